Background: an optimization exercise with open tools, aiming at small area, a short achievable clock period and few clock cycles per item. Do not read the settings as production practice.
At most, simulation tests tie the RTL to the original design; equivalence was not proved.
The runs stand in the order in which they began. Some may have run side by side, so a run need not build on the results above it, and the first need not be the original design.
Some runs may be left out. An edit can pass the tests and still lose a function that they never use.
No functional check of the RTL was part of runs 3 and 4.

==> design/flow/design.v <==
module loop_engine (
    input  wire        clk,
    input  wire        rst,
    input  wire        req_valid,
    output wire        req_ready,
    input  wire [2:0]  req_ch,
    input  wire        req_arm,
    input  wire        req_fired,
    input  wire [2:0]  req_func,
    input  wire [17:0] req_v,
    input  wire [17:0] req_i,
    input  wire [15:0] req_kff,
    input  wire [15:0] req_kp,
    input  wire [15:0] req_ki,
    input  wire [15:0] req_kpc,
    input  wire [15:0] req_kic,
    input  wire [17:0] req_vset,
    input  wire [17:0] req_iset,
    input  wire [15:0] req_z,
    input  wire [15:0] req_gcr,
    input  wire [17:0] req_pset,
    input  wire [16:0] req_vfloor,
    input  wire [15:0] req_gfl,
    input  wire [17:0] req_ihi,
    input  wire [17:0] req_ilo,
    input  wire [17:0] req_vhi,
    input  wire [17:0] req_vlo,
    output reg         resp_valid,
    output reg  [2:0]  resp_ch,
    output reg  [17:0] resp_code,
    output reg  [1:0]  resp_compl,
    output reg         resp_event,
    output reg         resp_clip
);
    localparam [2:0] F_OFF = 3'd0, F_FV = 3'd1, F_FI = 3'd2, F_FVZ = 3'd3,
                     F_CR  = 3'd4, F_CP = 3'd5, F_MV = 3'd6, F_MI  = 3'd7;
    localparam signed [35:0] MONE = -36'sd16777216;          
    localparam signed [35:0] UMAX = 36'sd16777088;           
    localparam signed [35:0] HYST = 36'sd16768;              
    localparam [1:0] S_IDLE = 2'd0, S_TGT = 2'd1, S_DIV = 2'd2, S_LAW = 2'd3;
    function signed [35:0] mul;
        input signed [35:0] x;
        input signed [15:0] c;
        reg signed [51:0] p;
        begin
            p   = x * c;
            mul = p[47:12];
        end
    endfunction
    function signed [35:0] q17;
        input [17:0] s;
        begin
            q17 = {{11{s[17]}}, s, 7'd0};
        end
    endfunction
    function signed [35:0] clampu;
        input signed [35:0] x;
        begin
            if (x > UMAX)      clampu = UMAX;
            else if (x < MONE) clampu = MONE;
            else               clampu = x;
        end
    endfunction
    function [17:0] to_code;
        input signed [25:0] u;
        reg [25:0] mag;
        reg [25:0] rnd;
        reg signed [25:0] sr;
        begin
            if (u < 0) begin
                mag = -u;
                rnd = (mag + 26'd64) >> 7;
                sr  = -$signed(rnd);
            end else begin
                rnd = ($unsigned(u) + 26'd64) >> 7;
                sr  = $signed(rnd);
            end
            to_code = 18'h20000 + sr[17:0];
        end
    endfunction
    reg signed [35:0] integ_q [0:7];
    reg signed [25:0] u_q     [0:7];
    reg signed [1:0]  sat_q   [0:7];
    reg        [1:0]  compl_q [0:7];
    reg [1:0]  state;
    reg [2:0]  ch;
    reg        fired;
    reg [2:0]  func;
    reg [17:0] v, i;
    reg [15:0] kff, kp, ki, kpc, kic, zc, gcr, gfl;
    reg [17:0] vset, iset, pset, ihi, ilo, vhi, vlo;
    reg [16:0] vfloor;
    reg signed [35:0] r_q;
    reg               clip_q;
    reg [4:0]  div_cnt;
    reg [17:0] div_d;
    reg [18:0] div_rem;
    reg [17:0] div_num;
    reg [25:0] div_quo;
    reg        div_neg;
    assign req_ready = (state == S_IDLE);
    wire signed [35:0] v24 = q17(v);
    wire signed [35:0] i24 = q17(i);
    wire signed [35:0] ilo24 = q17(ilo);
    wire signed [35:0] ihi24 = q17(ihi);
    wire [17:0] v_abs = v[17] ? (~v + 18'd1) : v;
    wire [17:0] p_abs = pset[17] ? (~pset + 18'd1) : pset;
    wire        cp_div = (v_abs >= {1'b0, vfloor});
    reg signed [35:0] x_cmd;
    reg signed [35:0] r_tgt;
    reg               clip_tgt;
    always @* begin
        x_cmd    = 36'sd0;
        r_tgt    = 36'sd0;
        clip_tgt = 1'b0;
        case (func)
            F_FV:  r_tgt = q17(vset);
            F_FVZ: r_tgt = q17(vset) - mul(i24, zc);
            F_FI:  r_tgt = q17(iset);
            F_CR, F_CP: begin
                if (func == F_CR)
                    x_cmd = -mul(v24, gcr);
                else
                    x_cmd = -mul(v24, gfl);
                if (x_cmd > ihi24) begin
                    r_tgt = ihi24; clip_tgt = 1'b1;
                end else if (x_cmd < ilo24) begin
                    r_tgt = ilo24; clip_tgt = 1'b1;
                end else
                    r_tgt = x_cmd;
            end
            default: r_tgt = 36'sd0;
        endcase
    end
    wire signed [35:0] x_div = div_neg ? -$signed({10'd0, div_quo}) : $signed({10'd0, div_quo});
    reg signed [35:0] r_div;
    reg               clip_div;
    always @* begin
        if (x_div > ihi24) begin
            r_div = ihi24; clip_div = 1'b1;
        end else if (x_div < ilo24) begin
            r_div = ilo24; clip_div = 1'b1;
        end else begin
            r_div = x_div; clip_div = 1'b0;
        end
    end
    wire signed [35:0] integ_s = integ_q[ch];
    wire signed [35:0] ub      = {{10{u_q[ch][25]}}, u_q[ch]};
    wire signed [1:0]  sb      = sat_q[ch];
    wire [1:0]         cb      = compl_q[ch];
    wire on_v = (func == F_FV) || (func == F_FVZ);
    wire signed [35:0] q_n  = on_v ? v24 : i24;        
    wire [17:0]        m_s  = on_v ? i : v;            
    wire [17:0]        lp_s = on_v ? ihi : vhi;
    wire [17:0]        ln_s = on_v ? ilo : vlo;
    wire signed [35:0] m_n  = q17(m_s);
    wire signed [35:0] e_main = r_q - q_n;
    wire signed [35:0] ff_t   = mul(r_q, kff);
    wire signed [35:0] kp_t   = mul(e_main, kp);
    wire signed [35:0] ki_t   = mul(e_main, ki);
    wire rel_pos = (cb == 2'd1) && (q_n >= r_q + HYST);
    wire rel_neg = (cb == 2'd2) && (q_n <= r_q - HYST);
    wire release_now = rel_pos || rel_neg;
    wire signed [35:0] integ_m0 = release_now ? (ub - (ff_t + kp_t)) : integ_s;
    wire               hold_m   = ((sb == 2'sd1) && (e_main > 0)) || ((sb == -2'sd1) && (e_main < 0));
    wire signed [35:0] integ_m  = hold_m ? integ_m0 : clampu(integ_m0 + ki_t);
    wire signed [35:0] u_m_raw  = ff_t + kp_t + integ_m;
    wire ent_pos = ($signed(m_s) >= $signed(lp_s));
    wire ent_neg = ($signed(m_s) <= $signed(ln_s));
    wire [1:0] ent = (cb != 2'd0) ? 2'd0 : ent_pos ? 2'd1 : ent_neg ? 2'd2 : 2'd0;
    wire [1:0]         c_mode = (ent != 2'd0) ? ent : ((cb != 2'd0) && !release_now) ? cb : 2'd0;
    wire signed [35:0] lim_n  = (c_mode == 2'd1) ? q17(lp_s) : q17(ln_s);
    wire signed [35:0] e_c    = lim_n - m_n;
    wire signed [35:0] kpc_t  = mul(e_c, kpc);
    wire signed [35:0] kic_t  = mul(e_c, kic);
    wire signed [35:0] integ_c0 = (ent != 2'd0) ? (ub - kpc_t) : integ_s;
    wire               hold_c = ((sb == 2'sd1) && (e_c > 0)) || ((sb == -2'sd1) && (e_c < 0));
    wire signed [35:0] integ_c  = hold_c ? integ_c0 : clampu(integ_c0 + kic_t);
    wire signed [35:0] u_c_raw  = kpc_t + integ_c;
    wire use_c = (c_mode != 2'd0);
    wire signed [35:0] u_raw   = use_c ? u_c_raw : u_m_raw;
    wire signed [35:0] integ_n = use_c ? integ_c : integ_m;
    wire signed [1:0]  sat_n   = (u_raw > UMAX) ? 2'sd1 : (u_raw < MONE) ? -2'sd1 : 2'sd0;
    wire signed [35:0] u_n     = clampu(u_raw);
    wire [17:0] mq_s = (func == F_MV) ? v : i;
    wire ent_pos_m = ($signed(mq_s) >= $signed((func == F_MV) ? vhi : ihi));
    wire ent_neg_m = ($signed(mq_s) <= $signed((func == F_MV) ? vlo : ilo));
    wire [1:0] meas_compl = ent_pos_m ? 2'd1 : ent_neg_m ? 2'd2 : 2'd0;
    integer k;
    always @(posedge clk) begin
        if (rst) begin
            state      <= S_IDLE;
            resp_valid <= 1'b0;
            for (k = 0; k < 8; k = k + 1) begin
                integ_q[k] <= 36'sd0;
                u_q[k]     <= 26'sd0;
                sat_q[k]   <= 2'sd0;
                compl_q[k] <= 2'd0;
            end
        end else begin
            resp_valid <= 1'b0;
            case (state)
                S_IDLE: begin
                    if (req_valid) begin
                        ch     <= req_ch;
                        fired  <= req_fired;
                        func   <= req_func;
                        v      <= req_v;
                        i      <= req_i;
                        kff    <= req_kff;
                        kp     <= req_kp;
                        ki     <= req_ki;
                        kpc    <= req_kpc;
                        kic    <= req_kic;
                        vset   <= req_vset;
                        iset   <= req_iset;
                        zc     <= req_z;
                        gcr    <= req_gcr;
                        pset   <= req_pset;
                        vfloor <= req_vfloor;
                        gfl    <= req_gfl;
                        ihi    <= req_ihi;
                        ilo    <= req_ilo;
                        vhi    <= req_vhi;
                        vlo    <= req_vlo;
                        if (req_arm) begin
                            integ_q[req_ch] <= 36'sd0;
                            u_q[req_ch]     <= 26'sd0;
                            sat_q[req_ch]   <= 2'sd0;
                            compl_q[req_ch] <= 2'd0;
                        end
                        state <= S_TGT;
                    end
                end
                S_TGT: begin
                    if (func == F_CP && cp_div) begin
                        div_d   <= v_abs;
                        div_num <= p_abs;
                        div_neg <= (pset[17] == v[17]) && (pset != 18'd0);
                        div_cnt <= 5'd25;
                        div_quo <= 26'd0;
                        div_rem <= {3'd0, p_abs[17:2]};
                        if ({2'b00, p_abs} >= {v_abs, 2'b00})
                            div_cnt <= 5'd31;        
                        state <= S_DIV;
                    end else begin
                        r_q    <= r_tgt;
                        clip_q <= clip_tgt;
                        state  <= S_LAW;
                    end
                end
                S_DIV: begin
                    if (div_cnt == 5'd31) begin
                        div_quo <= 26'h3FFFFFF;
                        div_cnt <= 5'd30;
                    end else if (div_cnt == 5'd30) begin
                        r_q    <= r_div;
                        clip_q <= clip_div;
                        state  <= S_LAW;
                    end else begin
                        if ({div_rem[17:0], (div_cnt >= 5'd24) ? div_num[div_cnt - 5'd24] : 1'b0} >= {1'b0, div_d}) begin
                            div_rem <= {div_rem[17:0], (div_cnt >= 5'd24) ? div_num[div_cnt - 5'd24] : 1'b0} - {1'b0, div_d};
                            div_quo[div_cnt] <= 1'b1;
                        end else begin
                            div_rem <= {div_rem[17:0], (div_cnt >= 5'd24) ? div_num[div_cnt - 5'd24] : 1'b0};
                        end
                        div_cnt <= (div_cnt == 5'd0) ? 5'd30 : div_cnt - 5'd1;
                    end
                end
                S_LAW: begin
                    resp_valid <= 1'b1;
                    resp_ch    <= ch;
                    resp_event <= 1'b0;
                    resp_clip  <= clip_q;
                    if (func == F_OFF) begin
                        resp_code  <= 18'h20000;
                        resp_compl <= 2'd0;
                    end else if (func == F_MV || func == F_MI) begin
                        resp_code  <= to_code(u_q[ch]);
                        resp_compl <= meas_compl;
                    end else if (!fired) begin
                        resp_code  <= to_code(u_q[ch]);
                        resp_compl <= cb;
                    end else begin
                        integ_q[ch] <= integ_n;
                        u_q[ch]     <= u_n[25:0];
                        sat_q[ch]   <= sat_n;
                        compl_q[ch] <= c_mode;
                        resp_code   <= to_code(u_n[25:0]);
                        resp_compl  <= c_mode;
                        resp_event  <= (ent != 2'd0);
                    end
                    state <= S_IDLE;
                end
            endcase
        end
    end
endmodule
==> design/flow/run.sh <==
#!/bin/bash
# synth_recipe.tcl (not shown) runs the flow's synth.tcl, then flattens the netlist and writes it again
# the make line also repeats each setting of config.mk as NAME=value (left out here)
make -C /OpenROAD-flow-scripts/flow DESIGN_CONFIG=/design/flow/config.mk WORK_HOME=/design/flow/orfs CLKGATE_MAP_FILE= SYNTH_SCRIPT=/design/flow/synth_recipe.tcl finish
==> design/flow/config.mk <==
export PLATFORM = sky130hd
export DESIGN_NAME = loop_engine
export DESIGN_NICKNAME = loop_engine
export VERILOG_FILES = /design/flow/design.v
export SDC_FILE = /design/flow/constraint.sdc
export NUM_CORES = 4
export LEC_CHECK = 0
export CAP_MARGIN = 20
export CORE_MARGIN = 2
export CORE_UTILIZATION = 40
export PLACE_DENSITY = 0.6
export SLEW_MARGIN = 20
==> design/flow/constraint.sdc <==
create_clock -name core_clock -period 26.0 [get_ports {clk}]
set_input_delay 5.2000 -clock core_clock [delete_from_list [all_inputs] [get_ports {clk}]]
set_output_delay 5.2000 -clock core_clock [all_outputs]
set_load 0.01 [all_outputs]
==> run_results.csv, run 1 <==
group,metric,value,unit
clock_tree,cts_tree,"built",
sta,clock_skew,87.4,ps
die,start_util,40.1,%
critical_path,worst_setup_path_start_kind,"flip-flop",
clock_tree,cts_root_buf,"clkbuf_16",
critical_path,worst_path_max_delay_cell,"a2111oi_0",
grt,grt-ovfl-total,0,
finish,area_delta_synth_final,9.32,%
drt,viasPerCell,5.39,
yosys,synth_edf_count,990,
critical_path,required,26670,ps
critical_path,worstSetupPathType,"reg2reg",
finish,layout-drive-gt1-share,6.66,%
critical_path,crit_fanout,24,
die,std_cell_rows,251,
worst_hold_path,hold_depth,0,
sta,relSlewSlack,16.2,%
critical_path,reg2reg_from,"func[2]",
clock_tree,cts_buffers,123,
sta,fmax,40.1,MHz
drt,dr.pass1.iters,6,
yosys,ys_ff_latch,996,
grt,grt_pass1_vias,147445,
finish,fill_cells,45391,
sta,fin_crit_sh,95.9,%
drt,drt-initial-drc-count,11743,
grt,antenna_found_initial,64,
critical_path,r2r-end,"resp_code[16]",
drt,vias,142255,
die,design.core.area,0.466,mm²
sta,worst_pin_slew,1220,ps
drt,avgRoutedWirePerCell,24.4,µm
clock_tree,cts_max_level,3,
die,die_height,688,µm
sta,slew_viol_final,0,
yosys,synthArstFlopShare,0,%
yosys,syn_area,0.187,mm²
critical_path,r2r_cells,107,
clock_tree,cts_max_path_buffers,4,
grt,grt_usage,27.3,%
drt,drt_wl_total,644000,µm
place,placed_cell_area,0.200,mm²
clock_tree,cts_sinks,996,
grt,grt_first_pass_wirelength,962000,µm
yosys,synthesis.area_per_instance,9.36,µm²
clock_tree,clock_latency,950,ps
yosys,synth_cell_types,122,
clock_tree,cts.reportedPaths.clkPinSlew,60,ps
yosys,seq_area_frac_synth,16.0,%
yosys,ys_warn_count,1,
sta,finalHoldViolations,0,
yosys,synthFlopType,"edfxtp_1",
critical_path,crit_path_end_kind,"flip-flop",
critical_path,critPathMaxStageDelay,660,ps
sta,setup_viol,0,
place,dpl.hpwl,506000,µm
drt,detail-route-antenna-nets,0,
die,dieArea,0.473,mm²
worst_hold_path,worstHoldEndpoint,"resp_clip",
finish,nets,25048,
worst_hold_path,min_from,"clip_q",
finish,layout_common_cells,"3,832 x inv_1, 3,235 x fa_1, 2,557 x nand2_1",
place,gp_congestion,1.01,
drt,drc_errors,0,
die,die_w,688,µm
sta,finalCriticalPeriod,24940,ps
worst_hold_path,min_path_type,"reg2reg",
finish,fin_area,0.204,mm²
critical_path,path_common_cell,"ha_1",
place,place.port_buffers,344,
finish,layout_commonest_cell,"inv_1",
clock_tree,cts_hold_buf,0,
run,cap_violations,0,
critical_path,r2r_setup_slack,1060,ps
critical_path,crit_arrival,25610,ps
yosys,netlist_instances,19986,
outcome,status,"timing/DRC/antenna clean",
yosys,syn_nets,24960,
grt,grt_max_degree,77,
die,ios,345,
metrics by stage:
step / setup WS, ps / hold slack, ps / utilization [%] / TNS, ps / std cells
detailed placement: 239 / 412 / 42.8 / 0 / 26125
finish: 1060 / 389 / 43.8 / 0 / 26389
global route: -75.2 / 384 / 43.8 / -284 / 26375
CTS: 72.6 / 365 / 43.7 / 0 / 26345
floorplan: 40.2 / 400 / - / 0 / 19986
global placement: 480 / 403 / 42.8 / 0 / 26122
cells in the mapped netlist, types with 136 or more instances:
cell | number | area share [%]
a21o_1 | 222 | 0.89
a21oi_1 | 608 | 1.6
and2_1 | 1136 | 3.8
clkbuf_1 | 871 | 1.7
edfxtp_1 | 990 | 16
fa_1 | 3235 | 35
ha_1 | 1421 | 9.5
inv_1 | 3832 | 7.7
mux2_2 | 152 | 0.92
mux2i_1 | 201 | 1.1
mux4_2 | 136 | 1.6
nand2_1 | 2564 | 5.1
nand2b_1 | 284 | 0.95
nand3_1 | 139 | 0.37
nor2_1 | 1147 | 2.3
nor2b_1 | 178 | 0.60
nor3_1 | 174 | 0.47
o21ai_0 | 446 | 1.2
xnor2_1 | 598 | 2.8
xor2_1 | 230 | 1.1
kinds of logic (layout without fill, tap and decap cells):
| logic type | after synthesis | in the layout | synth area share, % |
|---|---|---|---|
| AO/OA/AOI/OAI | 2110 | 2110 | 7.26 |
| XOR/XNOR | 838 | 838 | 3.99 |
| adder cells (fa/ha/maj) | 4657 | 4657 | 44.1 |
| buffers and inverters | 4801 | 4984 | 9.66 |
| flip-flops | 996 | 996 | 16.0 |
| multiplexers | 491 | 491 | 3.65 |
| other | 0 | 22 | 0 |
| AND/OR/NAND/NOR | 6093 | 6093 | 15.4 |
layer usage:
layer  vias up  part of all wire, %  GRT usage (%)
met3      1140                  8.4           5.39
met2      5544                   45           43.8
met1     72718                   40           35.7
li1      62827                    -              -
met5         -                0.025              0
met4        26                  5.9           12.8
worst max-delay path, delay by kind of cell, from the launching register on:
| family | cells | cell delay [ps] |
|---|---|---|
| xor gates and xnor gates | 4 | 680 |
| AOI/OAI and AO/OA | 39 | 9070 |
| and+or+nand+nor | 32 | 5760 |
| DFF | 1 | 430 |
| muxes | 2 | 860 |
| adders and majority gates | 15 | 5820 |
| buffers and inverters | 15 | 2020 |
sequential cells by signal, indices dropped and copies added (netlist names), 17 cells and up, named ones only:
register and flops:
vhi 18, resp_code 18, u_q 208, i 18, div_rem 18, vlo 18
div_num 18, ilo 18, vset 18, vfloor 17, div_d 18, div_quo 26
pset 18, integ_q 288, v 18, iset 18, ihi 18, r_q 36
how the worst max path moves through the flow:
stage / startpoint / endpoint / slack (ps) / cells past startpoint
final: func[2] / resp_code[16] / 1060 / 107
after global routing: r_q[11] / resp_code[16] / -80 / 118
after CTS: r_q[11] / resp_code[12] / 70 / 113
after detailed placement: r_q[11] / resp_code[12] / 240 / 113
after global placement: r_q[11] / resp_code[15] / 480 / 111
after floorplan: r_q[12] / resp_code[12] / 40 / 114
what timing repair did:
item | in CTS | in global routing
setup buffers | 0 | 22
resized for setup | 0 | 111
setup endpoints to repair | 0 | 196
endpoints found under the hold margin | 0 | 0
area by class of cell:
class	count	area (µm²)	area share, %
Inverter	3833	14400	7.04
Clock buffer	139	3180	1.55
Timing Repair Buffer	931	7890	3.86
Tap cell	6198	7750	3.79
Sequential cell	996	29900	14.6
Antenna cell	22	55.1	0.0269
Clock inverter	81	992	0.485
Multi-Input combinational cell	14189	140000	68.6
Testbench counts, summed over its fixed seeds: cycles 79,432, items 12,800.
Power of run 1 is left out: the tool's default activity adds up to more than one toggle a clock period on the data nets, which glitch-free logic cannot reach.
==> run 2, diff against run 1 <==
==> design/flow/design.v (replaced) <==
module loop_engine (
    input  wire        clk,
    input  wire        rst,
    input  wire        req_valid,
    output wire        req_ready,
    input  wire [2:0]  req_ch,
    input  wire        req_arm,
    input  wire        req_fired,
    input  wire [2:0]  req_func,
    input  wire [17:0] req_v,
    input  wire [17:0] req_i,
    input  wire [15:0] req_kff,
    input  wire [15:0] req_kp,
    input  wire [15:0] req_ki,
    input  wire [15:0] req_kpc,
    input  wire [15:0] req_kic,
    input  wire [17:0] req_vset,
    input  wire [17:0] req_iset,
    input  wire [15:0] req_z,
    input  wire [15:0] req_gcr,
    input  wire [17:0] req_pset,
    input  wire [16:0] req_vfloor,
    input  wire [15:0] req_gfl,
    input  wire [17:0] req_ihi,
    input  wire [17:0] req_ilo,
    input  wire [17:0] req_vhi,
    input  wire [17:0] req_vlo,
    output reg         resp_valid,
    output reg  [2:0]  resp_ch,
    output reg  [17:0] resp_code,
    output reg  [1:0]  resp_compl,
    output reg         resp_event,
    output reg         resp_clip
);
    localparam [2:0] F_OFF = 3'd0, F_FV = 3'd1, F_FI = 3'd2, F_FVZ = 3'd3,
                     F_CR  = 3'd4, F_CP = 3'd5, F_MV = 3'd6, F_MI  = 3'd7;
    localparam integer DIV_K = 6;
    localparam integer DIV_N = 24 / DIV_K;
    reg        ready_q;
    reg        a_val;
    reg [2:0]  a_ch;
    reg        a_arm, a_fired;
    reg [2:0]  a_func;
    reg [17:0] a_v, a_i;
    reg [15:0] a_kff, a_kp, a_ki, a_kpc, a_kic;
    reg [17:0] a_set;       
    reg [15:0] a_coef;      
    reg [16:0] a_vfl;
    reg [17:0] a_ihi, a_ilo, a_vhi, a_vlo;
    assign req_ready = ready_q;
    wire take = req_valid && ready_q;
    reg [2:0]  d_cnt;
    reg [17:0] d_v;         
    reg [17:0] d_r;         
    reg [23:0] d_q;
    wire a_cp = (a_func == F_CP);
    wire [17:0] a_vabs = a_v[17] ? (~a_v + 18'd1) : a_v;
    wire [17:0] a_pabs = a_set[17] ? (~a_set + 18'd1) : a_set;
    wire a_isdiv = a_cp && (a_vabs >= {1'b0, a_vfl});
    wire d_first = (d_cnt == 3'd0);
    wire d_last  = (d_cnt == DIV_N - 1);
    wire a_adv   = !a_val || !a_isdiv || d_last;
    reg [17:0] dv_r;
    reg [23:0] dv_q;
    reg [17:0] dv_d;
    reg [18:0] dv_t;
    integer s;
    always @* begin
        dv_d = d_first ? a_vabs : d_v;
        dv_r = d_first ? a_pabs : d_r;
        dv_q = d_first ? 24'd0 : d_q;
        for (s = 0; s < DIV_K; s = s + 1) begin
            dv_t = {dv_r, 1'b0} - {1'b0, dv_d};
            dv_q = {dv_q[22:0], !dv_t[18]};
            dv_r = dv_t[18] ? {dv_r[16:0], 1'b0} : dv_t[17:0];
        end
    end
    always @(posedge clk) begin
        if (rst) begin
            ready_q <= 1'b1;
            a_val   <= 1'b0;
            d_cnt   <= 3'd0;
        end else begin
            if (a_val && a_isdiv && !d_last) begin
                d_cnt <= d_cnt + 3'd1;
                d_v   <= dv_d;
                d_r   <= dv_r;
                d_q   <= dv_q;
            end else
                d_cnt <= 3'd0;
            if (take)
                ready_q <= (req_func != F_CP);
            else if (a_val && a_isdiv && !d_last)
                ready_q <= (d_cnt == DIV_N - 2);
            else
                ready_q <= 1'b1;
            if (a_adv)
                a_val <= take;
        end
        if (take) begin
            a_ch    <= req_ch;
            a_arm   <= req_arm;
            a_fired <= req_fired;
            a_func  <= req_func;
            a_v     <= req_v;
            a_i     <= req_i;
            a_kff   <= req_kff;
            a_kp    <= req_kp;
            a_ki    <= req_ki;
            a_kpc   <= req_kpc;
            a_kic   <= req_kic;
            a_set   <= (req_func == F_FI) ? req_iset : (req_func == F_CP) ? req_pset : req_vset;
            a_coef  <= (req_func == F_FVZ) ? req_z : (req_func == F_CR) ? req_gcr :
                       (req_func == F_CP) ? req_gfl : 16'd0;
            a_vfl   <= req_vfloor;
            a_ihi   <= req_ihi;
            a_ilo   <= req_ilo;
            a_vhi   <= req_vhi;
            a_vlo   <= req_vlo;
        end
    end
    wire a_onv = (a_func == F_FV) || (a_func == F_FVZ) || (a_func == F_MI);
    wire [17:0] a_q  = a_onv ? a_v : a_i;
    wire [17:0] a_m  = a_onv ? a_i : a_v;
    wire [17:0] a_lp = a_onv ? a_ihi : a_vhi;
    wire [17:0] a_ln = a_onv ? a_ilo : a_vlo;
    wire signed [17:0] a_smp = (a_func == F_FVZ) ? $signed(a_i) : $signed(a_v);
    wire signed [33:0] a_prod = a_smp * $signed(a_coef);
    wire signed [28:0] a_pm = a_prod[33:5];                
    wire a_big = (a_pabs > a_vabs);
    wire a_eq  = (a_pabs == a_vabs);
    wire [25:0] a_mag = a_big ? 26'h3FFFFFF : a_eq ? 26'h1000000 : {2'b00, dv_q};
    reg        b_val;
    reg [2:0]  b_ch;
    reg        b_arm, b_fired;
    reg [2:0]  b_func;
    reg [28:0] b_pm;
    reg        b_padd;      
    reg [17:0] b_a;         
    reg [17:0] b_ilo;
    reg [17:0] b_q;
    reg [18:0] b_ecp, b_ecn;
    reg        b_entp, b_entn;
    reg [15:0] b_kff, b_kp, b_ki, b_kpc, b_kic;
    always @(posedge clk) begin
        if (rst)
            b_val <= 1'b0;
        else
            b_val <= a_val && a_adv;
        b_ch    <= a_ch;
        b_arm   <= a_arm;
        b_fired <= a_fired;
        b_func  <= a_func;
        b_pm    <= a_isdiv ? {3'd0, a_mag} : a_pm;
        b_padd  <= a_isdiv && !((a_set[17] == a_v[17]));
        b_a     <= (a_func == F_CR || a_func == F_CP) ? a_ihi : a_set;
        b_ilo   <= a_ilo;
        b_q     <= a_q;
        b_ecp   <= {a_lp[17], a_lp} - {a_m[17], a_m};
        b_ecn   <= {a_ln[17], a_ln} - {a_m[17], a_m};
        b_entp  <= ($signed(a_m) >= $signed(a_lp));
        b_entn  <= ($signed(a_m) <= $signed(a_ln));
        b_kff   <= a_kff;
        b_kp    <= a_kp;
        b_ki    <= a_ki;
        b_kpc   <= a_kpc;
        b_kic   <= a_kic;
    end
    localparam signed [29:0] HYST = 30'sd16768;
    reg [1:0] compl_q [0:7];
    wire b_crcp = (b_func == F_CR) || (b_func == F_CP);
    wire b_loop = b_fired && (b_func != F_OFF) && (b_func != F_MV) && (b_func != F_MI);
    wire b_meas = (b_func == F_MV) || (b_func == F_MI);
    wire signed [29:0] b_set24 = {{5{b_a[17]}}, b_a, 7'd0};
    wire signed [29:0] b_ihi24 = {{5{b_a[17]}}, b_a, 7'd0};
    wire signed [29:0] b_ilo24 = {{5{b_ilo[17]}}, b_ilo, 7'd0};
    wire signed [29:0] b_q24   = {{5{b_q[17]}}, b_q, 7'd0};
    wire signed [29:0] b_base  = b_crcp ? 30'sd0 : b_set24;
    wire signed [29:0] b_pm30  = {b_pm[28], b_pm};
    wire signed [29:0] b_x     = b_padd ? (b_base + b_pm30) : (b_base - b_pm30);
    reg signed [29:0] b_r;
    reg               b_clip;
    always @* begin
        b_r    = b_x;
        b_clip = 1'b0;
        if (b_crcp) begin
            if (b_x > b_ihi24) begin
                b_r = b_ihi24; b_clip = 1'b1;
            end else if (b_x < b_ilo24) begin
                b_r = b_ilo24; b_clip = 1'b1;
            end
        end
    end
    wire signed [29:0] b_e = b_r - b_q24;
    wire [1:0] b_cb = b_arm ? 2'd0 : compl_q[b_ch];
    wire b_rel = ((b_cb == 2'd1) && (b_e <= -HYST)) || ((b_cb == 2'd2) && (b_e >= HYST));
    wire [1:0] b_ent = (b_cb != 2'd0) ? 2'd0 : b_entp ? 2'd1 : b_entn ? 2'd2 : 2'd0;
    wire [1:0] b_mode = (b_ent != 2'd0) ? b_ent : ((b_cb != 2'd0) && !b_rel) ? b_cb : 2'd0;
    wire b_main = (b_mode == 2'd0);
    wire signed [29:0] b_ec = (b_mode == 2'd1) ? {{4{b_ecp[18]}}, b_ecp, 7'd0}
                                               : {{4{b_ecn[18]}}, b_ecn, 7'd0};
    wire signed [29:0] b_E = b_main ? b_e : b_ec;
    integer k;
    always @(posedge clk) begin
        if (rst) begin
            for (k = 0; k < 8; k = k + 1)
                compl_q[k] <= 2'd0;
        end else if (b_val) begin
            if (b_loop)
                compl_q[b_ch] <= b_mode;
            else if (b_arm)
                compl_q[b_ch] <= 2'd0;
        end
    end
    localparam [1:0] K_OFF = 2'd0, K_HOLD = 2'd1, K_LAW = 2'd2;
    reg        c_val;
    reg [2:0]  c_ch;
    reg        c_arm;
    reg [1:0]  c_kind;
    reg [1:0]  c_compl;
    reg        c_event, c_clip;
    reg [29:0] c_r, c_E;
    reg [15:0] c_kff, c_k2, c_k3;
    reg        c_rb;        
    reg        c_hp, c_hn;  
    always @(posedge clk) begin
        if (rst)
            c_val <= 1'b0;
        else
            c_val <= b_val;
        c_ch    <= b_ch;
        c_arm   <= b_arm;
        c_kind  <= b_loop ? K_LAW : (b_func == F_OFF) ? K_OFF : K_HOLD;
        c_compl <= b_loop ? b_mode : b_meas ? {b_entn & ~b_entp, b_entp} :
                   (b_func == F_OFF) ? 2'd0 : b_cb;
        c_event <= b_loop && (b_ent != 2'd0);
        c_clip  <= b_crcp && b_clip;
        c_r     <= b_r;
        c_E     <= b_E;
        c_kff   <= b_main ? b_kff : 16'd0;
        c_k2    <= b_main ? b_kp : b_kpc;
        c_k3    <= b_main ? b_ki : b_kic;
        c_rb    <= b_rel || (b_ent != 2'd0);
        c_hp    <= (b_E > 0);
        c_hn    <= b_E[29];
    end
    wire signed [45:0] c_p1 = $signed(c_r) * $signed(c_kff);
    wire signed [45:0] c_p2 = $signed(c_E) * $signed(c_k2);
    wire signed [45:0] c_p3 = $signed(c_E) * $signed(c_k3);
    wire signed [33:0] c_F  = $signed(c_p1[45:12]) + $signed(c_p2[45:12]);
    reg        d_val;
    reg [2:0]  d_ch;
    reg        d_arm;
    reg [1:0]  d_kind;
    reg [1:0]  d_compl;
    reg        d_event, d_clip;
    reg [33:0] d_F;
    reg [33:0] d_K;
    reg        d_rb, d_hp, d_hn;
    always @(posedge clk) begin
        if (rst)
            d_val <= 1'b0;
        else
            d_val <= c_val;
        d_ch    <= c_ch;
        d_arm   <= c_arm;
        d_kind  <= c_kind;
        d_compl <= c_compl;
        d_event <= c_event;
        d_clip  <= c_clip;
        d_F     <= c_F;
        d_K     <= c_p3[45:12];
        d_rb    <= c_rb;
        d_hp    <= c_hp;
        d_hn    <= c_hn;
    end
    localparam signed [35:0] MONE = -36'sd16777216;
    localparam signed [35:0] UMAX = 36'sd16777088;
    reg signed [32:0] integ_q [0:7];
    reg signed [25:0] u_q     [0:7];
    reg        [1:0]  sat_q   [0:7];    
    wire signed [35:0] d_is = d_arm ? 36'sd0 : {{3{integ_q[d_ch][32]}}, integ_q[d_ch]};
    wire signed [35:0] d_ub = d_arm ? 36'sd0 : {{10{u_q[d_ch][25]}}, u_q[d_ch]};
    wire        [1:0]  d_sb = d_arm ? 2'd0 : sat_q[d_ch];
    wire signed [35:0] d_F36 = {{2{d_F[33]}}, d_F};
    wire signed [35:0] d_K36 = {{2{d_K[33]}}, d_K};
    wire d_hold = (d_sb == 2'd1 && d_hp) || (d_sb == 2'd2 && d_hn);
    wire signed [35:0] d_base = d_rb ? (d_ub - d_F36) : d_is;
    wire signed [35:0] d_t    = d_base + d_K36;
    wire signed [35:0] d_tc   = (d_t > UMAX) ? UMAX : (d_t < MONE) ? MONE : d_t;
    wire signed [35:0] d_in   = d_hold ? d_base : d_tc;
    wire signed [35:0] d_uu   = d_F36 + d_in;
    wire        [1:0]  d_sn   = (d_uu > UMAX) ? 2'd1 : (d_uu < MONE) ? 2'd2 : 2'd0;
    wire signed [35:0] d_un   = (d_uu > UMAX) ? UMAX : (d_uu < MONE) ? MONE : d_uu;
    reg        e_val;
    reg [2:0]  e_ch;
    reg [1:0]  e_compl;
    reg        e_event, e_clip, e_off;
    reg [25:0] e_u;
    integer j;
    always @(posedge clk) begin
        if (rst) begin
            e_val <= 1'b0;
            for (j = 0; j < 8; j = j + 1) begin
                integ_q[j] <= 33'sd0;
                u_q[j]     <= 26'sd0;
                sat_q[j]   <= 2'd0;
            end
        end else begin
            e_val <= d_val;
            if (d_val) begin
                if (d_kind == K_LAW) begin
                    integ_q[d_ch] <= d_in[32:0];
                    u_q[d_ch]     <= d_un[25:0];
                    sat_q[d_ch]   <= d_sn;
                end else if (d_arm) begin
                    integ_q[d_ch] <= 33'sd0;
                    u_q[d_ch]     <= 26'sd0;
                    sat_q[d_ch]   <= 2'd0;
                end
            end
        end
        e_ch    <= d_ch;
        e_compl <= d_compl;
        e_event <= d_event;
        e_clip  <= d_clip;
        e_off   <= (d_kind == K_OFF);
        e_u     <= (d_kind == K_LAW) ? d_un[25:0] : d_ub[25:0];
    end
    wire [25:0] e_rnd = e_u + (e_u[25] ? 26'd63 : 26'd64);
    wire [17:0] e_code = e_off ? 18'h20000 : {~e_rnd[24], e_rnd[23:7]};
    always @(posedge clk) begin
        if (rst)
            resp_valid <= 1'b0;
        else
            resp_valid <= e_val;
        resp_ch    <= e_ch;
        resp_code  <= e_code;
        resp_compl <= e_compl;
        resp_event <= e_event;
        resp_clip  <= e_clip;
    end
endmodule
==> run 2 against run 1 <==
Against the previous run:
- wire length decreased by 42%
- critical path depth fell by 21
- synthesized area shrank 34%
- flip-flop and latch count increased by 291
- sequential share of layout area is 10 points higher
- non-clock buffer count shrank 423
- fmax rose by 5.6%
- synthesized cell count decreased by 37%
- via count decreased by 37%
- critical endpoint is now d_r[12]
- largest cell class unchanged
==> run_results.csv, run 2 <==
group,metric,value,unit
outcome,status,"timing/DRC/antenna clean",
critical_path,r2r_setup_slack,2390,ps
drt,drt_wl_total,376000,µm
critical_path,critPathMaxStageDelay,780,ps
clock_tree,cts_max_level,4,
drt,viasPerCell,5.27,
critical_path,crit_family,"compound AO/OA/AOI/OAI gates",
grt,grt_usage,24.3,%
die,die_height,559,µm
yosys,ys_warn_count,1,
sta,worst_pin_slew,1220,ps
clock_tree,cts_resized,0,
die,design.core.area,0.306,mm²
finish,nets,15563,
critical_path,crit_fanout,29,
yosys,synth_edf_count,805,
critical_path,r2r_cells,86,
die,die_w,559,µm
worst_hold_path,hold_depth,0,
worst_hold_path,min_from,"c_compl[0]",
finish,top_register,"integ_q",
yosys,netlist_instances,12654,
drt,avgRoutedWirePerCell,22.1,µm
clock_tree,cts_tree,"built",
worst_hold_path,min_path_type,"reg2reg",
die,dieArea,0.312,mm²
yosys,synthTopCellsByCount,"2,045 x inv_1, 1,670 x fa_1, 1,510 x nand2_1",
critical_path,crit_buf_inv,6,
critical_path,required,26540,ps
finish,layout_commonest_cell,"inv_1",
yosys,synth_top_cell_area_share,27.2,%
sta,clock_skew,52.3,ps
clock_tree,cts_hold_buf,0,
sta,setup_viol,0,
drt,vias,89475,
critical_path,worst_setup_path_start_kind,"flip-flop",
yosys,syn_nets,15458,
run,cap_violations,0,
critical_path,r2r-end,"d_r[12]",
sta,slew_viol_final,0,
critical_path,worstSetupPathType,"reg2reg",
drt,detail-route-antenna-nets,0,
finish,layout-drive-gt1-share,5.05,%
drt,drc_errors,0,
sta,relSlewSlack,17.9,%
clock_tree,cts_setup_buffers,0,
yosys,synthMostInstantiatedCell,"inv_1",
die,ios,345,
die,std_cell_rows,203,
sta,finalCriticalPeriod,23610,ps
yosys,synth_cell_types,101,
sta,fin_crit_sh,90.8,%
clock_tree,cts_root_buf,"clkbuf_16",
grt,grt_pass1_vias,91715,
clock_tree,cts_buffers,151,
clock_tree,clock_latency,840,ps
finish,top_regs,"integ_q (264), u_q (208)",
clock_tree,cts.reportedPaths.clkPinSlew,60,ps
critical_path,crit_arrival,24150,ps
sta,grt_setup_unrepaired,"no",
drt,dr.pass1.iters,8,
worst_hold_path,worstHoldEndpoint,"d_compl[0]",
place,gp_congestion,0.925,
clock_tree,cts_sinks,1287,
critical_path,reg2reg_from,"a_v[3]",
finish,layout_common_cells,"2,043 x inv_1, 1,670 x fa_1, 1,508 x nand2_1",
yosys,synthArstFlopShare,0,%
yosys,synth_area_leader_cell,"fa_1",
yosys,seq_area_frac_synth,27.5,%
critical_path,crit_path_end_kind,"flip-flop",
grt,antenna_found_initial,16,
grt,grt_max_degree,127,
critical_path,worst_path_max_delay_cell,"o21ai_0",
sta,finalHoldViolations,0,
finish,largest_register_ff_count,264,
yosys,ys_ff_latch,1287,
grt,grt_first_pass_wirelength,573000,µm
place,place.port_buffers,344,
clock_tree,cts_max_path_buffers,4,
yosys,synthFlopType,"edfxtp_1",
sta,finalSetupTns,0,ps
die,start_util,40.2,%
grt,grt-ovfl-total,0,
sta,fmax,42.4,MHz
drt,drt-initial-drc-count,7311,
place,dpl.hpwl,275000,µm
yosys,syn_area,0.123,mm²
yosys,synthesis.area_per_instance,9.72,µm²
finish,area_delta_synth_final,10.6,%
yosys,ys_top_cells_by_area,"fa_1 27%, edfxtp_1 20%, ha_1 8.3%, dfxtp_1 7.8%, inv_1 6.2%",
[run 2: changes by cell type after synthesis, moves of 349 or more]
cell / delta
ha_1: -605
clkbuf_1: -349
inv_1: -1787
and2_1: -488
nand2_1: -1054
fa_1: -1565
dfxtp_1: +476
[run 2: how the worst max path moves through the flow]
stage                         from  endpoint  slack [ps]  depth (start not counted)
after floorplan           d_cnt[0]   d_r[17]        6220                         98
after global placement      a_v[3]    d_r[4]        2690                         87
after detailed placement    a_v[3]   d_r[12]        2660                         86
after CTS                   a_v[3]   d_r[12]        2550                         86
after global routing        a_v[3]    d_r[6]         700                         89
final                       a_v[3]   d_r[12]        2390                         86
[run 2: final cells by class]
type	instances	area, µm²
Fill cell	29378	170000
Multi-Input combinational cell	8762	79600
Sequential cell	1287	33800
Inverter	2049	7700
Tap cell	4100	5130
Timing Repair Buffer	508	4710
Clock buffer	205	4260
Clock inverter	69	708
Antenna cell	8	20.0
[run 2: kinds of logic after synthesis]
| family | share of synthesized area (%) |
|---|---|
| xor gates and xnor gates | 3.33 |
| buffers and inverters | 7.96 |
| and+or+nand+nor | 14.7 |
| muxes | 1.78 |
| DFF | 27.5 |
| adders and majority gates | 35.5 |
| AOI/OAI and AO/OA | 9.19 |
[run 2: worst reg2reg max path: cells and delay by family, from the launching register on]
kind                     cells  cell delay [ps]
AND/OR/NAND/NOR             28             6080
flip-flops                   1              510
adder cells (fa/ha/maj)      6             2030
multiplexers                 3             1050
XOR/XNOR                     4             1830
AO/OA/AOI/OAI               39            10650
buffers and inverters        6             1140
[run 2: metal layers]
layer	part of all wire, %	track usage [%]
met5	0.011	0
met4	4.0	8.58
met3	7.0	3.30
met2	47	40.6
met1	42	32.3
[run 2: per-stage QoR]
| stage | hold WS, ps | cells | utilization (%) | worst slack [ps] | instance area [µm²] |
|---|---|---|---|---|---|
| after floorplan | 310 | 12654 | - | 6220 | 123000 |
| after global placement | 313 | 16706 | 42.8 | 2690 | 131000 |
| after detailed placement | 312 | 16706 | 42.8 | 2660 | 131000 |
| after CTS | 311 | 16980 | 44.5 | 2550 | 136000 |
| after global routing | 309 | 16985 | 44.5 | 697 | 136000 |
| final | 313 | 16988 | 44.5 | 2390 | 136000 |
Testbench counts for the RTL of run 2, summed over its fixed seeds: cycles 18,622, items 12,800.
Power of run 2 is left out for the same reason.
==> run 3, diff against run 2 <==
==> design/flow/design.v (replaced) <==
module le_bmul #(parameter AW = 30) (
    input  wire [AW-1:0]    a,
    input  wire [15:0]      b,
    output wire [AW+15:0]   p
);
    localparam PW = AW + 16;
    reg [PW-1:0] acc;
    reg [AW+1:0] row;
    reg [2:0]    trip;
    reg          neg, one, two;
    reg [PW-1:0] cst;
    integer j;
    always @* begin
        acc = {PW{1'b0}};
        cst = {PW{1'b0}};
        for (j = 0; j < 8; j = j + 1) begin
            trip = (j == 0) ? {b[1:0], 1'b0} : {b[2*j+1], b[2*j], b[2*j-1]};
            neg  = trip[2] & ~(trip[1] & trip[0]);
            one  = trip[1] ^ trip[0];
            two  = (trip == 3'b011) || (trip == 3'b100);
            row  = ({(AW+2){one}} & {{2{a[AW-1]}}, a}) | ({(AW+2){two}} & {a[AW-1], a, 1'b0});
            row  = row ^ {(AW+2){neg}};
            acc  = acc + ({{(PW-AW-2){1'b0}}, ~row[AW+1], row[AW:0]} << (2*j))
                       + ({{(PW-1){1'b0}}, neg} << (2*j));
            cst  = cst + ({{(PW-1){1'b0}}, 1'b1} << (AW + 1 + 2*j));
        end
        acc = acc - cst;
    end
    assign p = acc;
endmodule
module loop_engine (
    input  wire        clk,
    input  wire        rst,
    input  wire        req_valid,
    output wire        req_ready,
    input  wire [2:0]  req_ch,
    input  wire        req_arm,
    input  wire        req_fired,
    input  wire [2:0]  req_func,
    input  wire [17:0] req_v,
    input  wire [17:0] req_i,
    input  wire [15:0] req_kff,
    input  wire [15:0] req_kp,
    input  wire [15:0] req_ki,
    input  wire [15:0] req_kpc,
    input  wire [15:0] req_kic,
    input  wire [17:0] req_vset,
    input  wire [17:0] req_iset,
    input  wire [15:0] req_z,
    input  wire [15:0] req_gcr,
    input  wire [17:0] req_pset,
    input  wire [16:0] req_vfloor,
    input  wire [15:0] req_gfl,
    input  wire [17:0] req_ihi,
    input  wire [17:0] req_ilo,
    input  wire [17:0] req_vhi,
    input  wire [17:0] req_vlo,
    output reg         resp_valid,
    output reg  [2:0]  resp_ch,
    output reg  [17:0] resp_code,
    output reg  [1:0]  resp_compl,
    output reg         resp_event,
    output reg         resp_clip
);
    localparam [2:0] F_OFF = 3'd0, F_FV = 3'd1, F_FI = 3'd2, F_FVZ = 3'd3,
                     F_CR  = 3'd4, F_CP = 3'd5, F_MV = 3'd6, F_MI  = 3'd7;
    reg        ready_q;
    reg        a_val;
    reg [2:0]  a_ch;
    reg        a_arm, a_fired;
    reg [2:0]  a_func;
    reg [17:0] a_v, a_i;
    reg [15:0] a_kff, a_kp, a_ki, a_kpc, a_kic;
    reg [17:0] a_set;       
    reg [15:0] a_coef;      
    reg [16:0] a_vfl;
    reg [17:0] a_ihi, a_ilo, a_vhi, a_vlo;
    assign req_ready = ready_q;
    always @(posedge clk) begin
        if (ready_q) begin
            a_ch    <= req_ch;
            a_arm   <= req_arm;
            a_fired <= req_fired;
            a_func  <= req_func;
            a_v     <= req_v;
            a_i     <= req_i;
            a_kff   <= req_kff;
            a_kp    <= req_kp;
            a_ki    <= req_ki;
            a_kpc   <= req_kpc;
            a_kic   <= req_kic;
            a_set   <= (req_func == F_FI) ? req_iset : (req_func == F_CP) ? req_pset : req_vset;
            a_coef  <= (req_func == F_FVZ) ? req_z : (req_func == F_CR) ? req_gcr :
                       (req_func == F_CP) ? req_gfl : 16'd0;
            a_vfl   <= req_vfloor;
            a_ihi   <= req_ihi;
            a_ilo   <= req_ilo;
            a_vhi   <= req_vhi;
            a_vlo   <= req_vlo;
        end
    end
    wire a_onv = (a_func == F_FV) || (a_func == F_FVZ) || (a_func == F_MI);
    wire [17:0] a_q  = a_onv ? a_v : a_i;
    wire [17:0] a_m  = a_onv ? a_i : a_v;
    wire [17:0] a_lp = a_onv ? a_ihi : a_vhi;
    wire [17:0] a_ln = a_onv ? a_ilo : a_vlo;
    wire [17:0] a_smp = (a_func == F_FVZ) ? a_i : a_v;
    wire [33:0] a_prod;
    le_bmul #(.AW(18)) u_tmul (.a(a_smp), .b(a_coef), .p(a_prod));
    wire [28:0] a_pm = a_prod[33:5];
    wire a_cp = (a_func == F_CP);
    wire [17:0] a_vabs = a_v[17] ? (~a_v + 18'd1) : a_v;
    wire [17:0] a_pabs = a_set[17] ? (~a_set + 18'd1) : a_set;
    wire a_cpd  = a_cp && (a_vabs >= {1'b0, a_vfl});
    wire a_big  = (a_pabs > a_vabs);
    wire a_eq   = (a_pabs == a_vabs);
    wire a_rdiv = a_cpd && !a_big && !a_eq;
    reg        b_busy;
    reg [1:0]  dv_cnt;
    reg [16:0] dv_r;
    reg [17:0] dv_q;
    reg [17:0] dv_m1;
    reg [19:0] dv_m3, dv_m5, dv_m7;
    wire dv_last = b_busy && (dv_cnt == 2'd3);
    reg [19:0] dv_mk [1:7];
    reg [16:0] dv_rn;
    reg [23:0] dv_qn;
    reg [20:0] dv_r8;
    reg [21:0] dv_t;
    reg [2:0]  dv_d;
    integer s, k;
    always @* begin
        dv_mk[1] = {2'd0, dv_m1};
        dv_mk[2] = {1'd0, dv_m1, 1'b0};
        dv_mk[3] = dv_m3;
        dv_mk[4] = {dv_m1, 2'b0};
        dv_mk[5] = dv_m5;
        dv_mk[6] = {dv_m3[18:0], 1'b0};
        dv_mk[7] = dv_m7;
        dv_rn = dv_r;
        dv_qn = {dv_q, 6'd0};
        for (s = 0; s < 2; s = s + 1) begin
            dv_r8 = {1'b0, dv_rn, 3'b000};
            dv_d  = 3'd0;
            for (k = 1; k < 8; k = k + 1) begin
                dv_t = {1'b0, dv_r8} - {2'b0, dv_mk[k]};
                if (!dv_t[21])
                    dv_d = k;
            end
            dv_t  = {1'b0, dv_r8} - ((dv_d == 3'd0) ? 22'd0 : {2'b0, dv_mk[dv_d]});
            dv_rn = dv_t[16:0];
            dv_qn[5-3*s -: 3] = dv_d;
        end
    end
    always @(posedge clk) begin
        if (rst) begin
            b_busy <= 1'b0;
            dv_cnt <= 2'd0;
        end else if (b_busy) begin
            dv_cnt <= dv_cnt + 2'd1;
            dv_r   <= dv_rn;
            dv_q   <= dv_qn[17:0];
            if (dv_last)
                b_busy <= 1'b0;
        end else if (a_val && a_rdiv) begin
            b_busy <= 1'b1;
            dv_cnt <= 2'd0;
            dv_r   <= a_pabs[16:0];
            dv_q   <= 18'd0;
            dv_m1  <= a_vabs;
            dv_m3  <= {2'd0, a_vabs} + {1'b0, a_vabs, 1'b0};
            dv_m5  <= {2'd0, a_vabs} + {a_vabs, 2'b0};
            dv_m7  <= {a_vabs, 3'b0} - {2'd0, a_vabs};
        end
    end
    wire r0_adv = a_val && !b_busy;
    wire a_val_n = ready_q ? req_valid : a_val;
    wire busy_n  = b_busy ? !dv_last : (r0_adv && a_rdiv);
    always @(posedge clk) begin
        if (rst) begin
            a_val   <= 1'b0;
            ready_q <= 1'b1;
        end else begin
            a_val   <= a_val_n;
            ready_q <= !a_val_n || !busy_n;
        end
    end
    reg        b_val;
    reg [2:0]  b_ch;
    reg        b_arm, b_fired;
    reg [2:0]  b_func;
    reg [28:0] b_pm;
    reg        b_padd;      
    reg [17:0] b_a;         
    reg [17:0] b_ilo;
    reg [17:0] b_q;
    reg [18:0] b_ecp, b_ecn;
    reg        b_entp, b_entn;
    reg [15:0] b_kff, b_kp, b_ki, b_kpc, b_kic;
    always @(posedge clk) begin
        if (rst)
            b_val <= 1'b0;
        else if (!b_busy)
            b_val <= r0_adv;
        if (!b_busy) begin
            b_ch    <= a_ch;
            b_arm   <= a_arm;
            b_fired <= a_fired;
            b_func  <= a_func;
            b_pm    <= !a_cpd ? a_pm : a_big ? 29'h3FFFFFF : a_eq ? 29'h1000000 : 29'd0;
            b_padd  <= a_cpd && (a_set[17] != a_v[17]);
            b_a     <= (a_func == F_CR || a_func == F_CP) ? a_ihi : a_set;
            b_ilo   <= a_ilo;
            b_q     <= a_q;
            b_ecp   <= {a_lp[17], a_lp} - {a_m[17], a_m};
            b_ecn   <= {a_ln[17], a_ln} - {a_m[17], a_m};
            b_entp  <= ($signed(a_m) >= $signed(a_lp));
            b_entn  <= ($signed(a_m) <= $signed(a_ln));
            b_kff   <= a_kff;
            b_kp    <= a_kp;
            b_ki    <= a_ki;
            b_kpc   <= a_kpc;
            b_kic   <= a_kic;
        end else if (dv_last)
            b_pm    <= {5'd0, dv_qn};
    end
    wire b_go   = b_val && !b_busy;
    wire b_crcp = (b_func == F_CR) || (b_func == F_CP);
    wire signed [29:0] b_a24   = {{5{b_a[17]}}, b_a, 7'd0};
    wire signed [29:0] b_ilo24 = {{5{b_ilo[17]}}, b_ilo, 7'd0};
    wire signed [29:0] b_pm30  = {b_pm[28], b_pm};
    wire signed [29:0] b_base  = b_crcp ? 30'sd0 : b_a24;
    wire signed [29:0] b_x     = b_padd ? (b_base + b_pm30) : (b_base - b_pm30);
    wire b_hi = b_padd ? (b_pm30 > b_a24)   : (b_pm30 + b_a24 < 0);
    wire b_lo = b_padd ? (b_pm30 < b_ilo24) : (b_pm30 + b_ilo24 > 0);
    wire signed [29:0] b_r = !b_crcp ? b_x : b_hi ? b_a24 : b_lo ? b_ilo24 : b_x;
    wire b_clip = b_crcp && (b_hi || b_lo);
    reg        c_val;
    reg [2:0]  c_ch;
    reg        c_arm, c_fired;
    reg [2:0]  c_func;
    reg [29:0] c_r;
    reg        c_clip;
    reg [17:0] c_q;
    reg [18:0] c_ecp, c_ecn;
    reg        c_entp, c_entn;
    reg [15:0] c_kff, c_kp, c_ki, c_kpc, c_kic;
    always @(posedge clk) begin
        if (rst)
            c_val <= 1'b0;
        else
            c_val <= b_go;
        c_ch    <= b_ch;
        c_arm   <= b_arm;
        c_fired <= b_fired;
        c_func  <= b_func;
        c_r     <= b_r;
        c_clip  <= b_clip;
        c_q     <= b_q;
        c_ecp   <= b_ecp;
        c_ecn   <= b_ecn;
        c_entp  <= b_entp;
        c_entn  <= b_entn;
        c_kff   <= b_kff;
        c_kp    <= b_kp;
        c_ki    <= b_ki;
        c_kpc   <= b_kpc;
        c_kic   <= b_kic;
    end
    localparam signed [29:0] HYST = 30'sd16768;
    reg [1:0] compl_q [0:7];
    wire c_loop = c_fired && (c_func != F_OFF) && (c_func != F_MV) && (c_func != F_MI);
    wire c_meas = (c_func == F_MV) || (c_func == F_MI);
    wire signed [29:0] c_q24 = {{5{c_q[17]}}, c_q, 7'd0};
    wire signed [29:0] c_rs  = c_r;
    wire signed [29:0] c_e   = c_rs - c_q24;
    wire c_relp = (c_rs - c_q24 + HYST <= 0);        
    wire c_reln = (c_rs - c_q24 - HYST >= 0);        
    wire c_epos = (c_rs - c_q24 > 0);
    wire c_eneg = (c_rs < c_q24);
    wire [1:0] c_cb = c_arm ? 2'd0 : compl_q[c_ch];
    wire c_rel = ((c_cb == 2'd1) && c_relp) || ((c_cb == 2'd2) && c_reln);
    wire [1:0] c_ent = (c_cb != 2'd0) ? 2'd0 : c_entp ? 2'd1 : c_entn ? 2'd2 : 2'd0;
    wire [1:0] c_mode = (c_ent != 2'd0) ? c_ent : ((c_cb != 2'd0) && !c_rel) ? c_cb : 2'd0;
    wire c_main = (c_mode == 2'd0);
    wire [18:0] c_ec = (c_mode == 2'd1) ? c_ecp : c_ecn;
    wire signed [29:0] c_E = c_main ? c_e : {{4{c_ec[18]}}, c_ec, 7'd0};
    wire c_hp = c_main ? c_epos : (!c_ec[18] && (c_ec != 19'd0));
    wire c_hn = c_main ? c_eneg : c_ec[18];
    integer kk;
    always @(posedge clk) begin
        if (rst) begin
            for (kk = 0; kk < 8; kk = kk + 1)
                compl_q[kk] <= 2'd0;
        end else if (c_val) begin
            if (c_loop)
                compl_q[c_ch] <= c_mode;
            else if (c_arm)
                compl_q[c_ch] <= 2'd0;
        end
    end
    localparam [1:0] K_OFF = 2'd0, K_HOLD = 2'd1, K_LAW = 2'd2;
    reg        d_val;
    reg [2:0]  d_ch;
    reg        d_arm;
    reg [1:0]  d_kind;
    reg [1:0]  d_compl;
    reg        d_event, d_clip;
    reg [29:0] d_r, d_E;
    reg [15:0] d_kff, d_k2, d_k3;
    reg        d_rb;        
    reg        d_hp, d_hn;  
    always @(posedge clk) begin
        if (rst)
            d_val <= 1'b0;
        else
            d_val <= c_val;
        d_ch    <= c_ch;
        d_arm   <= c_arm;
        d_kind  <= c_loop ? K_LAW : (c_func == F_OFF) ? K_OFF : K_HOLD;
        d_compl <= c_loop ? c_mode : c_meas ? {c_entn & ~c_entp, c_entp} :
                   (c_func == F_OFF) ? 2'd0 : c_cb;
        d_event <= c_loop && (c_ent != 2'd0);
        d_clip  <= c_clip;
        d_r     <= c_r;
        d_E     <= c_E;
        d_kff   <= c_main ? c_kff : 16'd0;
        d_k2    <= c_main ? c_kp : c_kpc;
        d_k3    <= c_main ? c_ki : c_kic;
        d_rb    <= c_rel || (c_ent != 2'd0);
        d_hp    <= c_hp;
        d_hn    <= c_hn;
    end
    wire [45:0] d_p1, d_p2, d_p3;
    le_bmul #(.AW(30)) u_m1 (.a(d_r), .b(d_kff), .p(d_p1));
    le_bmul #(.AW(30)) u_m2 (.a(d_E), .b(d_k2),  .p(d_p2));
    le_bmul #(.AW(30)) u_m3 (.a(d_E), .b(d_k3),  .p(d_p3));
    reg        e_val;
    reg [2:0]  e_ch;
    reg        e_arm;
    reg [1:0]  e_kind;
    reg [1:0]  e_compl;
    reg        e_event, e_clip;
    reg [33:0] e_ff, e_kp, e_ki;
    reg        e_rb, e_hp, e_hn;
    always @(posedge clk) begin
        if (rst)
            e_val <= 1'b0;
        else
            e_val <= d_val;
        e_ch    <= d_ch;
        e_arm   <= d_arm;
        e_kind  <= d_kind;
        e_compl <= d_compl;
        e_event <= d_event;
        e_clip  <= d_clip;
        e_ff    <= d_p1[45:12];
        e_kp    <= d_p2[45:12];
        e_ki    <= d_p3[45:12];
        e_rb    <= d_rb;
        e_hp    <= d_hp;
        e_hn    <= d_hn;
    end
    localparam signed [35:0] MONE = -36'sd16777216;
    localparam signed [35:0] UMAX = 36'sd16777088;
    reg signed [32:0] integ_q [0:7];
    reg signed [25:0] u_q     [0:7];
    reg        [1:0]  sat_q   [0:7];    
    wire signed [35:0] e_F  = $signed(e_ff) + $signed(e_kp);
    wire signed [35:0] e_K  = $signed(e_ki);
    wire signed [35:0] e_o1 = e_rb ? ($signed(e_ki) - $signed(e_ff) - $signed(e_kp)) : e_K;
    wire signed [35:0] e_o2 = e_rb ? e_K : ($signed(e_ff) + $signed(e_kp) + $signed(e_ki));
    wire signed [35:0] e_fu = $signed(e_ff) + $signed(e_kp) + UMAX;
    wire signed [35:0] e_fm = $signed(e_ff) + $signed(e_kp) + MONE;
    reg        f_val;
    reg [2:0]  f_ch;
    reg        f_arm;
    reg [1:0]  f_kind;
    reg [1:0]  f_compl;
    reg        f_event, f_clip;
    reg [35:0] f_o1, f_o2, f_o3;
    reg        f_rb, f_hp, f_hn;
    reg [25:0] f_utov, f_utun;
    reg [1:0]  f_stov, f_stun;
    reg [32:0] f_integ;     
    reg [25:0] f_u;
    reg [1:0]  f_sat;
    reg        f_byp;       
    wire f_wr = f_val && ((f_kind == K_LAW) || f_arm);
    always @(posedge clk) begin
        if (rst)
            f_val <= 1'b0;
        else
            f_val <= e_val;
        f_ch    <= e_ch;
        f_arm   <= e_arm;
        f_kind  <= e_kind;
        f_compl <= e_compl;
        f_event <= e_event;
        f_clip  <= e_clip;
        f_o1    <= e_o1;
        f_o2    <= e_o2;
        f_o3    <= e_rb ? ~e_F : e_F;
        f_rb    <= e_rb;
        f_hp    <= e_hp;
        f_hn    <= e_hn;
        f_utov  <= (e_fu > UMAX) ? UMAX[25:0] : (e_fu < MONE) ? MONE[25:0] : e_fu[25:0];
        f_stov  <= (e_fu > UMAX) ? 2'd1 : (e_fu < MONE) ? 2'd2 : 2'd0;
        f_utun  <= (e_fm > UMAX) ? UMAX[25:0] : (e_fm < MONE) ? MONE[25:0] : e_fm[25:0];
        f_stun  <= (e_fm > UMAX) ? 2'd1 : (e_fm < MONE) ? 2'd2 : 2'd0;
        f_integ <= e_arm ? 33'd0 : integ_q[e_ch];
        f_u     <= e_arm ? 26'd0 : u_q[e_ch];
        f_sat   <= e_arm ? 2'd0 : sat_q[e_ch];
        f_byp   <= !e_arm && f_wr && (f_ch == e_ch);
    end
    reg        g_val;
    reg [2:0]  g_ch;
    reg [1:0]  g_compl;
    reg        g_event, g_clip, g_off;
    reg [32:0] g_integ;
    reg [25:0] g_u;
    reg [1:0]  g_sat;
    wire signed [35:0] f_is = f_byp ? {{3{g_integ[32]}}, g_integ} : {{3{f_integ[32]}}, f_integ};
    wire signed [35:0] f_us = f_byp ? {{10{g_u[25]}}, g_u} : {{10{f_u[25]}}, f_u};
    wire        [1:0]  f_sb = f_byp ? g_sat : f_sat;
    wire signed [35:0] f_S  = f_rb ? f_us : f_is;
    wire signed [35:0] f_a1 = f_S + $signed(f_o1);                  
    wire signed [35:0] f_a2 = f_S + $signed(f_o2);                  
    wire signed [35:0] f_a3 = f_S + $signed(f_o3) + f_rb;           
    wire f_hold = (f_sb == 2'd1 && f_hp) || (f_sb == 2'd2 && f_hn);
    wire f_tov  = (f_a1 > UMAX);
    wire f_tun  = (f_a1 < MONE);
    wire signed [35:0] f_in = f_hold ? (f_rb ? f_a3 : f_is) : f_tov ? UMAX : f_tun ? MONE : f_a1;
    wire signed [35:0] f_uh = f_rb ? f_us : f_a3;                   
    wire signed [35:0] f_uc = f_hold ? f_uh : f_a2;
    wire f_cov = (f_uc > UMAX);
    wire f_cun = (f_uc < MONE);
    reg [25:0] f_un;
    reg [1:0]  f_sn;
    always @* begin
        if (!f_hold && f_tov) begin
            f_un = f_utov; f_sn = f_stov;
        end else if (!f_hold && f_tun) begin
            f_un = f_utun; f_sn = f_stun;
        end else begin
            f_un = f_cov ? UMAX[25:0] : f_cun ? MONE[25:0] : f_uc[25:0];
            f_sn = f_cov ? 2'd1 : f_cun ? 2'd2 : 2'd0;
        end
    end
    wire f_law = (f_kind == K_LAW);
    integer j;
    always @(posedge clk) begin
        if (rst) begin
            g_val <= 1'b0;
            for (j = 0; j < 8; j = j + 1) begin
                integ_q[j] <= 33'sd0;
                u_q[j]     <= 26'sd0;
                sat_q[j]   <= 2'd0;
            end
        end else begin
            g_val <= f_val;
            if (f_wr) begin
                integ_q[f_ch] <= f_law ? f_in[32:0] : 33'sd0;
                u_q[f_ch]     <= f_law ? f_un : 26'sd0;
                sat_q[f_ch]   <= f_law ? f_sn : 2'd0;
            end
        end
        g_ch    <= f_ch;
        g_compl <= f_compl;
        g_event <= f_event;
        g_clip  <= f_clip;
        g_off   <= (f_kind == K_OFF);
        g_integ <= f_law ? f_in[32:0] : 33'sd0;
        g_u     <= f_law ? f_un : f_us[25:0];
        g_sat   <= f_law ? f_sn : 2'd0;
    end
    wire [25:0] g_rnd = g_u + (g_u[25] ? 26'd63 : 26'd64);
    wire [17:0] g_code = g_off ? 18'h20000 : {~g_rnd[24], g_rnd[23:7]};
    always @(posedge clk) begin
        if (rst)
            resp_valid <= 1'b0;
        else
            resp_valid <= g_val;
        resp_ch    <= g_ch;
        resp_code  <= g_code;
        resp_compl <= g_compl;
        resp_event <= g_event;
        resp_clip  <= g_clip;
    end
endmodule
==> design/flow/config.mk (replaced) <==
export PLATFORM = sky130hd
export DESIGN_NAME = loop_engine
export DESIGN_NICKNAME = loop_engine
export VERILOG_FILES = /design/flow/design.v
export SDC_FILE = /design/flow/constraint.sdc
export NUM_CORES = 4
export LEC_CHECK = 0
export ABC_AREA = 1
export CAP_MARGIN = 70
export CORE_MARGIN = 2
export CORE_UTILIZATION = 55
export PLACE_DENSITY = 0.7
export SLEW_MARGIN = 70
==> run 3 against run 2 <==
Against the previous run:
- non-clock buffer count rose by 173
- cell count increased by 12%
- register-to-register slack better by 13000 ps
- critical endpoint is now dv_r[16]
- synthesized cell count rose by 23%
- largest cell class unchanged
- synthesized area rose by 11%
- setup slack better by 13000 ps
- clock skew rose by 45 ps
- first-iteration DRC count grew 47%
- still clean on timing, DRC and antenna
- count of clock-buffer cells in the layout up 65
- core utilization up 18 points
- sequential share of layout area increased by 5.9 points
- die area down 19%
==> run_results.csv, run 3 <==
group,metric,value,unit
outcome,status,"timing/DRC/antenna clean",
clock_tree,cts.reportedPaths.clkPinSlew,60,ps
critical_path,worst_setup_path_start_kind,"flip-flop",
clock_tree,cts_setup_buffers,0,
critical_path,crit_family,"simple AND/OR/NAND/NOR gates",
yosys,synthArstFlopShare,0,%
place,place.port_buffers,344,
yosys,ys_top_cells_by_area,"edfxtp_1 24%, dfxtp_1 11%, ha_1 11%, fa_1 9.8%, xor2_1 8.1%",
critical_path,worstSetupPathType,"reg2reg",
die,std_cell_rows,182,
place,dpl.hpwl,317000,µm
sta,slew_viol_final,0,
run,cap_violations,0,
critical_path,r2r_setup_slack,15630,ps
grt,grt_pass1_vias,108962,
clock_tree,cts_max_path_buffers,3,
sta,finalSetupTns,0,ps
finish,layout_common_cells,"2,014 x nand2_1, 1,857 x inv_1, 1,523 x nor2_1",
yosys,synthFlopType,"edfxtp_1",
die,start_util,55.3,%
critical_path,crit_arrival,11020,ps
finish,largest_register_ff_count,264,
clock_tree,cts_sinks,1828,
drt,avgRoutedWirePerCell,22.1,µm
die,design.core.area,0.246,mm²
drt,dr.pass1.iters,7,
yosys,ys_ff_latch,1828,
yosys,syn_nets,17717,
clock_tree,cts_resized,0,
finish,top_regs,"integ_q (264), u_q (208)",
yosys,synth_area_leader_cell,"edfxtp_1",
finish,layout_commonest_cell,"nand2_1",
sta,setup_viol,0,
finish,layout-drive-gt1-share,7.79,%
clock_tree,cts_root_buf,"clkbuf_16",
drt,detail-route-antenna-nets,0,
die,dieArea,0.251,mm²
drt,vias,111476,
yosys,synth_cell_types,80,
worst_hold_path,hold_depth,0,
sta,worst_pin_slew,465,ps
yosys,synthTopCellsByCount,"2,060 x nand2_1, 1,923 x inv_1, 1,559 x nor2_1",
worst_hold_path,min_path_type,"reg2reg",
critical_path,crit_fanout,24,
sta,fmax,96.4,MHz
clock_tree,cts_buffers,195,
sta,relSlewSlack,68.1,%
grt,antenna_found_initial,12,
drt,drt_wl_total,422000,µm
grt,grt_max_degree,92,
critical_path,required,26650,ps
grt,grt-ovfl-total,0,
place,placed_cell_area,0.146,mm²
yosys,synth_edf_count,1071,
clock_tree,cts_tree,"built",
clock_tree,cts_hold_buf,0,
place,gp_congestion,0.982,
drt,drc_errors,0,
sta,fin_crit_sh,39.9,%
critical_path,worst_path_max_delay_cell,"edfxtp_1",
drt,viasPerCell,5.84,
yosys,synth_top_cell_area_share,23.6,%
yosys,syn_area,0.136,mm²
drt,drt-initial-drc-count,10734,
die,die_height,501,µm
finish,top_register,"integ_q",
yosys,synthMostInstantiatedCell,"nand2_1",
yosys,seq_area_frac_synth,34.8,%
critical_path,r2r_cells,48,
finish,area_delta_synth_final,12.9,%
yosys,netlist_instances,15522,
critical_path,critPathMaxStageDelay,490,ps
clock_tree,cts_max_level,4,
grt,grt_first_pass_wirelength,642000,µm
critical_path,r2r-end,"dv_r[16]",
critical_path,reg2reg_from,"dv_m1[12]",
critical_path,crit_buf_inv,8,
finish,fill_cells,20835,
finish,fin_area,0.154,mm²
finish,nets,17898,
clock_tree,clock_latency,930,ps
sta,finalCriticalPeriod,10370,ps
sta,grt_setup_unrepaired,"no",
yosys,synthesis.area_per_instance,8.77,µm²
critical_path,crit_path_end_kind,"flip-flop",
worst_hold_path,worstHoldEndpoint,"c_ecn[0]",
critical_path,path_common_cell,"nand2_1",
sta,finalHoldViolations,0,
die,ios,345,
sta,clock_skew,97.5,ps
yosys,ys_warn_count,24,
grt,grt_usage,33.1,%
worst_hold_path,min_from,"b_ecn[0]",
die,die_w,501,µm
-- run 3: changes by cell type in the layout (fill, tap and decap cells not counted), sizes merged, moves of 180 or more --
cell / delta
nand2: +560
ha: +394
nor2: +644
fa: -1003
nand2b: -180
o22ai: +906
a22oi: -215
dfxtp: +275
and2: -644
nand3: +198
o21ai: +544
edfxtp: +266
xor2: +1110
a21oi: +445
-- run 3: final cells by class --
type / count / area, µm² / area share (%)
multi-input cells: 10986 / 80400 / 52.3
flip-flops and latches: 1828 / 47400 / 30.8
inverters: 2011 / 7730 / 5.03
repair buffers: 681 / 7080 / 4.61
clock buffers: 270 / 5620 / 3.66
well taps: 3220 / 4030 / 2.62
clock inverters: 97 / 1390 / 0.905
diodes: 3 / 7.51 / 0.00489
-- run 3: metrics by stage --
step / utilization [%] / hold WS, ps / worst slack (ps) / cells
6_report: 62.5 / 308 / 15630 / 19096
5_1_grt: 62.5 / 324 / 14900 / 19095
4_1_cts: 62.2 / 315 / 15820 / 19070
3_5_place_dp: 59.4 / 313 / 15850 / 18703
3_3_place_gp: 58.0 / 312 / 14290 / 18592
2_1_floorplan: - / 310 / 15020 / 15522
-- run 3: cells by family (layout without fill, tap and decap cells) --
| logic type | count (synthesis) | after routing | synth area share [%] |
|---|---|---|---|
| adder cells (fa/ha/maj) | 1877 | 1877 | 20.9 |
| buffers and inverters | 2708 | 3059 | 7.48 |
| AND/OR/NAND/NOR | 4368 | 4368 | 13.2 |
| flip-flops | 1828 | 1828 | 34.8 |
| XOR/XNOR | 1464 | 1464 | 9.44 |
| other | 0 | 3 | 0 |
| multiplexers | 58 | 58 | 0.451 |
| AO/OA/AOI/OAI | 3219 | 3219 | 13.7 |
-- run 3: worst max path at each step --
stage	from	endpoint	slack, ps	depth (start not counted)
after floorplan	ready_q	req_ready	15020	0
after global placement	dv_r[16]	dv_r[16]	14290	45
after detailed placement	dv_r[14]	dv_r[16]	15850	45
after CTS	dv_r[14]	dv_r[16]	15820	45
after global routing	dv_m1[12]	dv_r[16]	14900	48
final	dv_m1[12]	dv_r[16]	15630	48
-- run 3: worst reg2reg max path, delay by kind of cell, from the launching register on --
family,cells,cell delay (ps)
compound gates,10,2480
xor+xnor,1,410
fa+ha+maj,4,1470
buf+inv,8,1860
flops,1,490
simple gates,25,3390
-- run 3: layer usage --
metal | vias up | track usage (%) | share of wire (%)
met3 | 1169 | 4.69 | 7.6
li1 | 52526 | - | -
met2 | 4983 | 56.2 | 48
met1 | 52788 | 40.6 | 39
met5 | - | 0 | 0.014
met4 | 10 | 18.0 | 6.2
Power of run 3 is left out for the same reason.
==> run 4, diff against run 3 <==
--- a/design/flow/config.mk
+++ b/design/flow/config.mk
@@ -6,8 +6,8 @@
 export NUM_CORES = 4
 export LEC_CHECK = 0
 export ABC_AREA = 1
-export CAP_MARGIN = 70
+export CAP_MARGIN = 90
 export CORE_MARGIN = 2
 export CORE_UTILIZATION = 55
 export PLACE_DENSITY = 0.7
-export SLEW_MARGIN = 70
+export SLEW_MARGIN = 90
==> run 4 against run 3 <==
Against the previous run:
- the flow now stops in detailed placement
- synthesized cell count stayed put
- synthesized area stayed put
==> run_results.csv, run 4 <==
group,metric,value,unit
place,gp_congestion,0.982,
yosys,seq_area_frac_synth,34.8,%
yosys,synth_area_leader_cell,"edfxtp_1",
die,start_util,55.3,%
yosys,ys_top_cells_by_area,"edfxtp_1 24%, dfxtp_1 11%, ha_1 11%, fa_1 9.8%, xor2_1 8.1%",
outcome,status,"aborted with a tool error",
place,place.port_buffers,344,
yosys,netlist_instances,15522,
outcome,lastStage,"detailed placement",
die,die_height,501,µm
yosys,ys_warn_count,24,
yosys,syn_area,0.136,mm²
yosys,synthArstFlopShare,0,%
yosys,synthMostInstantiatedCell,"nand2_1",
die,die_w,501,µm
outcome,error,"[ERROR DPL-0038] Utilization greater than 100%, impossible to legalize",
yosys,synthesis.area_per_instance,8.77,µm²
yosys,synthTopCellsByCount,"2,060 x nand2_1, 1,923 x inv_1, 1,559 x nor2_1",
die,std_cell_rows,182,
yosys,synthFlopType,"edfxtp_1",
yosys,synth_edf_count,1071,
yosys,ys_ff_latch,1828,
yosys,synth_cell_types,80,
yosys,synth_top_cell_area_share,23.6,%
yosys,syn_nets,17717,
die,ios,345,
==> run 4: cell counts after synthesis <==
Identical to the previous run, type by type.
==> run 4: metrics by stage <==
stage	setup slack (ps)	hold slack (ps)	cells
floorplan	15020	310	15522
global placement	14290	312	18592
==> run 4: cell families after synthesis <==
kind of cell / share of synthesized area, %
AND/OR/NAND/NOR: 13.2
AO/OA/AOI/OAI: 13.7
buffers and inverters: 7.48
adder cells (fa/ha/maj): 20.9
flip-flops: 34.8
XOR/XNOR: 9.44
multiplexers: 0.451
==> run 4: how the worst min path moves through the flow <==
| stage | start | endpoint | slack (ps) | cells past startpoint |
|---|---|---|---|---|
| global placement | f_event | g_event | 310 | 0 |
| floorplan | c_clip | d_clip | 310 | 0 |
==> run 5, diff against run 4 <==
--- a/design/flow/design.v
+++ b/design/flow/design.v
@@ -28,6 +28,81 @@
     end
     assign p = acc;
 endmodule
+module le_d4 (
+    input  wire [16:0] r,        
+    input  wire [17:0] v,        
+    input  wire [19:0] v3,       
+    output reg  [16:0] rn,
+    output reg  [3:0]  q
+);
+    reg [19:0] r4, t1, t2, t3;
+    reg [16:0] rc;
+    integer s;
+    always @* begin
+        rc = r;
+        q  = 4'd0;
+        for (s = 0; s < 2; s = s + 1) begin
+            r4 = {1'b0, rc, 2'b00};
+            t1 = r4 - {2'b00, v};
+            t2 = r4 - {1'b0, v, 1'b0};
+            t3 = r4 - v3;
+            q  = {q[1:0], 2'd0};
+            if (!t3[19]) begin
+                rc = t3[16:0]; q[1:0] = 2'd3;
+            end else if (!t2[19]) begin
+                rc = t2[16:0]; q[1:0] = 2'd2;
+            end else if (!t1[19]) begin
+                rc = t1[16:0]; q[1:0] = 2'd1;
+            end else
+                rc = r4[16:0];
+        end
+        rn = rc;
+    end
+endmodule
+module le_s4 (
+    input  wire        byp,
+    input  wire [32:0] g_integ, p_integ,
+    input  wire [25:0] g_u, p_u,
+    input  wire [1:0]  g_sat, p_sat,
+    input  wire        rb, hp, hn,
+    input  wire [35:0] o1, o2, o3,
+    input  wire [25:0] utov, utun,
+    input  wire [1:0]  stov, stun,
+    output wire [32:0] in_n,
+    output reg  [25:0] u_n,
+    output reg  [1:0]  s_n,
+    output wire [25:0] u_old
+);
+    localparam signed [35:0] MONE = -36'sd16777216;
+    localparam signed [35:0] UMAX = 36'sd16777088;
+    wire signed [35:0] f_is = byp ? {{3{g_integ[32]}}, g_integ} : {{3{p_integ[32]}}, p_integ};
+    wire signed [35:0] f_us = byp ? {{10{g_u[25]}}, g_u} : {{10{p_u[25]}}, p_u};
+    wire        [1:0]  f_sb = byp ? g_sat : p_sat;
+    wire signed [35:0] f_S  = rb ? f_us : f_is;
+    wire signed [35:0] f_a1 = f_S + $signed(o1);                  
+    wire signed [35:0] f_a2 = f_S + $signed(o2);                  
+    wire signed [35:0] f_a3 = f_S + $signed(o3) + rb;           
+    wire f_hold = (f_sb == 2'd1 && hp) || (f_sb == 2'd2 && hn);
+    wire f_tov  = (f_a1 > UMAX);
+    wire f_tun  = (f_a1 < MONE);
+    wire signed [35:0] f_in = f_hold ? (rb ? f_a3 : f_is) : f_tov ? UMAX : f_tun ? MONE : f_a1;
+    wire signed [35:0] f_uh = rb ? f_us : f_a3;                   
+    wire signed [35:0] f_uc = f_hold ? f_uh : f_a2;
+    wire f_cov = (f_uc > UMAX);
+    wire f_cun = (f_uc < MONE);
+    always @* begin
+        if (!f_hold && f_tov) begin
+            u_n = utov; s_n = stov;
+        end else if (!f_hold && f_tun) begin
+            u_n = utun; s_n = stun;
+        end else begin
+            u_n = f_cov ? UMAX[25:0] : f_cun ? MONE[25:0] : f_uc[25:0];
+            s_n = f_cov ? 2'd1 : f_cun ? 2'd2 : 2'd0;
+        end
+    end
+    assign in_n  = f_in[32:0];
+    assign u_old = f_us[25:0];
+endmodule
 module loop_engine (
     input  wire        clk,
     input  wire        rst,
@@ -76,8 +151,17 @@
     reg [16:0] a_vfl;
     reg [17:0] a_ihi, a_ilo, a_vhi, a_vlo;
     assign req_ready = ready_q;
+    always @(posedge clk)
+        ready_q <= !rst;
+    reg rst_q;
+    always @(posedge clk)
+        rst_q <= rst;
     always @(posedge clk) begin
-        if (ready_q) begin
+        if (rst)
+            a_val <= 1'b0;
+        else
+            a_val <= req_valid && ready_q;
+        begin
             a_ch    <= req_ch;
             a_arm   <= req_arm;
             a_fired <= req_fired;
@@ -115,116 +199,67 @@
     wire a_big  = (a_pabs > a_vabs);
     wire a_eq   = (a_pabs == a_vabs);
     wire a_rdiv = a_cpd && !a_big && !a_eq;
-    reg        b_busy;
-    reg [1:0]  dv_cnt;
-    reg [16:0] dv_r;
-    reg [17:0] dv_q;
-    reg [17:0] dv_m1;
-    reg [19:0] dv_m3, dv_m5, dv_m7;
-    wire dv_last = b_busy && (dv_cnt == 2'd3);
-    reg [19:0] dv_mk [1:7];
-    reg [16:0] dv_rn;
-    reg [23:0] dv_qn;
-    reg [20:0] dv_r8;
-    reg [21:0] dv_t;
-    reg [2:0]  dv_d;
-    integer s, k;
-    always @* begin
-        dv_mk[1] = {2'd0, dv_m1};
-        dv_mk[2] = {1'd0, dv_m1, 1'b0};
-        dv_mk[3] = dv_m3;
-        dv_mk[4] = {dv_m1, 2'b0};
-        dv_mk[5] = dv_m5;
-        dv_mk[6] = {dv_m3[18:0], 1'b0};
-        dv_mk[7] = dv_m7;
-        dv_rn = dv_r;
-        dv_qn = {dv_q, 6'd0};
-        for (s = 0; s < 2; s = s + 1) begin
-            dv_r8 = {1'b0, dv_rn, 3'b000};
-            dv_d  = 3'd0;
-            for (k = 1; k < 8; k = k + 1) begin
-                dv_t = {1'b0, dv_r8} - {2'b0, dv_mk[k]};
-                if (!dv_t[21])
-                    dv_d = k;
-            end
-            dv_t  = {1'b0, dv_r8} - ((dv_d == 3'd0) ? 22'd0 : {2'b0, dv_mk[dv_d]});
-            dv_rn = dv_t[16:0];
-            dv_qn[5-3*s -: 3] = dv_d;
-        end
-    end
-    always @(posedge clk) begin
-        if (rst) begin
-            b_busy <= 1'b0;
-            dv_cnt <= 2'd0;
-        end else if (b_busy) begin
-            dv_cnt <= dv_cnt + 2'd1;
-            dv_r   <= dv_rn;
-            dv_q   <= dv_qn[17:0];
-            if (dv_last)
-                b_busy <= 1'b0;
-        end else if (a_val && a_rdiv) begin
-            b_busy <= 1'b1;
-            dv_cnt <= 2'd0;
-            dv_r   <= a_pabs[16:0];
-            dv_q   <= 18'd0;
-            dv_m1  <= a_vabs;
-            dv_m3  <= {2'd0, a_vabs} + {1'b0, a_vabs, 1'b0};
-            dv_m5  <= {2'd0, a_vabs} + {a_vabs, 2'b0};
-            dv_m7  <= {a_vabs, 3'b0} - {2'd0, a_vabs};
-        end
-    end
-    wire r0_adv = a_val && !b_busy;
-    wire a_val_n = ready_q ? req_valid : a_val;
-    wire busy_n  = b_busy ? !dv_last : (r0_adv && a_rdiv);
-    always @(posedge clk) begin
-        if (rst) begin
-            a_val   <= 1'b0;
-            ready_q <= 1'b1;
-        end else begin
-            a_val   <= a_val_n;
-            ready_q <= !a_val_n || !busy_n;
-        end
-    end
-    reg        b_val;
-    reg [2:0]  b_ch;
-    reg        b_arm, b_fired;
-    reg [2:0]  b_func;
-    reg [28:0] b_pm;
-    reg        b_padd;      
-    reg [17:0] b_a;         
-    reg [17:0] b_ilo;
-    reg [17:0] b_q;
-    reg [18:0] b_ecp, b_ecn;
-    reg        b_entp, b_entn;
-    reg [15:0] b_kff, b_kp, b_ki, b_kpc, b_kic;
+    localparam integer PW = 186;
+    reg [PW-1:0] dp  [0:6];     
+    reg          dvl [0:6];     
+    reg [28:0]   dq  [0:6];     
+    reg [16:0]   dr  [0:6];     
+    reg [17:0]   dvv [0:6];     
+    reg [19:0]   dv3 [0:6];     
+    reg          ddv [0:6];     
     always @(posedge clk) begin
         if (rst)
-            b_val <= 1'b0;
-        else if (!b_busy)
-            b_val <= r0_adv;
-        if (!b_busy) begin
-            b_ch    <= a_ch;
-            b_arm   <= a_arm;
-            b_fired <= a_fired;
-            b_func  <= a_func;
-            b_pm    <= !a_cpd ? a_pm : a_big ? 29'h3FFFFFF : a_eq ? 29'h1000000 : 29'd0;
-            b_padd  <= a_cpd && (a_set[17] != a_v[17]);
-            b_a     <= (a_func == F_CR || a_func == F_CP) ? a_ihi : a_set;
-            b_ilo   <= a_ilo;
-            b_q     <= a_q;
-            b_ecp   <= {a_lp[17], a_lp} - {a_m[17], a_m};
-            b_ecn   <= {a_ln[17], a_ln} - {a_m[17], a_m};
-            b_entp  <= ($signed(a_m) >= $signed(a_lp));
-            b_entn  <= ($signed(a_m) <= $signed(a_ln));
-            b_kff   <= a_kff;
-            b_kp    <= a_kp;
-            b_ki    <= a_ki;
-            b_kpc   <= a_kpc;
-            b_kic   <= a_kic;
-        end else if (dv_last)
-            b_pm    <= {5'd0, dv_qn};
-    end
-    wire b_go   = b_val && !b_busy;
+            dvl[0] <= 1'b0;
+        else
+            dvl[0] <= a_val;
+        dp[0]  <= {a_ch, a_arm, a_fired, a_func,
+                   a_cpd && (a_set[17] != a_v[17]), a_cpd, a_big, a_eq,
+                   (a_func == F_CR || a_func == F_CP) ? a_ihi : a_set,
+                   a_ilo, a_q,
+                   {a_lp[17], a_lp} - {a_m[17], a_m},
+                   {a_ln[17], a_ln} - {a_m[17], a_m},
+                   ($signed(a_m) >= $signed(a_lp)), ($signed(a_m) <= $signed(a_ln)),
+                   a_kff, a_kp, a_ki, a_kpc, a_kic};
+        dq[0]  <= a_cpd ? 29'd0 : a_pm;
+        dr[0]  <= a_pabs[16:0];
+        dvv[0] <= a_vabs;
+        dv3[0] <= {2'd0, a_vabs} + {1'b0, a_vabs, 1'b0};
+        ddv[0] <= a_rdiv;
+    end
+    genvar gs;
+    generate
+        for (gs = 1; gs <= 6; gs = gs + 1) begin : g_div
+            wire [16:0] rn;
+            wire [3:0]  qd;
+            le_d4 u_d4 (.r(dr[gs-1]), .v(dvv[gs-1]), .v3(dv3[gs-1]), .rn(rn), .q(qd));
+            always @(posedge clk) begin
+                if (rst)
+                    dvl[gs] <= 1'b0;
+                else
+                    dvl[gs] <= dvl[gs-1];
+                dp[gs]  <= dp[gs-1];
+                dq[gs]  <= ddv[gs-1] ? {dq[gs-1][24:0], qd} : dq[gs-1];
+                dr[gs]  <= rn;
+                dvv[gs] <= dvv[gs-1];
+                dv3[gs] <= dv3[gs-1];
+                ddv[gs] <= ddv[gs-1];
+            end
+        end
+    endgenerate
+    wire        b_val = dvl[6];
+    wire [2:0]  b_ch, b_func;
+    wire        b_arm, b_fired;
+    wire        b_padd;     
+    wire        b_cpd, b_big, b_eq;
+    wire [17:0] b_a;        
+    wire [17:0] b_ilo, b_q;
+    wire [18:0] b_ecp, b_ecn;
+    wire        b_entp, b_entn;
+    wire [15:0] b_kff, b_kp, b_ki, b_kpc, b_kic;
+    assign {b_ch, b_arm, b_fired, b_func, b_padd, b_cpd, b_big, b_eq, b_a, b_ilo, b_q,
+            b_ecp, b_ecn, b_entp, b_entn, b_kff, b_kp, b_ki, b_kpc, b_kic} = dp[6];
+    wire [28:0] b_pm = !b_cpd ? dq[6] : b_big ? 29'h3FFFFFF : b_eq ? 29'h1000000 : dq[6];
+    wire b_go   = b_val;
     wire b_crcp = (b_func == F_CR) || (b_func == F_CP);
     wire signed [29:0] b_a24   = {{5{b_a[17]}}, b_a, 7'd0};
     wire signed [29:0] b_ilo24 = {{5{b_ilo[17]}}, b_ilo, 7'd0};
@@ -289,7 +324,7 @@
     wire c_hn = c_main ? c_eneg : c_ec[18];
     integer kk;
     always @(posedge clk) begin
-        if (rst) begin
+        if (rst_q) begin
             for (kk = 0; kk < 8; kk = kk + 1)
                 compl_q[kk] <= 2'd0;
         end else if (c_val) begin
@@ -420,47 +455,31 @@
     reg [32:0] g_integ;
     reg [25:0] g_u;
     reg [1:0]  g_sat;
-    wire signed [35:0] f_is = f_byp ? {{3{g_integ[32]}}, g_integ} : {{3{f_integ[32]}}, f_integ};
-    wire signed [35:0] f_us = f_byp ? {{10{g_u[25]}}, g_u} : {{10{f_u[25]}}, f_u};
-    wire        [1:0]  f_sb = f_byp ? g_sat : f_sat;
-    wire signed [35:0] f_S  = f_rb ? f_us : f_is;
-    wire signed [35:0] f_a1 = f_S + $signed(f_o1);                  
-    wire signed [35:0] f_a2 = f_S + $signed(f_o2);                  
-    wire signed [35:0] f_a3 = f_S + $signed(f_o3) + f_rb;           
-    wire f_hold = (f_sb == 2'd1 && f_hp) || (f_sb == 2'd2 && f_hn);
-    wire f_tov  = (f_a1 > UMAX);
-    wire f_tun  = (f_a1 < MONE);
-    wire signed [35:0] f_in = f_hold ? (f_rb ? f_a3 : f_is) : f_tov ? UMAX : f_tun ? MONE : f_a1;
-    wire signed [35:0] f_uh = f_rb ? f_us : f_a3;                   
-    wire signed [35:0] f_uc = f_hold ? f_uh : f_a2;
-    wire f_cov = (f_uc > UMAX);
-    wire f_cun = (f_uc < MONE);
-    reg [25:0] f_un;
-    reg [1:0]  f_sn;
-    always @* begin
-        if (!f_hold && f_tov) begin
-            f_un = f_utov; f_sn = f_stov;
-        end else if (!f_hold && f_tun) begin
-            f_un = f_utun; f_sn = f_stun;
-        end else begin
-            f_un = f_cov ? UMAX[25:0] : f_cun ? MONE[25:0] : f_uc[25:0];
-            f_sn = f_cov ? 2'd1 : f_cun ? 2'd2 : 2'd0;
-        end
-    end
+    wire [32:0] f_in;
+    wire [25:0] f_un;
+    wire [1:0]  f_sn;
+    wire [25:0] f_uo;
+    le_s4 u_s4 (.byp(f_byp), .g_integ(g_integ), .g_u(g_u), .g_sat(g_sat),
+                .p_integ(f_integ), .p_u(f_u), .p_sat(f_sat),
+                .rb(f_rb), .hp(f_hp), .hn(f_hn), .o1(f_o1), .o2(f_o2), .o3(f_o3),
+                .utov(f_utov), .stov(f_stov), .utun(f_utun), .stun(f_stun),
+                .in_n(f_in), .u_n(f_un), .s_n(f_sn), .u_old(f_uo));
     wire f_law = (f_kind == K_LAW);
     integer j;
     always @(posedge clk) begin
-        if (rst) begin
+        if (rst)
             g_val <= 1'b0;
+        else
+            g_val <= f_val;
+        if (rst_q) begin
             for (j = 0; j < 8; j = j + 1) begin
                 integ_q[j] <= 33'sd0;
                 u_q[j]     <= 26'sd0;
                 sat_q[j]   <= 2'd0;
             end
         end else begin
-            g_val <= f_val;
             if (f_wr) begin
-                integ_q[f_ch] <= f_law ? f_in[32:0] : 33'sd0;
+                integ_q[f_ch] <= f_law ? f_in : 33'sd0;
                 u_q[f_ch]     <= f_law ? f_un : 26'sd0;
                 sat_q[f_ch]   <= f_law ? f_sn : 2'd0;
             end
@@ -470,8 +489,8 @@
         g_event <= f_event;
         g_clip  <= f_clip;
         g_off   <= (f_kind == K_OFF);
-        g_integ <= f_law ? f_in[32:0] : 33'sd0;
-        g_u     <= f_law ? f_un : f_us[25:0];
+        g_integ <= f_law ? f_in : 33'sd0;
+        g_u     <= f_law ? f_un : f_uo;
         g_sat   <= f_law ? f_sn : 2'd0;
     end
     wire [25:0] g_rnd = g_u + (g_u[25] ? 26'd63 : 26'd64);
--- a/design/flow/config.mk
+++ b/design/flow/config.mk
@@ -6,8 +6,9 @@
 export NUM_CORES = 4
 export LEC_CHECK = 0
 export ABC_AREA = 1
-export CAP_MARGIN = 90
+export CAP_MARGIN = 70
 export CORE_MARGIN = 2
 export CORE_UTILIZATION = 55
 export PLACE_DENSITY = 0.7
-export SLEW_MARGIN = 90
+export SLEW_MARGIN = 70
+export SYNTH_HIERARCHICAL = 1
==> run 5 against run 4 <==
Against the previous run:
- now clean on timing, DRC and antenna
- synthesized area is 48% higher
- synthesized cell count up 63%
==> run_results.csv, run 5 <==
group,metric,value,unit
critical_path,crit_path_end_kind,"output pin",
critical_path,crit_arrival,1820,ps
drt,detail-route-antenna-nets,0,
outcome,status,"timing/DRC/antenna clean",
critical_path,crit_fanout,1,
critical_path,path_cells,"clkdlybuf4s50_1",
run,cap_violations,0,
place,pre_cts_ws,19190,ps
die,ios,345,
yosys,syn_area,0.201,mm²
worst_hold_path,min_path_type,"reg2reg",
clock_tree,cts_hold_buf,0,
critical_path,required,20800,ps
finish,top_regs,"dp (1302), integ_q (264), u_q (208)",
clock_tree,cts_sinks,3347,
clock_tree,cts.reportedPaths.clkPinSlew,60,ps
drt,drt_wl_total,624000,µm
critical_path,worst_setup_path_start_kind,"flip-flop",
die,die_w,608,µm
sta,worst_pin_slew,514,ps
critical_path,worst_path_max_delay_cell,"clkdlybuf4s50_1",
die,die_height,608,µm
finish,fin_util,61.4,%
grt,grt_first_pass_wirelength,949000,µm
finish,layout-drive-gt1-share,7.68,%
finish,largest_register_ff_count,1302,
finish,layout_commonest_cell,"nand2_1",
clock_tree,cts_root_buf,"clkbuf_16",
yosys,syn_nets,27791,
yosys,ys_warn_count,25,
clock_tree,cts_max_level,5,
finish,area_delta_synth_final,10.9,%
grt,grt_max_degree,65,
die,design.core.area,0.363,mm²
sta,grt_setup_unrepaired,"no",
sta,finalCriticalPeriod,7020,ps
critical_path,crit_family,"buffers and inverters",
place,gp_congestion,1.02,
sta,relSlewSlack,65.5,%
drt,vias,167999,
place,dpl.hpwl,486000,µm
sta,finalHoldViolations,0,
clock_tree,cts_resized,0,
critical_path,worstSetupPathType,"reg2out",
sta,finalWorstSetupSlack,18980,ps
finish,layout_common_cells,"5,229 x nand2_1, 3,432 x inv_1, 2,798 x dfxtp_1",
grt,grt_pass1_vias,162277,
place,place.port_buffers,344,
die,std_cell_rows,221,
sta,fmax,142,MHz
drt,drc_errors,0,
sta,slew_viol_final,0,
drt,drt-initial-drc-count,15721,
die,dieArea,0.370,mm²
drt,dr.pass1.iters,8,
clock_tree,cts_setup_buffers,0,
drt,avgRoutedWirePerCell,20.5,µm
yosys,netlist_instances,25225,
grt,antenna_found_initial,32,
clock_tree,cts_buffers,332,
clock_tree,cts_tree,"built",
clock_tree,cts_max_path_buffers,4,
critical_path,critPathMaxStageDelay,560,ps
sta,hold-worst-slack,268,ps
finish,top_register,"dp",
grt,grt_usage,32.8,%
grt,grt-ovfl-total,0,
clock_tree,clock_latency,970,ps
die,start_util,55.3,%
drt,viasPerCell,5.51,
sta,finalSetupTns,0,ps
yosys,synthesis.area_per_instance,7.96,µm²
sta,clock_skew,94.1,ps
sta,setup_viol,0,
finish,nets,27945,
critical_path,crit_buf_inv,1,
sta,fin_crit_sh,27.0,%
[run 5: worst paths after layout]
kind / startpoint / to / slack [ps] / depth (start not counted)
min: dp[6][29] / c_kpc[13] / 270 / 0
max reg2reg: f_byp / sat_q[4][0] / 19700 / 22
max: resp_code[16] / resp_code[16] / 18980 / 1
min reg2reg: dp[6][29] / c_kpc[13] / 270 / 0
[run 5: stage by stage]
| stage | cell area (µm²) | std cells |
|---|---|---|
| floorplan | 201000 | 25225 |
| global placement | 208000 | 29753 |
| detailed placement | 211000 | 29830 |
| CTS | 222000 | 30440 |
| global route | 223000 | 30456 |
| finish | 223000 | 30464 |
[run 5: layer usage]
| layer | wire length [µm] | vias up | global-route usage, % | part of all wire (%) |
|---|---|---|---|---|
| met3 | 47400 | 1424 | 4.84 | 7.6 |
| met4 | 31700 | 20 | 14.8 | 5.1 |
| met1 | 254000 | 78174 | 41.8 | 41 |
| met5 | 146 | - | 0 | 0.023 |
| met2 | 290000 | 6720 | 55.0 | 47 |
| li1 | - | 81661 | - | - |
[run 5: area by class of cell]
class	instances	area [µm²]
multi-input cells	17401	113000
flip-flops and latches	3347	72100
repair buffers	595	6260
fillers	32208	140000
diodes	15	37.5
well taps	4794	6000
clock buffers	449	9390
inverters	3702	14000
clock inverters	161	2200
Testbench counts for the RTL of run 5, summed over its fixed seeds: cycles 12,912, items 12,800.
Power of run 5 is left out for the same reason.
==> run 6, diff against run 5 <==
--- a/design/flow/design.v
+++ b/design/flow/design.v
@@ -31,7 +31,7 @@
 module le_d4 (
     input  wire [16:0] r,        
     input  wire [17:0] v,        
-    input  wire [19:0] v3,       
+    input  wire [18:0] v3,       
     output reg  [16:0] rn,
     output reg  [3:0]  q
 );
@@ -45,7 +45,7 @@
             r4 = {1'b0, rc, 2'b00};
             t1 = r4 - {2'b00, v};
             t2 = r4 - {1'b0, v, 1'b0};
-            t3 = r4 - v3;
+            t3 = r4 - {1'b0, v3};
             q  = {q[1:0], 2'd0};
             if (!t3[19]) begin
                 rc = t3[16:0]; q[1:0] = 2'd3;
@@ -205,7 +205,7 @@
     reg [28:0]   dq  [0:6];     
     reg [16:0]   dr  [0:6];     
     reg [17:0]   dvv [0:6];     
-    reg [19:0]   dv3 [0:6];     
+    reg [18:0]   dv3 [0:6];     
     reg          ddv [0:6];     
     always @(posedge clk) begin
         if (rst)
@@ -223,7 +223,7 @@
         dq[0]  <= a_cpd ? 29'd0 : a_pm;
         dr[0]  <= a_pabs[16:0];
         dvv[0] <= a_vabs;
-        dv3[0] <= {2'd0, a_vabs} + {1'b0, a_vabs, 1'b0};
+        dv3[0] <= {1'd0, a_vabs} + {a_vabs, 1'b0};
         ddv[0] <= a_rdiv;
     end
     genvar gs;
@@ -341,7 +341,7 @@
     reg [1:0]  d_kind;
     reg [1:0]  d_compl;
     reg        d_event, d_clip;
-    reg [29:0] d_r, d_E;
+    reg [28:0] d_r, d_E;       
     reg [15:0] d_kff, d_k2, d_k3;
     reg        d_rb;        
     reg        d_hp, d_hn;  
@@ -357,8 +357,8 @@
                    (c_func == F_OFF) ? 2'd0 : c_cb;
         d_event <= c_loop && (c_ent != 2'd0);
         d_clip  <= c_clip;
-        d_r     <= c_r;
-        d_E     <= c_E;
+        d_r     <= c_r[28:0];
+        d_E     <= c_E[28:0];
         d_kff   <= c_main ? c_kff : 16'd0;
         d_k2    <= c_main ? c_kp : c_kpc;
         d_k3    <= c_main ? c_ki : c_kic;
@@ -366,10 +366,10 @@
         d_hp    <= c_hp;
         d_hn    <= c_hn;
     end
-    wire [45:0] d_p1, d_p2, d_p3;
-    le_bmul #(.AW(30)) u_m1 (.a(d_r), .b(d_kff), .p(d_p1));
-    le_bmul #(.AW(30)) u_m2 (.a(d_E), .b(d_k2),  .p(d_p2));
-    le_bmul #(.AW(30)) u_m3 (.a(d_E), .b(d_k3),  .p(d_p3));
+    wire [44:0] d_p1, d_p2, d_p3;
+    le_bmul #(.AW(29)) u_m1 (.a(d_r), .b(d_kff), .p(d_p1));
+    le_bmul #(.AW(29)) u_m2 (.a(d_E), .b(d_k2),  .p(d_p2));
+    le_bmul #(.AW(29)) u_m3 (.a(d_E), .b(d_k3),  .p(d_p3));
     reg        e_val;
     reg [2:0]  e_ch;
     reg        e_arm;
@@ -389,9 +389,9 @@
         e_compl <= d_compl;
         e_event <= d_event;
         e_clip  <= d_clip;
-        e_ff    <= d_p1[45:12];
-        e_kp    <= d_p2[45:12];
-        e_ki    <= d_p3[45:12];
+        e_ff    <= {d_p1[44], d_p1[44:12]};
+        e_kp    <= {d_p2[44], d_p2[44:12]};
+        e_ki    <= {d_p3[44], d_p3[44:12]};
         e_rb    <= d_rb;
         e_hp    <= d_hp;
         e_hn    <= d_hn;
==> design/flow/flow/run.sh (new file) <==
#!/bin/bash
# The standard layout, with every input and output port buffered by a
# sky130_fd_sc_hd__buf_4 cell instead of the cell buffer_ports picks itself.
set -euo pipefail
export BUFFER_PORTS_ARGS="-buffer_cell sky130_fd_sc_hd__buf_4"
bash standard.sh > standard.log 2>&1
==> design/flow/standard.sh (new file) <==
#!/bin/bash
# synth_recipe.tcl (not shown) runs the flow's synth.tcl, then flattens the netlist and writes it again
# the make line also repeats each setting of config.mk as NAME=value (left out here)
make -C /OpenROAD-flow-scripts/flow DESIGN_CONFIG=/design/flow/config.mk WORK_HOME=/design/flow/orfs CLKGATE_MAP_FILE= SYNTH_SCRIPT=/design/flow/synth_recipe.tcl "${@:-finish}"
--- a/design/flow/config.mk
+++ b/design/flow/config.mk
@@ -6,9 +6,9 @@
 export NUM_CORES = 4
 export LEC_CHECK = 0
 export ABC_AREA = 1
-export CAP_MARGIN = 70
+export CAP_MARGIN = 55
 export CORE_MARGIN = 2
 export CORE_UTILIZATION = 55
 export PLACE_DENSITY = 0.7
-export SLEW_MARGIN = 70
+export SLEW_MARGIN = 55
 export SYNTH_HIERARCHICAL = 1
removed: design/flow/run.sh
==> run 6 against run 5 <==
Against the previous run:
- via count decreased by 0.14%
- core utilization decreased by 0.89 points
- global-route usage increased by 0.53 points
- setup slack improved by 300 ps
- cell count decreased by 1.4%
- first-iteration DRC count increased by 7.5%
- critical path type unchanged
- critical endpoint is now resp_code[1]
==> run_results.csv, run 6 <==
group,metric,value,unit
place,dpl.hpwl,479000,µm
clock_tree,cts_hold_buf,0,
critical_path,worst_setup_path_start_kind,"flip-flop",
sta,finalSetupTns,0,ps
critical_path,crit_path_end_kind,"output pin",
die,ios,345,
drt,drt-initial-drc-count,16900,
critical_path,crit_fanout,1,
worst_hold_path,min_path_type,"reg2reg",
die,die_w,604,µm
clock_tree,cts_max_path_buffers,4,
yosys,netlist_instances,24873,
grt,grt-ovfl-total,0,
drt,detail-route-antenna-nets,0,
critical_path,critPathMaxStageDelay,430,ps
yosys,synthesis.area_per_instance,7.97,µm²
sta,slew_viol_final,0,
critical_path,crit_arrival,1530,ps
outcome,status,"timing/DRC/antenna clean",
die,dieArea,0.365,mm²
drt,viasPerCell,5.58,
finish,largest_register_ff_count,1302,
sta,setup_viol,0,
clock_tree,clock_latency,960,ps
drt,drt_wl_total,625000,µm
sta,fin_crit_sh,25.9,%
yosys,syn_area,0.198,mm²
clock_tree,cts_max_level,5,
drt,vias,167757,
finish,area_delta_synth_final,9.45,%
grt,antenna_found_initial,31,
critical_path,crit_family,"flip-flops",
clock_tree,cts.reportedPaths.clkPinSlew,60,ps
finish,layout_common_cells,"4,894 x nand2_1, 3,398 x inv_1, 2,818 x dfxtp_1",
clock_tree,cts_sinks,3333,
sta,finalCriticalPeriod,6730,ps
die,start_util,55.2,%
finish,fill_cells,32304,
sta,grt_setup_unrepaired,"no",
clock_tree,cts_tree,"built",
grt,grt_usage,33.4,%
finish,top_regs,"dp (1302), integ_q (264), u_q (208)",
clock_tree,cts_setup_buffers,0,
clock_tree,cts_resized,0,
sta,clock_skew,70.8,ps
place,place.port_buffers,344,
sta,relSlewSlack,51.1,%
clock_tree,cts_root_buf,"clkbuf_16",
sta,fmax,149,MHz
critical_path,worstSetupPathType,"reg2out",
grt,grt_pass1_vias,160917,
grt,grt_max_degree,143,
finish,top_register,"dp",
critical_path,worst_path_max_delay_cell,"dfxtp_1",
die,std_cell_rows,220,
die,design.core.area,0.359,mm²
critical_path,path_cells,"buf_4",
finish,nets,27512,
critical_path,required,20800,ps
drt,drc_errors,0,
clock_tree,cts_buffers,330,
drt,dr.pass1.iters,8,
sta,worst_pin_slew,726,ps
place,gp_congestion,1.03,
finish,layout_commonest_cell,"nand2_1",
sta,finalHoldViolations,0,
critical_path,crit_buf_inv,1,
drt,avgRoutedWirePerCell,20.8,µm
yosys,ys_warn_count,25,
yosys,syn_nets,27408,
grt,grt_first_pass_wirelength,946000,µm
run,cap_violations,0,
die,die_height,604,µm
finish,layout-drive-gt1-share,7.59,%
[run 6: layout make-up]
class | instances | area, µm² | share of cell area [%]
Antenna cell | 28 | 70.1 | 0.0323
Clock buffer | 471 | 9610 | 4.43
Clock inverter | 126 | 1600 | 0.736
Inverter | 3613 | 13600 | 6.27
Multi-Input combinational cell | 17161 | 110000 | 50.7
Sequential cell | 3333 | 71800 | 33.1
Tap cell | 4773 | 5970 | 2.75
Timing Repair Buffer | 538 | 4360 | 2.01
[run 6: routing by layer]
metal	up-vias	wire [µm]	global-route usage (%)
met5	-	130	0
met4	20	34200	16.1
met3	1553	49900	5.32
met2	7338	281000	54.3
met1	78180	259000	43.2
li1	80666	-	-
[run 6: worst paths after layout]
| path | end | slack, ps | start | cells after the start |
|---|---|---|---|---|
| setup / recovery | resp_code[1] | 19270 | resp_code[1] | 1 |
| hold / removal | dp[1][105] | 300 | dp[0][105] | 0 |
| setup reg to reg | u_q[2][16] | 19630 | f_byp | 25 |
| hold reg to reg | dp[1][105] | 300 | dp[0][105] | 0 |
[run 6: metrics by stage]
step	utilization, %	worst slack, ps	area, µm²	hold slack (ps)	std cells
floorplan	-	19750	198000	310	24873
global placement	57.1	18870	205000	310	29381
detailed placement	57.2	19170	205000	312	29401
CTS	60.4	19250	217000	292	29998
global route	60.5	19270	217000	298	30033
finish	60.5	19270	217000	298	30043
Testbench counts for the RTL of run 6, summed over its fixed seeds: cycles 12,912, items 12,800.
Power of run 6 is left out for the same reason.
==> run 7, diff against run 6 <==
--- a/design/flow/design.v
+++ b/design/flow/design.v
@@ -405,8 +405,12 @@
     wire signed [35:0] e_K  = $signed(e_ki);
     wire signed [35:0] e_o1 = e_rb ? ($signed(e_ki) - $signed(e_ff) - $signed(e_kp)) : e_K;
     wire signed [35:0] e_o2 = e_rb ? e_K : ($signed(e_ff) + $signed(e_kp) + $signed(e_ki));
-    wire signed [35:0] e_fu = $signed(e_ff) + $signed(e_kp) + UMAX;
-    wire signed [35:0] e_fm = $signed(e_ff) + $signed(e_kp) + MONE;
+    wire e_fupos = (e_F > 36'sd0);                   
+    wire e_fuun  = (e_F < -36'sd33554304);           
+    wire e_fmov  = (e_F > 36'sd33554304);            
+    wire e_fmneg = e_F[35];                          
+    wire [25:0] e_fu = e_F[25:0] + UMAX[25:0];
+    wire [25:0] e_fm = {e_F[25:24] - 2'd1, e_F[23:0]};
     reg        f_val;
     reg [2:0]  f_ch;
     reg        f_arm;
@@ -439,10 +443,10 @@
         f_rb    <= e_rb;
         f_hp    <= e_hp;
         f_hn    <= e_hn;
-        f_utov  <= (e_fu > UMAX) ? UMAX[25:0] : (e_fu < MONE) ? MONE[25:0] : e_fu[25:0];
-        f_stov  <= (e_fu > UMAX) ? 2'd1 : (e_fu < MONE) ? 2'd2 : 2'd0;
-        f_utun  <= (e_fm > UMAX) ? UMAX[25:0] : (e_fm < MONE) ? MONE[25:0] : e_fm[25:0];
-        f_stun  <= (e_fm > UMAX) ? 2'd1 : (e_fm < MONE) ? 2'd2 : 2'd0;
+        f_utov  <= e_fupos ? UMAX[25:0] : e_fuun ? MONE[25:0] : e_fu;
+        f_stov  <= e_fupos ? 2'd1 : e_fuun ? 2'd2 : 2'd0;
+        f_utun  <= e_fmov ? UMAX[25:0] : e_fmneg ? MONE[25:0] : e_fm;
+        f_stun  <= e_fmov ? 2'd1 : e_fmneg ? 2'd2 : 2'd0;
         f_integ <= e_arm ? 33'd0 : integ_q[e_ch];
         f_u     <= e_arm ? 26'd0 : u_q[e_ch];
         f_sat   <= e_arm ? 2'd0 : sat_q[e_ch];
==> run 7 against run 6 <==
Against the previous run:
- still clean
- setup slack improved by 120 ps
- design area fell by 0.49%
- synthesized area is 0.75% lower
- first-iteration DRC count fell by 6.6%
- sequential share of layout area up 0.17 points
- flip-flop and latch count did not move
- fmax rose by 1.8%
- via count shrank 1.4%
- core utilization increased by 0.21 points
- critical path depth stayed put
- critical path type unchanged
- largest cell class unchanged
==> run_results.csv, run 7 <==
group,metric,value,unit
critical_path,crit_start,"resp_valid",
finish,top_regs,"dp (1302), integ_q (264), u_q (208)",
sta,fin_crit_sh,25.4,%
drt,avgRoutedWirePerCell,21.0,µm
finish,layout-drive-gt1-share,7.80,%
yosys,netlist_instances,24534,
run,cap_violations,0,
critical_path,reg2reg_from,"f_byp",
critical_path,path_cells,"buf_4",
finish,nets,27194,
clock_tree,cts_resized,0,
critical_path,crit_family,"flip-flops",
sta,finalHoldViolations,0,
drt,drt-initial-drc-count,15777,
clock_tree,cts_root_buf,"clkbuf_16",
place,dpl.hpwl,475000,µm
sta,finalCriticalPeriod,6610,ps
drt,drc_errors,0,
critical_path,crit_buf_inv,1,
finish,fill_cells,31829,
critical_path,crit_arrival,1410,ps
die,start_util,55.3,%
clock_tree,cts_max_level,5,
critical_path,required,20800,ps
sta,clock_skew,81.8,ps
worst_hold_path,min_path_type,"reg2reg",
worst_hold_path,hold_depth,0,
drt,detail-route-antenna-nets,0,
sta,fmax,151,MHz
drt,viasPerCell,5.57,
die,die_height,602,µm
worst_hold_path,min_from,"dp[6][182]",
clock_tree,cts_buffers,334,
critical_path,crit_fanout,1,
sta,slew_viol_final,0,
critical_path,critical_path_depth,1,
clock_tree,cts_tree,"built",
grt,grt_usage,33.6,%
clock_tree,cts_max_path_buffers,4,
sta,finalSetupTns,0,ps
yosys,syn_nets,27069,
grt,antenna_found_initial,30,
grt,grt_max_degree,111,
finish,layout_commonest_cell,"nand2_1",
sta,worst_pin_slew,844,ps
finish,area_delta_synth_final,9.74,%
critical_path,worstSetupPathType,"reg2out",
critical_path,worst_path_max_delay_cell,"dfxtp_1",
grt,grt-ovfl-total,0,
die,ios,345,
outcome,status,"timing/DRC/antenna clean",
yosys,syn_area,0.197,mm²
clock_tree,clock_latency,970,ps
drt,drt_wl_total,624000,µm
sta,relSlewSlack,43.1,%
clock_tree,cts_setup_buffers,0,
critical_path,worst_setup_path_start_kind,"flip-flop",
die,die_w,602,µm
place,gp_congestion,1.03,
finish,largest_register_ff_count,1302,
drt,vias,165483,
sta,setup_viol,0,
grt,grt_first_pass_wirelength,942000,µm
clock_tree,cts.reportedPaths.clkPinSlew,60,ps
critical_path,critPathMaxStageDelay,330,ps
sta,grt_setup_unrepaired,"no",
clock_tree,cts_sinks,3333,
yosys,synthesis.area_per_instance,8.02,µm²
finish,top_register,"dp",
grt,grt_pass1_vias,158428,
place,place.port_buffers,344,
die,std_cell_rows,219,
die,dieArea,0.363,mm²
critical_path,r2r_cells,27,
drt,dr.pass1.iters,9,
die,design.core.area,0.356,mm²
yosys,ys_warn_count,25,
clock_tree,cts_hold_buf,0,
finish,layout_common_cells,"4,762 x nand2_1, 3,323 x inv_1, 2,813 x dfxtp_1",
critical_path,crit_path_end_kind,"output pin",
-- run 7: cell types whose count changed in the layout (fill, tap and decap cells not counted), sizes merged, moves of 13 or more --
cell and change:
xnor2 +14, nand3b -18, nand2 -121, clkbuf -17, nand4 -13, inv -86
nand3 -42, nor2 -53, clkinv +28, buf +17
-- run 7: final timing paths --
check	end	slack, ps
hold / removal	c_arm	250
setup / recovery	resp_valid	19390
hold reg to reg	c_arm	250
setup reg to reg	sat_q[1][0]	19580
-- run 7: final cells by class --
class                   instances  area, µm²  share of cell area, %
inverters                    3526      13300                   6.15
clock buffers                 455       9430                   4.37
multi-input cells           16910     109000                   50.4
repair buffers                554       4430                   2.05
diodes                         18       45.0                 0.0209
flip-flops and latches       3333      71800                   33.2
well taps                    4751       5940                   2.75
clock inverters               161       2200                   1.02
-- run 7: through the flow --
step                instances  worst slack, ps  instance area (µm²)  utilization, %  hold WS, ps
floorplan               24534            19750               197000               -          310
global placement        29030            18940               203000            57.1          309
detailed placement      29052            19190               204000            57.3          312
CTS                     29668            19340               216000            60.6          251
global route            29702            19190               216000            60.7          269
finish                  29708            19390               216000            60.7          251
-- run 7: metal layers --
layer / track usage, % / routed length (µm) / part of all wire (%) / vias to the layer above
met3: 5.24 / 51300 / 8.2 / 1424
li1: - / - / - / 79667
met5: 0 / 12 / 0.0019 / -
met4: 16.3 / 33500 / 5.4 / 2
met1: 43.7 / 257000 / 41 / 77325
met2: 54.4 / 282000 / 45 / 7065
Testbench counts for the RTL of run 7, summed over its fixed seeds: cycles 12,912, items 12,800.
Power of run 7 is left out for the same reason.
==> run 8, diff against run 7 <==
--- a/design/flow/config.mk
+++ b/design/flow/config.mk
@@ -9,6 +9,8 @@
 export CAP_MARGIN = 55
 export CORE_MARGIN = 2
 export CORE_UTILIZATION = 55
+export CTS_CLUSTER_DIAMETER = 100
+export CTS_CLUSTER_SIZE = 24
 export PLACE_DENSITY = 0.7
 export SLEW_MARGIN = 55
 export SYNTH_HIERARCHICAL = 1
==> run 8 against run 7 <==
Against the previous run:
- critical endpoint unchanged
- cell count decreased by 1.2%
- non-clock buffer count decreased by 2
- fmax decreased by 0.23%
- design area decreased by 2.7%
- synthesized cell count unchanged
- critical path type unchanged
- die area unchanged
- hold slack got worse by 9.8 ps
- clock skew increased by 40 ps
- setup slack got worse by 15 ps
- still clean on timing, DRC and antenna
- global-route usage decreased by 0.42 points
==> run_results.csv, run 8 <==
group,metric,value,unit
finish,top_register,"dp",
finish,nets,27041,
clock_tree,cts_root_buf,"clkbuf_16",
critical_path,required,20800,ps
clock_tree,cts_sinks,3333,
critical_path,crit_buf_inv,1,
yosys,synthesis.area_per_instance,8.02,µm²
grt,grt_max_degree,111,
critical_path,r2r_cells,25,
critical_path,worst_path_max_delay_cell,"dfxtp_1",
critical_path,crit_arrival,1420,ps
sta,setup_viol,0,
die,std_cell_rows,219,
critical_path,crit_path_end_kind,"output pin",
critical_path,worst_setup_path_start_kind,"flip-flop",
critical_path,crit_fanout,1,
run,cap_violations,0,
sta,finalHoldViolations,0,
critical_path,path_cells,"buf_4",
clock_tree,cts.reportedPaths.clkPinSlew,90,ps
yosys,netlist_instances,24534,
grt,grt_first_pass_wirelength,930000,µm
drt,drt_wl_total,616000,µm
critical_path,critPathMaxStageDelay,340,ps
grt,grt-ovfl-total,0,
worst_hold_path,hold_depth,0,
place,gp_congestion,1.03,
drt,dr.pass1.iters,8,
sta,fmax,151,MHz
die,ios,345,
yosys,syn_area,0.197,mm²
place,dpl.hpwl,475000,µm
clock_tree,cts_hold_buf,0,
grt,grt_usage,33.2,%
finish,largest_register_ff_count,1302,
clock_tree,cts_tree,"built",
yosys,ys_warn_count,25,
grt,grt_pass1_vias,155815,
sta,relSlewSlack,49.2,%
clock_tree,cts_setup_buffers,0,
die,start_util,55.3,%
drt,drc_errors,0,
sta,finalSetupTns,0,ps
die,dieArea,0.363,mm²
finish,layout_commonest_cell,"nand2_1",
finish,layout_common_cells,"4,762 x nand2_1, 3,320 x inv_1, 2,813 x dfxtp_1",
outcome,status,"timing/DRC/antenna clean",
drt,viasPerCell,5.57,
sta,worst_pin_slew,754,ps
clock_tree,cts_max_level,4,
clock_tree,cts_max_path_buffers,4,
drt,vias,163682,
sta,grt_setup_unrepaired,"no",
grt,antenna_found_initial,28,
drt,drt-initial-drc-count,16318,
critical_path,critical_path_depth,1,
clock_tree,cts_resized,0,
finish,fin_util,59.0,%
worst_hold_path,min_path_type,"reg2reg",
drt,avgRoutedWirePerCell,21.0,µm
clock_tree,cts_buffers,183,
sta,fin_crit_sh,25.5,%
die,design.core.area,0.356,mm²
finish,layout-drive-gt1-share,6.66,%
finish,area_delta_synth_final,6.75,%
die,die_height,602,µm
sta,clock_skew,122,ps
sta,finalCriticalPeriod,6620,ps
critical_path,worstSetupPathType,"reg2out",
drt,detail-route-antenna-nets,0,
yosys,syn_nets,27069,
critical_path,crit_family,"flip-flops",
finish,top_regs,"dp (1302), integ_q (264), u_q (208)",
place,place.port_buffers,344,
sta,slew_viol_final,0,
die,die_w,602,µm
clock_tree,clock_latency,970,ps
run 8: path summary, 6_finish.rpt:
kind	endpoint	startpoint	slack, ps
max	resp_valid	resp_valid	19380
min	c_arm	dp[6][182]	240
max reg2reg	dq[0][21]	a_func[2]	19410
min reg2reg	c_arm	dp[6][182]	240
run 8: layout make-up:
type	count	area, µm²
Clock inverter	50	946
Antenna cell	28	70.1
Multi-Input combinational cell	16910	109000
Fill cell	32547	146000
Clock buffer	214	4790
Inverter	3526	13300
Sequential cell	3333	71800
Timing Repair Buffer	552	4430
Tap cell	4751	5940
run 8: per-layer routing:
| layer | share of wire [%] | wire length (µm) | global-route usage, % |
|---|---|---|---|
| met5 | 0.0065 | 40 | 0 |
| met3 | 7.8 | 47800 | 4.53 |
| met2 | 45 | 277000 | 53.6 |
| met1 | 42 | 258000 | 43.7 |
| met4 | 5.4 | 33300 | 16.1 |
run 8: worst register-to-register path, delay by kind of cell, from the launching register on:
family	cells	cell delay, ps
simple gates	11	1160
xor+xnor	1	290
compound gates	2	730
flops	1	610
buf+inv	6	1270
fa+ha+maj	5	2490
run 8: stage by stage:
stage                     hold slack (ps)  setup WS (ps)  area (µm²)  instances
after floorplan                       310          19750      197000      24534
after global placement                309          18940      203000      29030
after detailed placement              312          19190      204000      29052
after CTS                             252          19330      210000      29316
after global routing                  263          19040      210000      29357
final                                 241          19380      210000      29364
Power of run 8 is left out for the same reason.

separate check: timing with driven ports:
In the flow no input, the clock included, has a driving cell. The finished layouts below were timed again as built, in two steps. Step 1 (the two cells are an assumption about what drives the block):
set clk [get_ports {clk}]
set_driving_cell -lib_cell sky130_fd_sc_hd__clkbuf_16 $clk
set_driving_cell -lib_cell sky130_fd_sc_hd__buf_2 [delete_from_list [all_inputs] $clk]
Step 2 also shifts input and output timing later by t, the mid clock arrival at the registers, as if the neighbouring blocks saw the same clock. Slacks: no drivers / after step 1 / after step 2; pairs: no drivers / after step 1.
run	t, ns	slack for setup (ns)	hold WS [ns]
run 1	1.048	1.059 / 1.059 / 1.059	0.389 / 0.389 / 0.389
run 2	0.916	2.388 / 2.388 / 2.388	0.313 / 0.313 / 0.313
run 3	0.982	15.632 / 15.632 / 15.632	0.308 / 0.308 / 0.308
run 5	1.028	18.975 / 18.865 / 19.204	0.268 / 0.268 / 0.268
run 6	1.043	19.273 / 19.151 / 19.471	0.298 / 0.298 / 0.298
run 7	1.036	19.390 / 19.284 / 19.407	0.251 / 0.251 / 0.251
run 8	1.023	19.375 / 19.266 / 19.409	0.241 / 0.241 / 0.241
After both steps every run listed still meets setup and hold.
